This is an optimization exercise on Yosys and OpenROAD, whose aim is small area, a short achievable clock period and few clock cycles per item, not a production implementation.
RTL that was checked went through simulation tests only; none was proved equivalent to the original.
Runs are listed by start time; runs that overlapped did not see each other's results, and the first one shown may already differ from the original design.
Some runs may be left out. An edit can pass the tests and still lose a function that they never use.
The RTL of runs 2 to 4 was laid out without a check of its function.

==> design.v <==
module codec_residue_coder (
    input  wire        clk,
    input  wire        rst,           
    input  wire        in_valid,
    output wire        in_ready,
    input  wire        in_first,      
    input  wire [1:0]  in_kind,       
    input  wire [2:0]  in_near,       
    input  wire        in_pred_ext,   
    input  wire [15:0] in_p,
    input  wire [15:0] in_x,
    input  wire [15:0] in_a,
    input  wire [15:0] in_b,
    input  wire [15:0] in_c,
    input  wire [15:0] in_d,
    output reg         out_valid,
    input  wire        out_ready,
    output reg  [15:0] out_xr,        
    output reg  [31:0] out_code,      
    output reg  [5:0]  out_len        
);
    reg [1:0] kind_q;
    reg [2:0] near_q;
    reg [20:0] ctx_a [0:63];
    reg [6:0]  ctx_n [0:63];
    wire       accept = in_valid && in_ready;
    assign in_ready = !out_valid || out_ready;
    wire [1:0] kind = in_first ? in_kind : kind_q;
    wire [2:0] near = in_first ? in_near : near_q;
    reg  [4:0]  bits;
    always @(*) begin
        case (kind)
            2'd1:    bits = 5'd8;
            2'd2:    bits = 5'd16;
            default: bits = 5'd10;
        endcase
    end
    wire [16:0] maxval = (17'd1 << bits) - 17'd1;
    wire [4:0]  step   = {1'b0, near, 1'b0} + 5'd1;
    wire [17:0] range  = (maxval + {near, 1'b0}) / step + 18'd1;
    wire [17:0] rm1 = range - 18'd1;
    reg  [4:0]  qbpp;
    integer i;
    always @(*) begin
        qbpp = 5'd0;
        for (i = 0; i < 18; i = i + 1)
            if (rm1[i]) qbpp = i[4:0] + 5'd1;
    end
    wire [4:0] ulimit = 5'd31 - qbpp;
    wire [3:0] shift  = (kind == 2'd2) ? 4'd6 : 4'd0;
    wire [20:0] a_init = ((range + 18'd32) >> 6) > 18'd2 ? {3'b0, (range + 18'd32) >> 6} : 21'd2;
    function [15:0] absdiff(input [15:0] p, input [15:0] q);
        absdiff = (p > q) ? p - q : q - p;
    endfunction
    wire [17:0] act  = absdiff(in_d, in_b) + absdiff(in_b, in_c) + absdiff(in_c, in_a);
    wire [17:0] acts = act >> shift;
    reg  [4:0]  actlen;
    always @(*) begin
        actlen = 5'd0;
        for (i = 0; i < 18; i = i + 1)
            if (acts[i]) actlen = i[4:0] + 5'd1;
    end
    wire [3:0] g   = (actlen > 5'd15) ? 4'd15 : actlen[3:0];
    wire [5:0] ctx = {g, in_c > in_a, in_c > in_b};
    wire [20:0] cur_a = in_first ? a_init : ctx_a[ctx];
    wire [6:0]  cur_n = in_first ? 7'd1   : ctx_n[ctx];
    reg [4:0] kp;
    reg       kfound;
    always @(*) begin
        kp = qbpp;
        kfound = 1'b0;
        for (i = 0; i <= 16; i = i + 1)
            if (!kfound && ({21'd0, cur_n} << i) >= {7'd0, cur_a}) begin
                kp = (i[4:0] < qbpp) ? i[4:0] : qbpp;
                kfound = 1'b1;
            end
    end
    wire [15:0] mx = (in_a > in_b) ? in_a : in_b;
    wire [15:0] mn = (in_a > in_b) ? in_b : in_a;
    reg  [15:0] pred;
    always @(*) begin
        if (in_pred_ext)
            pred = in_p;
        else if (in_c >= mx)
            pred = mn;
        else if (in_c <= mn)
            pred = mx;
        else
            pred = in_a + in_b - in_c;
    end
    wire signed [17:0] e    = $signed({2'b0, in_x}) - $signed({2'b0, pred});
    wire               eneg = e[17];
    wire [17:0]        enum_ = eneg ? ({15'd0, near} - e) : (e + {15'd0, near});
    wire [17:0]        qa   = enum_ / step;
    wire signed [18:0] q0   = eneg ? -$signed({1'b0, qa}) : $signed({1'b0, qa});
    wire signed [18:0] q1   = (q0 < 0) ? q0 + $signed({1'b0, range}) : q0;
    wire signed [18:0] q    = (q1 >= $signed({1'b0, (range + 18'd1) >> 1})) ?
                              q1 - $signed({1'b0, range}) : q1;
    wire signed [23:0] xr0 = $signed({8'd0, pred}) + q * $signed({1'b0, step});
    wire signed [23:0] rs  = $signed({6'd0, range}) * $signed({19'd0, step});
    reg  signed [23:0] xr1;
    always @(*) begin
        if (xr0 < -$signed({21'd0, near}))
            xr1 = xr0 + rs;
        else if (xr0 > $signed({7'd0, maxval}) + $signed({21'd0, near}))
            xr1 = xr0 - rs;
        else
            xr1 = xr0;
    end
    wire [15:0] xr = (xr1 < 0) ? 16'd0 :
                     (xr1 > $signed({7'd0, maxval})) ? maxval[15:0] : xr1[15:0];
    wire [17:0] qabs = q[18] ? -q[17:0] : q[17:0];
    wire [16:0] m    = q[18] ? {qabs[15:0], 1'b0} - 17'd1 : {q[15:0], 1'b0};
    wire [16:0] u    = m >> kp;
    wire        esc  = u >= {12'd0, ulimit};
    wire [16:0] mm1  = m - 17'd1;
    reg [31:0] code;
    reg [5:0]  len;
    always @(*) begin
        if (esc) begin
            code = (32'd1 << qbpp) | ({15'd0, mm1} & ((32'd1 << qbpp) - 32'd1));
            len  = {1'b0, ulimit} + {1'b0, qbpp} + 6'd1;
        end else begin
            code = (32'd1 << kp) | ({15'd0, m} & ((32'd1 << kp) - 32'd1));
            len  = u[5:0] + {1'b0, kp} + 6'd1;
        end
    end
    wire [21:0] a_sum = {1'b0, cur_a} + {4'd0, qabs};
    wire [6:0]  n_sum = cur_n + 7'd1;
    integer j;
    always @(posedge clk) begin
        if (accept) begin
            if (in_first) begin
                kind_q <= in_kind;
                near_q <= in_near;
                for (j = 0; j < 64; j = j + 1) begin
                    ctx_a[j] <= a_init;
                    ctx_n[j] <= 7'd1;
                end
            end
            if (n_sum == 7'd64) begin
                ctx_a[ctx] <= a_sum[21:1];
                ctx_n[ctx] <= 7'd32;
            end else begin
                ctx_a[ctx] <= a_sum[20:0];
                ctx_n[ctx] <= n_sum;
            end
        end
    end
    always @(posedge clk) begin
        if (rst) begin
            out_valid <= 1'b0;
        end else if (accept) begin
            out_valid <= 1'b1;
        end else if (out_ready) begin
            out_valid <= 1'b0;
        end
    end
    always @(posedge clk) begin
        if (accept) begin
            out_xr   <= xr;
            out_code <= code;
            out_len  <= len;
        end
    end
endmodule
==> run.sh <==
#!/bin/bash
# synth_recipe.tcl (not shown) runs the flow's synth.tcl, then flattens the netlist and writes it again
# the make line also repeats each setting of config.mk as NAME=value (left out here)
make -C /OpenROAD-flow-scripts/flow DESIGN_CONFIG=/design/flow/config.mk WORK_HOME=/design/flow/orfs CLKGATE_MAP_FILE= SYNTH_SCRIPT=/design/flow/synth_recipe.tcl finish
==> config.mk <==
export PLATFORM = sky130hd
export DESIGN_NAME = codec_residue_coder
export DESIGN_NICKNAME = codec_residue_coder
export VERILOG_FILES = /design/flow/design.v
export SDC_FILE = /design/flow/constraint.sdc
export NUM_CORES = 4
export LEC_CHECK = 0
export CAP_MARGIN = 20
export CORE_MARGIN = 2
export CORE_UTILIZATION = 40
export SLEW_MARGIN = 20
==> constraint.sdc <==
create_clock -name core_clock -period 62.0 [get_ports {clk}]
set_input_delay 12.4000 -clock core_clock [delete_from_list [all_inputs] [get_ports {clk}]]
set_output_delay 12.4000 -clock core_clock [all_outputs]
set_load 0.01 [all_outputs]
==> results of run 1 <==
## through the flow
stage          cells  setup TNS [ns]  area, sq um  hold slack [ns]  setup slack (ns)
2_1_floorplan  13500               0       128000            0.593            0.0202
3_3_place_gp   17700           -6.93       137000            0.540            -0.485
3_5_place_dp   17700          -14.47       138000            0.559            -0.985
4_1_cts        18000               0       144000            0.571            0.0268
5_1_grt        18100           -6.19       146000            0.616            -0.430
6_report       18100               0       146000            0.564              2.32
## area by class of cell
| cell class | instances | area (sq um) |
|---|---|---|
| inverters | 589 | 2240 |
| fillers | 29900 | 172000 |
| clock inverters | 117 | 1110 |
| diodes | 10 | 25.0 |
| well taps | 4180 | 5230 |
| flip-flops and latches | 1852 | 55600 |
| clock buffers | 255 | 5320 |
| multi-input cells | 10200 | 68600 |
| repair buffers | 968 | 8020 |
## logic make-up after synthesis
logic type / count (synthesis) / synth area share
compound gates: 3925 / 0.203
xor+xnor: 499 / 0.0347
fa+ha+maj: 851 / 0.0908
buf+inv: 1490 / 0.0482
flops: 1852 / 0.435
mux: 314 / 0.0259
other cells: 2 / 0.0000588
simple gates: 4547 / 0.162
## metal layers
layer	global-route usage	up-vias	wire length [um]
met4	0.146	22	28000
li1	-	50500	-
met1	0.397	54500	199000
met2	0.470	6283	224000
met5	0	-	153
met3	0.0558	1176	52400
## path summary, 6_finish.rpt
| path | from | to | slack (ns) | cells past startpoint |
|---|---|---|---|---|
| worst max-delay path | in_a[14] | out_xr[10] | 2.32 | 270 |
| worst min-delay path | out_valid | out_valid | 0.56 | 2 |
| worst min register to register | out_valid | out_valid | 0.56 | 2 |
| worst max register to register | near_q[0] | out_xr[10] | 14.55 | 241 |
## timing repair
item	4_1_cts	5_1_grt
resized for setup	6	269
setup buffers	0	80
cloned	0	3
pin swaps	0	156
endpoints found under the setup margin	16	572
## critical path, delay by kind of cell
kind / cells / cell delay (ns)
AOI/OAI and AO/OA: 107 / 17.69
and+or+nand+nor: 91 / 14.68
adders and majority gates: 31 / 9.55
buffers and inverters: 24 / 2.95
muxes: 8 / 1.97
xor gates and xnor gates: 9 / 1.00
## state kept, by name (all words and copies together), names as in the netlist
name / count
out_valid: 1
out_code: 32
kind_q: 2
out_len: 6
near_q: 3
out_xr: 16
ctx_n: 448
ctx_a: 1344
## placed cells by master (no fill, tap or decap), types with 48 or more instances in the layout
cell,instances
a211oi_1,74
a21o_1,242
a21oi_1,949
a21oi_2,62
a221oi_1,48
a22oi_1,278
a31oi_1,129
and2_1,69
and3_1,61
buf_4,771
clkbuf_1,50
clkbuf_16,208
clkdlybuf4s50_1,154
clkinv_1,50
edfxtp_1,1851
fa_1,128
ha_1,688
inv_1,563
mux2_2,89
mux2i_1,187
nand2_1,978
nand2_2,50
nand2b_1,81
nand3_1,161
nand4_1,127
nor2_1,2101
nor2b_1,80
nor3_1,206
nor4_1,127
o211ai_1,73
o21a_1,68
o21ai_0,618
o21bai_1,115
o221ai_1,61
o22ai_1,441
o31ai_1,65
or2_2,55
or3_1,69
xnor2_1,322
xor2_1,142
==> impl_metrics.env, run 1 <==
export IMPL_cts_root_buffer="clkbuf_16"
export IMPL_fp_dieH_um=569
export IMPL_syn_avg_cell_area_sq_um=9.47
export IMPL_hold_viol=0
export IMPL_die_area_sq_um=324000
export IMPL_cp_max_fo=11
export IMPL_grt_antenna_before_repair=17
export IMPL_synth_most_common_cell="nor2_1"
export IMPL_ctsHoldBuffers=0
export IMPL_cts_tree="done"
export IMPL_slew_viol_final=0
export IMPL_drive_gt1_frac=0.136
export IMPL_status="complete, no violations"
export IMPL_dp_hpwl_mm=334
export IMPL_hold_class="register to register"
export IMPL_htreeDepth=4
export IMPL_grt_pass1_vias=105000
export IMPL_synthToLayoutAreaGrowth_pct=14.4
export IMPL_drtAntennaViolNets=0
export IMPL_wl_per_cell_um=27.8
export IMPL_grt_pass1_wl_mm=725
export IMPL_cp_end_kind="register"
export IMPL_finalCriticalPeriod_ns=59.68
export IMPL_worstSkewPairLatency_ns=0.96
export IMPL_setup_viol=0
export IMPL_timing_fmax_ghz=0.0168
export IMPL_tightest_slew_ns=1.27
export IMPL_maxCapViolCount=0
export IMPL_io_buffers=162
export IMPL_num_rows=207
export IMPL_critical_path_slowest_cell="or4_4"
export IMPL_cp_data_required_time_ns=62.65
export IMPL_synth_cell_type_count=177
export IMPL_worst_setup_path_start_kind="primary input"
export IMPL_ios=163
export IMPL_cpMostUsedCell="a21oi_2"
export IMPL_final_period_utilization=0.963
export IMPL_core_sq_um=318000
export IMPL_cts_buffer_depth=4
export IMPL_ys_ff_latch=1852
export IMPL_start_util=0.402
export IMPL_yosysWarnings=1
export IMPL_synth_cells_most_frequent="2149 x nor2_1, 1851 x edfxtp_1, 1037 x nand2_1, 1020 x a21oi_1, 714 x ha_1"
export IMPL_finalNetCount=14700
export IMPL_slowest_delay_ns=0.63
export IMPL_ys_seq_area_frac=0.435
export IMPL_yosys_area_top_type="edfxtp_1"
export IMPL_synthFlopType="edfxtp_1"
export IMPL_numCtsBuffers=204
export IMPL_die_x_um=569
export IMPL_cp_data_arrival_time_ns=60.33
export IMPL_cts_sinks=1852
export IMPL_synthCells=13500
export IMPL_critPathKind="primary input to register"
export IMPL_overflow=0
export IMPL_vias=112000
export IMPL_synth_area_sq_um=128000
export IMPL_via_per_inst=6.20
export IMPL_gp_congestion=0.972
export IMPL_drt_initial_drc_count=13700
export IMPL_synth_top_area_frac=0.435
export IMPL_fin_skew_ns=0.143
export IMPL_postLayoutCoreUtil=0.460
export IMPL_clk_pin_slew_ns=0.06
export IMPL_grtUsageTotal=0.299
export IMPL_grt_start_max_net_pins=102
export IMPL_drc_errors=0
export IMPL_synthTopCellsByArea="edfxtp_1 44%, ha_1 7.0%, nor2_1 6.3%"
export IMPL_async_reset_ff_frac=0
export IMPL_drt_wl_total_mm=504
export IMPL_synth_edf_count=1851
export IMPL_drt_first_pass_iters=6
export IMPL_slew_headroom=0.143
Testbench counts, summed over its fixed seeds: cycles 99,236, items 99,228.
Power of run 1 is not shown: default switching activity piles up to over one toggle a cycle in this logic, so the estimate is an artifact.
==> run 2, diff against run 1 <==
==> design.v (replaced) <==
module codec_residue_coder (
    input  wire        clk,
    input  wire        rst,           
    input  wire        in_valid,
    output wire        in_ready,
    input  wire        in_first,      
    input  wire [1:0]  in_kind,       
    input  wire [2:0]  in_near,       
    input  wire        in_pred_ext,   
    input  wire [15:0] in_p,
    input  wire [15:0] in_x,
    input  wire [15:0] in_a,
    input  wire [15:0] in_b,
    input  wire [15:0] in_c,
    input  wire [15:0] in_d,
    output reg         out_valid,
    input  wire        out_ready,
    output wire [15:0] out_xr,        
    output wire [31:0] out_code,      
    output wire [5:0]  out_len        
);
    localparam NCTX = 52;
    function [16:0] f_range(input [1:0] kind, input [2:0] near);
        case ({kind, near})
            5'o00: f_range = 17'd1024;  5'o01: f_range = 17'd342;
            5'o02: f_range = 17'd206;   5'o03: f_range = 17'd148;
            5'o04: f_range = 17'd115;   5'o05: f_range = 17'd94;
            5'o06: f_range = 17'd80;    5'o07: f_range = 17'd70;
            5'o10: f_range = 17'd256;   5'o11: f_range = 17'd86;
            5'o12: f_range = 17'd52;    5'o13: f_range = 17'd38;
            5'o14: f_range = 17'd30;    5'o15: f_range = 17'd25;
            5'o16: f_range = 17'd21;    5'o17: f_range = 17'd18;
            5'o20: f_range = 17'd65536; 5'o21: f_range = 17'd21846;
            5'o22: f_range = 17'd13108; 5'o23: f_range = 17'd9364;
            5'o24: f_range = 17'd7283;  5'o25: f_range = 17'd5959;
            5'o26: f_range = 17'd5043;  5'o27: f_range = 17'd4370;
            5'o30: f_range = 17'd1024;  5'o31: f_range = 17'd342;
            5'o32: f_range = 17'd206;   5'o33: f_range = 17'd148;
            5'o34: f_range = 17'd115;   5'o35: f_range = 17'd94;
            5'o36: f_range = 17'd80;    default: f_range = 17'd70;
        endcase
    endfunction
    function [4:0] f_qbpp(input [1:0] kind, input [2:0] near);
        case ({kind, near})
            5'o00: f_qbpp = 5'd10; 5'o01: f_qbpp = 5'd9;  5'o02: f_qbpp = 5'd8;  5'o03: f_qbpp = 5'd8;
            5'o04: f_qbpp = 5'd7;  5'o05: f_qbpp = 5'd7;  5'o06: f_qbpp = 5'd7;  5'o07: f_qbpp = 5'd7;
            5'o10: f_qbpp = 5'd8;  5'o11: f_qbpp = 5'd7;  5'o12: f_qbpp = 5'd6;  5'o13: f_qbpp = 5'd6;
            5'o14: f_qbpp = 5'd5;  5'o15: f_qbpp = 5'd5;  5'o16: f_qbpp = 5'd5;  5'o17: f_qbpp = 5'd5;
            5'o20: f_qbpp = 5'd16; 5'o21: f_qbpp = 5'd15; 5'o22: f_qbpp = 5'd14; 5'o23: f_qbpp = 5'd14;
            5'o24: f_qbpp = 5'd13; 5'o25: f_qbpp = 5'd13; 5'o26: f_qbpp = 5'd13; 5'o27: f_qbpp = 5'd13;
            5'o30: f_qbpp = 5'd10; 5'o31: f_qbpp = 5'd9;  5'o32: f_qbpp = 5'd8;  5'o33: f_qbpp = 5'd8;
            5'o34: f_qbpp = 5'd7;  5'o35: f_qbpp = 5'd7;  5'o36: f_qbpp = 5'd7;  default: f_qbpp = 5'd7;
        endcase
    endfunction
    function [10:0] f_ainit(input [1:0] kind, input [2:0] near);
        case ({kind, near})
            5'o00: f_ainit = 11'd16;   5'o01: f_ainit = 11'd5;   5'o02: f_ainit = 11'd3;
            5'o10: f_ainit = 11'd4;
            5'o20: f_ainit = 11'd1024; 5'o21: f_ainit = 11'd341; 5'o22: f_ainit = 11'd205;
            5'o23: f_ainit = 11'd146;  5'o24: f_ainit = 11'd114; 5'o25: f_ainit = 11'd93;
            5'o26: f_ainit = 11'd79;   5'o27: f_ainit = 11'd68;
            5'o30: f_ainit = 11'd16;   5'o31: f_ainit = 11'd5;   5'o32: f_ainit = 11'd3;
            default: f_ainit = 11'd2;
        endcase
    endfunction
    reg  skid_v;
    wire adv = !skid_v;
    assign in_ready = adv;
    reg        v0;
    reg        first0, pext0;
    reg [1:0]  kind0;
    reg [2:0]  near0;
    reg [15:0] x0, a0, b0, c0, d0, p0;
    always @(posedge clk) begin
        if (rst)
            v0 <= 1'b0;
        else if (adv)
            v0 <= in_valid;
        if (adv) begin
            first0 <= in_first;
            kind0  <= in_kind;
            near0  <= in_near;
            pext0  <= in_pred_ext;
            p0 <= in_p;
            x0 <= in_x;
            a0 <= in_a;
            b0 <= in_b;
            c0 <= in_c;
            d0 <= in_d;
        end
    end
    reg [1:0] kind_q;
    reg [2:0] near_q;
    wire [1:0] kind_s1 = first0 ? kind0 : kind_q;
    wire [2:0] near_s1 = first0 ? near0 : near_q;
    wire [16:0] d_ca = {1'b0, c0} - {1'b0, a0};    
    wire [16:0] d_bc = {1'b0, b0} - {1'b0, c0};    
    wire [16:0] d_db = {1'b0, d0} - {1'b0, b0};    
    wire [16:0] d_ab = {1'b0, a0} - {1'b0, b0};    
    wire [15:0] ad_ca = d_ca[16] ? -d_ca[15:0] : d_ca[15:0];
    wire [15:0] ad_bc = d_bc[16] ? -d_bc[15:0] : d_bc[15:0];
    wire [15:0] ad_db = d_db[16] ? -d_db[15:0] : d_db[15:0];
    wire c_gt_a = !d_ca[16] && (d_ca[15:0] != 16'd0);
    wire c_gt_b = d_bc[16];
    wire c_lt_a = d_ca[16];
    wire c_lt_b = !d_bc[16] && (d_bc[15:0] != 16'd0);
    wire a_gt_b = !d_ab[16] && (d_ab[15:0] != 16'd0);
    wire [17:0] act  = {2'b0, ad_db} + {2'b0, ad_bc} + {2'b0, ad_ca};
    wire [11:0] acts = (kind_s1 == 2'd2) ? act[17:6] : act[11:0];
    reg  [3:0]  g;
    integer i;
    always @(*) begin
        g = 4'd0;
        for (i = 0; i < 12; i = i + 1)
            if (acts[i]) g = i[3:0] + 4'd1;
    end
    wire [5:0] ctx_s1 = {g, c_gt_a, c_gt_b};
    reg [15:0] pred;
    always @(*) begin
        if (pext0)
            pred = p0;
        else if (!c_lt_a && !c_lt_b)         
            pred = a_gt_b ? b0 : a0;
        else if (!c_gt_a && !c_gt_b)         
            pred = a_gt_b ? a0 : b0;
        else
            pred = a0 + d_bc[15:0];          
    end
    wire [16:0] e     = {1'b0, x0} - {1'b0, pred};
    wire        sgn   = e[16];
    wire [16:0] n_s1  = (e ^ {17{sgn}}) + {13'd0, sgn} + {14'd0, near_s1};
    reg        v1, first1, sgn1;
    reg [1:0]  kind1;
    reg [2:0]  near1;
    reg [16:0] n1;
    reg [15:0] x1;
    reg [5:0]  ctx1;
    always @(posedge clk) begin
        if (rst)
            v1 <= 1'b0;
        else if (adv)
            v1 <= v0;
        if (adv) begin
            if (v0 && first0) begin
                kind_q <= kind0;
                near_q <= near0;
            end
            first1 <= first0;
            kind1  <= kind_s1;
            near1  <= near_s1;
            sgn1   <= sgn;
            n1     <= n_s1;
            x1     <= x0;
            ctx1   <= ctx_s1;
        end
    end
    function [4:0] div_step(input [3:0] rem, input nb, input [2:0] nr);
        reg [5:0] s;
        begin
            s = {1'b0, rem, nb} - {2'b0, nr, 1'b1};
            div_step = s[5] ? {1'b0, rem[2:0], nb} : {1'b1, s[3:0]};    
        end
    endfunction
    reg [3:0]  rem_d1;
    reg [7:0]  qh_d1;
    reg [4:0]  st;
    always @(*) begin
        rem_d1 = 4'd0;
        for (i = 16; i >= 9; i = i - 1) begin
            st = div_step(rem_d1, n1[i], near1);
            qh_d1[i-9] = st[4];
            rem_d1 = st[3:0];
        end
    end
    reg        v2, first2, sgn2;
    reg [1:0]  kind2;
    reg [2:0]  near2;
    reg [7:0]  qh2;
    reg [8:0]  nl2;
    reg [3:0]  rem2;
    reg [15:0] x2;
    reg [5:0]  ctx2;
    always @(posedge clk) begin
        if (rst)
            v2 <= 1'b0;
        else if (adv)
            v2 <= v1;
        if (adv) begin
            first2 <= first1;
            kind2  <= kind1;
            near2  <= near1;
            sgn2   <= sgn1;
            qh2    <= qh_d1;
            nl2    <= n1[8:0];
            rem2   <= rem_d1;
            x2     <= x1;
            ctx2   <= ctx1;
        end
    end
    reg [3:0]  rem_d2;
    reg [8:0]  ql_d2;
    always @(*) begin
        rem_d2 = rem2;
        for (i = 8; i >= 0; i = i - 1) begin
            st = div_step(rem_d2, nl2[i], near2);
            ql_d2[i] = st[4];
            rem_d2 = st[3:0];
        end
    end
    reg        v3, first3, sgn3;
    reg [1:0]  kind3;
    reg [2:0]  near3;
    reg [16:0] qa3;
    reg [3:0]  rem3;
    reg [15:0] x3;
    reg [5:0]  ctx3;
    always @(posedge clk) begin
        if (rst)
            v3 <= 1'b0;
        else if (adv)
            v3 <= v2;
        if (adv) begin
            first3 <= first2;
            kind3  <= kind2;
            near3  <= near2;
            sgn3   <= sgn2;
            qa3    <= {qh2, ql_d2};
            rem3   <= rem_d2;
            x3     <= x2;
            ctx3   <= ctx2;
        end
    end
    wire [16:0] range3 = f_range(kind3, near3);
    wire [16:0] thr    = ((range3 + 17'd1) >> 1) + {16'd0, sgn3 & ~range3[0]};
    wire        flip   = qa3 >= thr;
    wire [16:0] aq     = flip ? range3 - qa3 : qa3;
    wire        negq   = sgn3 ? (!flip && qa3 != 17'd0) : flip;
    wire [16:0] m3     = {aq[15:0], 1'b0} - {16'd0, negq};
    wire signed [5:0]  tn  = $signed({3'b0, near3}) - $signed({2'b0, rem3});
    wire signed [5:0]  tns = sgn3 ? -tn : tn;
    wire signed [17:0] xr0 = $signed({2'b0, x3}) + tns;
    wire [15:0] maxv = (kind3 == 2'd2) ? 16'hffff : (kind3 == 2'd1) ? 16'h00ff : 16'h03ff;
    wire [15:0] xr3 = xr0[17] ? 16'd0 :
                      (xr0[16:0] > {1'b0, maxv}) ? maxv : xr0[15:0];
    reg [20:0]     ctx_a [0:NCTX-1];
    reg [5:0]      ctx_n [0:NCTX-1];
    reg [NCTX-1:0] ctx_v;
    wire [4:0]  qbpp   = f_qbpp(kind3, near3);
    wire [10:0] a_init = f_ainit(kind3, near3);
    wire        use_init = first3 || !ctx_v[ctx3];
    reg  [26:0] rd;
    always @(*) begin
        rd = 27'd0;
        for (i = 0; i < NCTX; i = i + 1)
            rd = rd | ({ctx_a[i], ctx_n[i]} & {27{ctx3 == i}});
    end
    wire [20:0] cur_a = use_init ? {10'd0, a_init} : rd[26:6];
    wire [5:0]  cur_n = use_init ? 6'd1 : rd[5:0];
    reg [4:0] k;
    always @(*) begin
        k = qbpp;
        for (i = 15; i >= 0; i = i - 1)
            if (({16'd0, cur_n} << i) >= {1'b0, cur_a} && i < qbpp)
                k = i[4:0];
    end
    wire [21:0] a_sum = {1'b0, cur_a} + {6'd0, m3[16:1]} + {21'd0, m3[0]};
    wire        n_wrap = (cur_n == 6'd63);
    wire [20:0] a_new = n_wrap ? a_sum[21:1] : a_sum[20:0];
    wire [5:0]  n_new = n_wrap ? 6'd32 : cur_n + 6'd1;
    wire        wr    = v3 && adv;
    integer j;
    always @(posedge clk) begin
        if (wr) begin
            ctx_a[ctx3] <= a_new;
            ctx_n[ctx3] <= n_new;
        end
        for (j = 0; j < NCTX; j = j + 1)
            if (wr && (first3 || ctx3 == j))
                ctx_v[j] <= (ctx3 == j);
    end
    wire [16:0] u      = m3 >> k;
    wire [4:0]  ulimit = 5'd31 - qbpp;
    wire        esc    = u >= {12'd0, ulimit};
    wire [16:0] mm1    = m3 - 17'd1;
    wire [16:0] kmask  = ~(17'h1ffff << k);
    wire [16:0] code3  = esc ? ((17'd1 << qbpp) | mm1)
                             : ((17'd1 << k) | (m3 & kmask));
    wire [5:0]  len3   = esc ? 6'd32 : {1'b0, u[4:0]} + {1'b0, k} + 6'd1;
    reg [15:0] o_xr,  s_xr;
    reg [16:0] o_code, s_code;
    reg [5:0]  o_len, s_len;
    wire head_free = !out_valid || out_ready;
    always @(posedge clk) begin
        if (rst) begin
            out_valid <= 1'b0;
            skid_v    <= 1'b0;
        end else if (head_free) begin
            out_valid <= skid_v || wr;
            skid_v    <= 1'b0;
        end else if (wr) begin
            skid_v    <= 1'b1;
        end
        if (head_free) begin
            if (skid_v) begin
                o_xr <= s_xr; o_code <= s_code; o_len <= s_len;
            end else begin
                o_xr <= xr3;  o_code <= code3;  o_len <= len3;
            end
        end
        if (!head_free && wr) begin
            s_xr <= xr3; s_code <= code3; s_len <= len3;
        end
    end
    assign out_xr   = o_xr;
    assign out_code = {15'd0, o_code};
    assign out_len  = o_len;
endmodule
==> impl_metrics.env, run 2 <==
export IMPL_slowest_delay_ns=0.58
export IMPL_ios=163
export IMPL_use_met1=0.377
export IMPL_ctsHoldBuffers=0
export IMPL_reg2reg_from="near2[0]"
export IMPL_finalCriticalPeriod_ns=14.87
export IMPL_htreeDepth=4
export IMPL_ys_seq_area_frac=0.622
export IMPL_timing_fmax_ghz=0.0672
export IMPL_synth_top_area_frac=0.615
export IMPL_drt_first_pass_iters=8
export IMPL_r2r_end="rem2[3]"
export IMPL_worst_setup_path_start_kind="register"
export IMPL_grt_pass1_wl_mm=453
export IMPL_yosys_area_top_type="edfxtp_1"
export IMPL_finalNetCount=7512
export IMPL_synthCells=6752
export IMPL_synth_cell_type_count=116
export IMPL_num_rows=171
export IMPL_rsz0062_at_grt="no"
export IMPL_grt_use_met3=0.0815
export IMPL_tightest_slew_ns=1.23
export IMPL_maxCapViolCount=0
export IMPL_grt_antenna_before_repair=15
export IMPL_r2r_slack_ns=47.72
export IMPL_overflow=0
export IMPL_start_util=0.402
export IMPL_cts_tree="done"
export IMPL_largest_reg_flops=1092
export IMPL_drt_wl_total_mm=327
export IMPL_post_cts_buffers=0
export IMPL_dp_slack_ns=47.37
export IMPL_r2r_cells=56
export IMPL_die_area_sq_um=221000
export IMPL_synthFlopType="edfxtp_1"
export IMPL_vias=64000
export IMPL_via_per_inst=6.38
export IMPL_critPathKind="register to output port"
export IMPL_final_cell_mix="1783 x edfxtp_1, 568 x and3_1, 359 x nor2_1"
export IMPL_wl_per_cell_um=32.5
export IMPL_slew_headroom=0.182
export IMPL_synth_most_common_cell="edfxtp_1"
export IMPL_setup_viol=0
export IMPL_cp_data_arrival_time_ns=2.47
export IMPL_cts_sinks=1813
export IMPL_clk_pin_slew_ns=0.06
export IMPL_fp_dieH_um=471
export IMPL_min_from="ctx2[5]"
export IMPL_gp_congestion=0.934
export IMPL_met2_usage=0.430
export IMPL_critical_path_slowest_cell="clkdlybuf4s50_1"
export IMPL_ys_ff_latch=1813
export IMPL_io_buffers=147
export IMPL_largestRegisters="ctx_a x1092, ctx_n x312, ctx_v x52"
export IMPL_drc_errors=0
export IMPL_async_reset_ff_frac=0
export IMPL_worst_slack_ns=47.13
export IMPL_status="complete, no violations"
export IMPL_syn_avg_cell_area_sq_um=12.9
export IMPL_die_x_um=471
export IMPL_cp_end_kind="output port"
export IMPL_synth_edf_count=1783
export IMPL_hold_viol=0
export IMPL_min_to="ctx3[5]"
export IMPL_cts_buffer_depth=3
export IMPL_fin_skew_ns=0.112
export IMPL_synth_area_sq_um=87100
export IMPL_cts_root_buffer="clkbuf_16"
export IMPL_slew_viol_final=0
export IMPL_hold_ws_ns=0.360
export IMPL_largest_register="ctx_a"
export IMPL_final_period_utilization=0.240
export IMPL_drt_initial_drc_count=9471
export IMPL_numCtsBuffers=184
export IMPL_grtUsageTotal=0.286
export IMPL_hold_class="register to register"
export IMPL_cts_resized=0
export IMPL_worstSkewPairLatency_ns=0.90
export IMPL_cp_data_required_time_ns=49.60
export IMPL_yosysWarnings=6
export IMPL_drtAntennaViolNets=0
export IMPL_min_path_cells=0
export IMPL_dp_hpwl_mm=204
export IMPL_grt_start_max_net_pins=91
export IMPL_drive_gt1_frac=0.110
export IMPL_cp_max_fo=44
export IMPL_core_sq_um=217000
export IMPL_synth_cells_most_frequent="1783 x edfxtp_1, 568 x and3_1, 404 x nor2_1, 345 x ha_1, 317 x inv_1"
export IMPL_busiest_layer="met2"
export IMPL_synthTopCellsByArea="edfxtp_1 61%, ha_1 5.0%, and3_1 4.1%"
export IMPL_tns_ns=0
export IMPL_path_cells="buf_4, inv_8, clkdlybuf4s50_1"
export IMPL_final_common_cell="edfxtp_1"
export IMPL_grt_pass1_vias=59400
export IMPL_synthToLayoutAreaGrowth_pct=14.3
==> run 2: cell count changes in the layout (fill, tap and decap cells not counted), sizes merged, moves of 181 or more <==
cell   delta
and3    +498
nand2   -728
buf     -535
inv     -262
nor2   -1752
o22ai   -412
a21oi   -765
a21o    -181
o21ai   -487
ha      -369
==> run 2: area by class of cell <==
cell class	count	area (sq um)
Antenna cell	17	42.5
Clock buffer	226	4760
Clock inverter	113	1190
Fill cell	19100	117000
Inverter	326	1230
Multi-Input combinational cell	4276	31100
Sequential cell	1813	54100
Tap cell	2854	3570
Timing Repair Buffer	415	3530
==> run 2: worst max-delay path, delay by kind of cell, from the launching register on <==
kind	cells	cell delay [ns]
buffers and inverters	3	1.29
DFF	1	0.31
==> run 2: how the worst max path moves through the flow <==
stage / from / endpoint / slack, ns / cells past startpoint
after floorplan: skid_v / in_ready / 42.00 / 3
after global placement: out_ready / s_xr[2] / 47.42 / 4
after detailed placement: out_ready / s_xr[2] / 47.37 / 4
after CTS: skid_v / in_ready / 47.08 / 3
after global routing: near2[0] / rem2[3] / 46.46 / 57
final: skid_v / in_ready / 47.13 / 3
==> run 2: metrics by stage <==
stage	area, sq um	std cells	utilization
after detailed placement	93500	9681	0.431
after global routing	99500	10000	0.459
after CTS	99400	10000	0.459
after floorplan	87100	6767	-
final	99500	10000	0.459
after global placement	93400	9681	0.431
==> run 2: kinds of logic (layout without fill, tap and decap cells) <==
group | count (synthesis) | after routing | synth area share
adders and majority gates | 391 | 391 | 0.0599
buffers and inverters | 678 | 1080 | 0.0314
DFF | 1813 | 1813 | 0.622
xor gates and xnor gates | 271 | 271 | 0.0273
other | 2 | 34 | 0.0000862
and+or+nand+nor | 2084 | 2084 | 0.129
AOI/OAI and AO/OA | 1362 | 1362 | 0.112
muxes | 151 | 151 | 0.0188
==> run 2: per-layer routing <==
| metal | part of all wire | up-vias |
|---|---|---|
| li1 | - | 26700 |
| met1 | 0.37 | 31700 |
| met2 | 0.43 | 4560 |
| met3 | 0.13 | 1027 |
| met4 | 0.061 | 2 |
| met5 | 0.000061 | - |
Power of run 2 is not shown: the default activity estimate is doubtful for this run.
==> run 3, diff against run 2 <==
--- a/design.v
+++ b/design.v
@@ -21,3 +21,3 @@
 );
-    localparam NCTX = 52;
+    localparam NCTX = 50;
     function [16:0] f_range(input [1:0] kind, input [2:0] near);
@@ -65,5 +65,14 @@
     endfunction
+    function [4:0] div_step(input [3:0] rem, input nb, input [2:0] nr);
+        reg [5:0] s;
+        begin
+            s = {1'b0, rem, nb} - {2'b0, nr, 1'b1};
+            div_step = s[5] ? {1'b0, rem[2:0], nb} : {1'b1, s[3:0]};
+        end
+    endfunction
+    integer i;
     reg  skid_v;
+    reg  rdy_q;
     wire adv = !skid_v;
-    assign in_ready = adv;
+    assign in_ready = rdy_q;
     reg        v0;
@@ -110,3 +119,2 @@
     reg  [3:0]  g;
-    integer i;
     always @(*) begin
@@ -116,3 +124,3 @@
     end
-    wire [5:0] ctx_s1 = {g, c_gt_a, c_gt_b};
+    wire [5:0] ctx_s1 = (g == 4'd12) ? {5'b11000, c_gt_a} : {g, c_gt_a, c_gt_b};
     reg [15:0] pred;
@@ -128,5 +136,16 @@
     end
-    wire [16:0] e     = {1'b0, x0} - {1'b0, pred};
-    wire        sgn   = e[16];
-    wire [16:0] n_s1  = (e ^ {17{sgn}}) + {13'd0, sgn} + {14'd0, near_s1};
+    wire [16:0] e    = {1'b0, x0} - {1'b0, pred};
+    wire        sgn  = e[16];
+    wire [16:0] n_s1 = (e ^ {17{sgn}}) + {13'd0, sgn} + {14'd0, near_s1};
+    reg [3:0] rem_s1;
+    reg [2:0] qh_s1;
+    reg [4:0] st;
+    always @(*) begin
+        rem_s1 = 4'd0;
+        for (i = 16; i >= 14; i = i - 1) begin
+            st = div_step(rem_s1, n_s1[i], near_s1);
+            qh_s1[i-14] = st[4];
+            rem_s1 = st[3:0];
+        end
+    end
     reg        v1, first1, sgn1;
@@ -134,3 +153,5 @@
     reg [2:0]  near1;
-    reg [16:0] n1;
+    reg [2:0]  qh1;
+    reg [13:0] nl1;
+    reg [3:0]  rem1;
     reg [15:0] x1;
@@ -151,3 +172,5 @@
             sgn1   <= sgn;
-            n1     <= n_s1;
+            qh1    <= qh_s1;
+            nl1    <= n_s1[13:0];
+            rem1   <= rem_s1;
             x1     <= x0;
@@ -156,17 +179,9 @@
     end
-    function [4:0] div_step(input [3:0] rem, input nb, input [2:0] nr);
-        reg [5:0] s;
-        begin
-            s = {1'b0, rem, nb} - {2'b0, nr, 1'b1};
-            div_step = s[5] ? {1'b0, rem[2:0], nb} : {1'b1, s[3:0]};    
-        end
-    endfunction
-    reg [3:0]  rem_d1;
-    reg [7:0]  qh_d1;
-    reg [4:0]  st;
+    reg [3:0] rem_d1;
+    reg [6:0] qm_d1;
     always @(*) begin
-        rem_d1 = 4'd0;
-        for (i = 16; i >= 9; i = i - 1) begin
-            st = div_step(rem_d1, n1[i], near1);
-            qh_d1[i-9] = st[4];
+        rem_d1 = rem1;
+        for (i = 13; i >= 7; i = i - 1) begin
+            st = div_step(rem_d1, nl1[i], near1);
+            qm_d1[i-7] = st[4];
             rem_d1 = st[3:0];
@@ -177,4 +192,4 @@
     reg [2:0]  near2;
-    reg [7:0]  qh2;
-    reg [8:0]  nl2;
+    reg [9:0]  qh2;
+    reg [6:0]  nl2;
     reg [3:0]  rem2;
@@ -192,4 +207,4 @@
             sgn2   <= sgn1;
-            qh2    <= qh_d1;
-            nl2    <= n1[8:0];
+            qh2    <= {qh1, qm_d1};
+            nl2    <= nl1[6:0];
             rem2   <= rem_d1;
@@ -199,7 +214,7 @@
     end
-    reg [3:0]  rem_d2;
-    reg [8:0]  ql_d2;
+    reg [3:0] rem_d2;
+    reg [6:0] ql_d2;
     always @(*) begin
         rem_d2 = rem2;
-        for (i = 8; i >= 0; i = i - 1) begin
+        for (i = 6; i >= 0; i = i - 1) begin
             st = div_step(rem_d2, nl2[i], near2);
@@ -249,9 +264,13 @@
     wire [10:0] a_init = f_ainit(kind3, near3);
-    wire        use_init = first3 || !ctx_v[ctx3];
-    reg  [26:0] rd;
+    reg [26:0] rd;
+    reg        rd_v;
     always @(*) begin
-        rd = 27'd0;
-        for (i = 0; i < NCTX; i = i + 1)
-            rd = rd | ({ctx_a[i], ctx_n[i]} & {27{ctx3 == i}});
+        rd   = 27'd0;
+        rd_v = 1'b0;
+        for (i = 0; i < NCTX; i = i + 1) begin
+            rd   = rd | ({ctx_a[i], ctx_n[i]} & {27{ctx3 == i}});
+            rd_v = rd_v | (ctx_v[i] & (ctx3 == i));
+        end
     end
+    wire        use_init = first3 || !rd_v;
     wire [20:0] cur_a = use_init ? {10'd0, a_init} : rd[26:6];
@@ -270,3 +289,2 @@
     wire        wr    = v3 && adv;
-    integer j;
     always @(posedge clk) begin
@@ -276,5 +294,5 @@
         end
-        for (j = 0; j < NCTX; j = j + 1)
-            if (wr && (first3 || ctx3 == j))
-                ctx_v[j] <= (ctx3 == j);
+        for (i = 0; i < NCTX; i = i + 1)
+            if (wr && (first3 || ctx3 == i))
+                ctx_v[i] <= (ctx3 == i);
     end
@@ -296,2 +314,3 @@
             skid_v    <= 1'b0;
+            rdy_q     <= 1'b1;
         end else if (head_free) begin
@@ -299,4 +318,6 @@
             skid_v    <= 1'b0;
+            rdy_q     <= 1'b1;
         end else if (wr) begin
             skid_v    <= 1'b1;
+            rdy_q     <= 1'b0;
         end
--- a/config.mk
+++ b/config.mk
@@ -7,5 +7,7 @@
 export LEC_CHECK = 0
-export CAP_MARGIN = 20
+export ABC_AREA = 1
+export CAP_MARGIN = 10
 export CORE_MARGIN = 2
-export CORE_UTILIZATION = 40
-export SLEW_MARGIN = 20
+export CORE_UTILIZATION = 60
+export CTS_BUF_LIST = sky130_fd_sc_hd__clkbuf_4 sky130_fd_sc_hd__clkbuf_8
+export SLEW_MARGIN = 10
==> impl_metrics.env, run 3 <==
export IMPL_finalNetCount=8556
export IMPL_min_path_cells=0
export IMPL_crit_family="buffers and inverters"
export IMPL_overflow=0
export IMPL_synth_top_area_frac=0.619
export IMPL_final_common_cell="nand2_1"
export IMPL_cts_root_buffer="clkbuf_8"
export IMPL_final_period_utilization=0.230
export IMPL_cts_tree="done"
export IMPL_min_to="ctx3[5]"
export IMPL_maxCapViolCount=0
export IMPL_grt_pass1_vias=57600
export IMPL_drt_initial_drc_count=8342
export IMPL_hold_class="register to register"
export IMPL_path_buf_inv=1
export IMPL_cp_max_fo=1
export IMPL_setup_viol=0
export IMPL_fin_skew_ns=0.0920
export IMPL_syn_avg_cell_area_sq_um=10.9
export IMPL_tns_ns=0
export IMPL_synth_area_sq_um=83600
export IMPL_cp_end_kind="output port"
export IMPL_ys_seq_area_frac=0.626
export IMPL_worst_setup_path_start_kind="register"
export IMPL_io_buffers=147
export IMPL_finalCriticalPeriod_ns=14.26
export IMPL_timing_fmax_ghz=0.0701
export IMPL_die_x_um=377
export IMPL_largest_register="ctx_a"
export IMPL_hold_viol=0
export IMPL_reg2reg_from="a0[0]"
export IMPL_ctsHoldBuffers=0
export IMPL_synth_cells_most_frequent="2128 x nand2_1, 1723 x edfxtp_1, 622 x inv_1, 569 x nor2_1, 356 x ha_1"
export IMPL_min_from="ctx2[5]"
export IMPL_path_cells="clkdlybuf4s50_1"
export IMPL_start_util=0.606
export IMPL_yosys_area_top_type="edfxtp_1"
export IMPL_ios=163
export IMPL_gp_congestion=0.945
export IMPL_via_per_inst=6.19
export IMPL_tightest_slew_ns=1.28
export IMPL_fp_dieH_um=377
export IMPL_cts_buffer_depth=4
export IMPL_clk_pin_slew_ns=0.06
export IMPL_r2r_cells=59
export IMPL_cts_sinks=1754
export IMPL_drt_wl_total_mm=276
export IMPL_synth_most_common_cell="nand2_1"
export IMPL_synthCells=7660
export IMPL_muxShareOfSynthArea=0.000120
export IMPL_synthToLayoutAreaGrowth_pct=12.2
export IMPL_grt_pass1_wl_mm=389
export IMPL_slew_headroom=0.149
export IMPL_core_sq_um=138000
export IMPL_yosysWarnings=6
export IMPL_slew_viol_final=0
export IMPL_grt_antenna_before_repair=11
export IMPL_critical_path_slowest_cell="clkdlybuf4s50_1"
export IMPL_rsz0062_at_grt="no"
export IMPL_critPathKind="register to output port"
export IMPL_synthTopCellsByArea="edfxtp_1 62%, nand2_1 9.6%, ha_1 5.3%"
export IMPL_synth_xor_area_share=0.0277
export IMPL_r2r_end="rem2[3]"
export IMPL_yosys_area_share_simple=0.176
export IMPL_numCtsBuffers=295
export IMPL_cp_data_required_time_ns=49.60
export IMPL_grt_start_max_net_pins=80
export IMPL_synth_edf_count=1723
export IMPL_drtAntennaViolNets=0
export IMPL_largestRegisters="ctx_a x1050, ctx_n x300, ctx_v x50"
export IMPL_die_area_sq_um=142000
export IMPL_synth_comb_area_leader="simple AND/OR/NAND/NOR gates"
export IMPL_post_cts_buffers=0
export IMPL_dp_hpwl_mm=176
export IMPL_vias=62200
export IMPL_ys_ff_latch=1754
export IMPL_drc_errors=0
export IMPL_r2r_slack_ns=49.66
export IMPL_status="complete, no violations"
export IMPL_worstSkewPairLatency_ns=1.04
export IMPL_async_reset_ff_frac=0
export IMPL_drt_first_pass_iters=8
export IMPL_synth_compound_area_frac=0.0647
export IMPL_drive_gt1_frac=0.100
export IMPL_slowest_delay_ns=0.54
export IMPL_final_cell_mix="2120 x nand2_1, 1723 x edfxtp_1, 619 x inv_1"
export IMPL_wl_per_cell_um=27.4
export IMPL_num_rows=136
export IMPL_cts_resized=0
export IMPL_synth_adder_area_share=0.0631
export IMPL_synthFlopType="edfxtp_1"
export IMPL_dp_slack_ns=47.19
export IMPL_worst_slack_ns=47.74
export IMPL_grtUsageTotal=0.386
export IMPL_synth_cell_type_count=70
export IMPL_cp_data_arrival_time_ns=1.86
export IMPL_largest_reg_flops=1050
export IMPL_htreeDepth=5
[run 3: layout make-up]
type                       instances  area [sq um]
sequential                      1754         52400
fill                           10400         44000
multi-input combinational       5047         28600
clock buffer                     403          4920
timing repair buffer             307          2690
inverter                         647          2440
tap                             1794          2240
clock inverter                    92           543
antenna                            9          22.5
[run 3: how the worst max path moves through the flow]
stage / to / depth (start not counted) / startpoint
2_1_floorplan: s_code[0] / 3 / out_ready
5_1_grt: out_code[2] / 1 / o_code[2]
3_5_place_dp: s_code[7] / 4 / out_ready
3_3_place_gp: s_code[7] / 4 / out_ready
6_report: out_code[14] / 1 / o_code[14]
4_1_cts: out_code[14] / 1 / o_code[14]
[run 3: metal layers]
layer,vias up,share of wire,global-route usage
met5,-,0.00017,0
met4,8,0.050,0.166
met3,832,0.15,0.128
met2,4268,0.43,0.568
met1,29600,0.37,0.528
li1,27500,-,-
[run 3: metrics by stage]
step	hold WS, ns	util	instance area, sq um	cells
finish	0.392	0.680	93800	10100
global route	0.395	0.680	93800	10000
CTS	0.391	0.680	93700	10000
detailed placement	0.405	0.640	88300	9548
global placement	0.402	0.640	88300	9548
floorplan	0.400	-	83600	7674
[run 3: logic make-up (layout without fill, tap and decap cells)]
family,after synthesis,after routing
xor+xnor,264,264
mux,1,1
buf+inv,873,1449
compound gates,881,881
fa+ha+maj,397,397
simple gates,3488,3488
flops,1754,1754
other cells,2,25
Power of run 3 is not shown: default switching activity piles up to over one toggle a cycle in this logic, so the estimate is an artifact.
==> run 4, diff against run 3 <==
--- a/design.v
+++ b/design.v
@@ -23,43 +23,81 @@
     function [16:0] f_range(input [1:0] kind, input [2:0] near);
-        case ({kind, near})
-            5'o00: f_range = 17'd1024;  5'o01: f_range = 17'd342;
-            5'o02: f_range = 17'd206;   5'o03: f_range = 17'd148;
-            5'o04: f_range = 17'd115;   5'o05: f_range = 17'd94;
-            5'o06: f_range = 17'd80;    5'o07: f_range = 17'd70;
-            5'o10: f_range = 17'd256;   5'o11: f_range = 17'd86;
-            5'o12: f_range = 17'd52;    5'o13: f_range = 17'd38;
-            5'o14: f_range = 17'd30;    5'o15: f_range = 17'd25;
-            5'o16: f_range = 17'd21;    5'o17: f_range = 17'd18;
-            5'o20: f_range = 17'd65536; 5'o21: f_range = 17'd21846;
-            5'o22: f_range = 17'd13108; 5'o23: f_range = 17'd9364;
-            5'o24: f_range = 17'd7283;  5'o25: f_range = 17'd5959;
-            5'o26: f_range = 17'd5043;  5'o27: f_range = 17'd4370;
-            5'o30: f_range = 17'd1024;  5'o31: f_range = 17'd342;
-            5'o32: f_range = 17'd206;   5'o33: f_range = 17'd148;
-            5'o34: f_range = 17'd115;   5'o35: f_range = 17'd94;
-            5'o36: f_range = 17'd80;    default: f_range = 17'd70;
-        endcase
+        f_range =
+            (kind == 2'd2 && near == 3'd0) ? 17'd65536 :
+            (kind == 2'd2 && near == 3'd1) ? 17'd21846 :
+            (kind == 2'd2 && near == 3'd2) ? 17'd13108 :
+            (kind == 2'd2 && near == 3'd3) ? 17'd9364 :
+            (kind == 2'd2 && near == 3'd4) ? 17'd7283 :
+            (kind == 2'd2 && near == 3'd5) ? 17'd5959 :
+            (kind == 2'd2 && near == 3'd6) ? 17'd5043 :
+            (kind == 2'd2 && near == 3'd7) ? 17'd4370 :
+            (kind == 2'd1 && near == 3'd0) ? 17'd256 :
+            (kind == 2'd1 && near == 3'd1) ? 17'd86 :
+            (kind == 2'd1 && near == 3'd2) ? 17'd52 :
+            (kind == 2'd1 && near == 3'd3) ? 17'd38 :
+            (kind == 2'd1 && near == 3'd4) ? 17'd30 :
+            (kind == 2'd1 && near == 3'd5) ? 17'd25 :
+            (kind == 2'd1 && near == 3'd6) ? 17'd21 :
+            (kind == 2'd1 && near == 3'd7) ? 17'd18 :
+            (near == 3'd0) ? 17'd1024 :
+            (near == 3'd1) ? 17'd342 :
+            (near == 3'd2) ? 17'd206 :
+            (near == 3'd3) ? 17'd148 :
+            (near == 3'd4) ? 17'd115 :
+            (near == 3'd5) ? 17'd94 :
+            (near == 3'd6) ? 17'd80 :
+            17'd70;
     endfunction
     function [4:0] f_qbpp(input [1:0] kind, input [2:0] near);
-        case ({kind, near})
-            5'o00: f_qbpp = 5'd10; 5'o01: f_qbpp = 5'd9;  5'o02: f_qbpp = 5'd8;  5'o03: f_qbpp = 5'd8;
-            5'o04: f_qbpp = 5'd7;  5'o05: f_qbpp = 5'd7;  5'o06: f_qbpp = 5'd7;  5'o07: f_qbpp = 5'd7;
-            5'o10: f_qbpp = 5'd8;  5'o11: f_qbpp = 5'd7;  5'o12: f_qbpp = 5'd6;  5'o13: f_qbpp = 5'd6;
-            5'o14: f_qbpp = 5'd5;  5'o15: f_qbpp = 5'd5;  5'o16: f_qbpp = 5'd5;  5'o17: f_qbpp = 5'd5;
-            5'o20: f_qbpp = 5'd16; 5'o21: f_qbpp = 5'd15; 5'o22: f_qbpp = 5'd14; 5'o23: f_qbpp = 5'd14;
-            5'o24: f_qbpp = 5'd13; 5'o25: f_qbpp = 5'd13; 5'o26: f_qbpp = 5'd13; 5'o27: f_qbpp = 5'd13;
-            5'o30: f_qbpp = 5'd10; 5'o31: f_qbpp = 5'd9;  5'o32: f_qbpp = 5'd8;  5'o33: f_qbpp = 5'd8;
-            5'o34: f_qbpp = 5'd7;  5'o35: f_qbpp = 5'd7;  5'o36: f_qbpp = 5'd7;  default: f_qbpp = 5'd7;
-        endcase
+        f_qbpp =
+            (kind == 2'd2 && near == 3'd0) ? 5'd16 :
+            (kind == 2'd2 && near == 3'd1) ? 5'd15 :
+            (kind == 2'd2 && near == 3'd2) ? 5'd14 :
+            (kind == 2'd2 && near == 3'd3) ? 5'd14 :
+            (kind == 2'd2 && near == 3'd4) ? 5'd13 :
+            (kind == 2'd2 && near == 3'd5) ? 5'd13 :
+            (kind == 2'd2 && near == 3'd6) ? 5'd13 :
+            (kind == 2'd2 && near == 3'd7) ? 5'd13 :
+            (kind == 2'd1 && near == 3'd0) ? 5'd8 :
+            (kind == 2'd1 && near == 3'd1) ? 5'd7 :
+            (kind == 2'd1 && near == 3'd2) ? 5'd6 :
+            (kind == 2'd1 && near == 3'd3) ? 5'd6 :
+            (kind == 2'd1 && near == 3'd4) ? 5'd5 :
+            (kind == 2'd1 && near == 3'd5) ? 5'd5 :
+            (kind == 2'd1 && near == 3'd6) ? 5'd5 :
+            (kind == 2'd1 && near == 3'd7) ? 5'd5 :
+            (near == 3'd0) ? 5'd10 :
+            (near == 3'd1) ? 5'd9 :
+            (near == 3'd2) ? 5'd8 :
+            (near == 3'd3) ? 5'd8 :
+            (near == 3'd4) ? 5'd7 :
+            (near == 3'd5) ? 5'd7 :
+            (near == 3'd6) ? 5'd7 :
+            5'd7;
     endfunction
     function [10:0] f_ainit(input [1:0] kind, input [2:0] near);
-        case ({kind, near})
-            5'o00: f_ainit = 11'd16;   5'o01: f_ainit = 11'd5;   5'o02: f_ainit = 11'd3;
-            5'o10: f_ainit = 11'd4;
-            5'o20: f_ainit = 11'd1024; 5'o21: f_ainit = 11'd341; 5'o22: f_ainit = 11'd205;
-            5'o23: f_ainit = 11'd146;  5'o24: f_ainit = 11'd114; 5'o25: f_ainit = 11'd93;
-            5'o26: f_ainit = 11'd79;   5'o27: f_ainit = 11'd68;
-            5'o30: f_ainit = 11'd16;   5'o31: f_ainit = 11'd5;   5'o32: f_ainit = 11'd3;
-            default: f_ainit = 11'd2;
-        endcase
+        f_ainit =
+            (kind == 2'd2 && near == 3'd0) ? 11'd1024 :
+            (kind == 2'd2 && near == 3'd1) ? 11'd341 :
+            (kind == 2'd2 && near == 3'd2) ? 11'd205 :
+            (kind == 2'd2 && near == 3'd3) ? 11'd146 :
+            (kind == 2'd2 && near == 3'd4) ? 11'd114 :
+            (kind == 2'd2 && near == 3'd5) ? 11'd93 :
+            (kind == 2'd2 && near == 3'd6) ? 11'd79 :
+            (kind == 2'd2 && near == 3'd7) ? 11'd68 :
+            (kind == 2'd1 && near == 3'd0) ? 11'd4 :
+            (kind == 2'd1 && near == 3'd1) ? 11'd2 :
+            (kind == 2'd1 && near == 3'd2) ? 11'd2 :
+            (kind == 2'd1 && near == 3'd3) ? 11'd2 :
+            (kind == 2'd1 && near == 3'd4) ? 11'd2 :
+            (kind == 2'd1 && near == 3'd5) ? 11'd2 :
+            (kind == 2'd1 && near == 3'd6) ? 11'd2 :
+            (kind == 2'd1 && near == 3'd7) ? 11'd2 :
+            (near == 3'd0) ? 11'd16 :
+            (near == 3'd1) ? 11'd5 :
+            (near == 3'd2) ? 11'd3 :
+            (near == 3'd3) ? 11'd2 :
+            (near == 3'd4) ? 11'd2 :
+            (near == 3'd5) ? 11'd2 :
+            (near == 3'd6) ? 11'd2 :
+            11'd2;
     endfunction
@@ -72,3 +110,3 @@
     endfunction
-    integer i;
+    integer i, j;
     reg  skid_v;
@@ -141,3 +179,3 @@
     reg [2:0] qh_s1;
-    reg [4:0] st;
+    reg [4:0] st1;
     always @(*) begin
@@ -145,5 +183,5 @@
         for (i = 16; i >= 14; i = i - 1) begin
-            st = div_step(rem_s1, n_s1[i], near_s1);
-            qh_s1[i-14] = st[4];
-            rem_s1 = st[3:0];
+            st1 = div_step(rem_s1, n_s1[i], near_s1);
+            qh_s1[i-14] = st1[4];
+            rem_s1 = st1[3:0];
         end
@@ -181,2 +219,3 @@
     reg [6:0] qm_d1;
+    reg [4:0] st2;
     always @(*) begin
@@ -184,5 +223,5 @@
         for (i = 13; i >= 7; i = i - 1) begin
-            st = div_step(rem_d1, nl1[i], near1);
-            qm_d1[i-7] = st[4];
-            rem_d1 = st[3:0];
+            st2 = div_step(rem_d1, nl1[i], near1);
+            qm_d1[i-7] = st2[4];
+            rem_d1 = st2[3:0];
         end
@@ -216,2 +255,3 @@
     reg [6:0] ql_d2;
+    reg [4:0] st3;
     always @(*) begin
@@ -219,5 +259,5 @@
         for (i = 6; i >= 0; i = i - 1) begin
-            st = div_step(rem_d2, nl2[i], near2);
-            ql_d2[i] = st[4];
-            rem_d2 = st[3:0];
+            st3 = div_step(rem_d2, nl2[i], near2);
+            ql_d2[i] = st3[4];
+            rem_d2 = st3[3:0];
         end
@@ -277,7 +317,23 @@
     wire [5:0]  cur_n = use_init ? 6'd1 : rd[5:0];
-    reg [4:0] k;
+    reg [21:0] zh;
+    reg [20:0] zl;
+    reg [15:0] c_k;
+    reg        ge;
+    reg [4:0]  k;
     always @(*) begin
+        zh[21] = 1'b1;
+        for (i = 20; i >= 0; i = i - 1)
+            zh[i] = zh[i+1] & ~cur_a[i];
+        zl[0] = 1'b1;
+        for (i = 1; i <= 20; i = i + 1)
+            zl[i] = zl[i-1] & ~cur_a[i-1];
+        for (i = 0; i < 16; i = i + 1) begin
+            ge = zl[i];
+            for (j = 0; j < 6; j = j + 1)
+                ge = (cur_n[j] & ~cur_a[i+j]) | (cur_n[j] & ge) | (~cur_a[i+j] & ge);
+            c_k[i] = zh[i+6] & ge;
+        end
         k = qbpp;
         for (i = 15; i >= 0; i = i - 1)
-            if (({16'd0, cur_n} << i) >= {1'b0, cur_a} && i < qbpp)
+            if (c_k[i] && i < qbpp)
                 k = i[4:0];
--- a/config.mk
+++ b/config.mk
@@ -11,3 +11,5 @@
 export CORE_UTILIZATION = 60
-export CTS_BUF_LIST = sky130_fd_sc_hd__clkbuf_4 sky130_fd_sc_hd__clkbuf_8
+export CTS_BUF_LIST = sky130_fd_sc_hd__clkbuf_16
+export CTS_CLUSTER_DIAMETER = 60
+export CTS_CLUSTER_SIZE = 24
 export SLEW_MARGIN = 10
==> impl_metrics.env, run 4 <==
export IMPL_cts_buffer_depth=3
export IMPL_synth_cells_most_frequent="1736 x edfxtp_1, 1668 x nand2_1, 625 x inv_1, 505 x nor2_1, 298 x a21oi_1"
export IMPL_tns_ns=0
export IMPL_multi_input_area_sq_um=26100
export IMPL_synth_adder_area_share=0.0510
export IMPL_status="complete, no violations"
export IMPL_yosysWarnings=1
export IMPL_worstSkewPairLatency_ns=0.79
export IMPL_ys_seq_area_frac=0.645
export IMPL_hold_viol=0
export IMPL_cp_end_kind="output port"
export IMPL_synthFlopType="edfxtp_1"
export IMPL_cp_data_arrival_time_ns=1.60
export IMPL_final_period_utilization=0.226
export IMPL_synth_comb_area_leader="simple AND/OR/NAND/NOR gates"
export IMPL_grt_start_max_net_pins=86
export IMPL_place_area_sq_um=85800
export IMPL_grt_pass1_wl_mm=380
export IMPL_ios=163
export IMPL_fin_skew_ns=0.0962
export IMPL_synthCells=7049
export IMPL_final_common_cell="edfxtp_1"
export IMPL_start_util=0.606
export IMPL_vias=58200
export IMPL_timing_fmax_ghz=0.0714
export IMPL_largest_reg_flops=1050
export IMPL_synth_top_area_frac=0.643
export IMPL_drt_initial_drc_count=8656
export IMPL_setup_viol=0
export IMPL_grt_antenna_before_repair=6
export IMPL_synth_compound_area_frac=0.0817
export IMPL_ys_ff_latch=1743
export IMPL_synth_area_sq_um=81100
export IMPL_drtAntennaViolNets=0
export IMPL_finalNetCount=7673
export IMPL_drt_first_pass_iters=7
export IMPL_path_cells="clkdlybuf4s50_1"
export IMPL_final_cell_mix="1736 x edfxtp_1, 1665 x nand2_1, 628 x inv_1"
export IMPL_drt_wl_total_mm=270
export IMPL_muxShareOfSynthArea=0.000525
export IMPL_slew_viol_final=0
export IMPL_cts_resized=0
export IMPL_slowest_delay_ns=0.53
export IMPL_crit_family="buffers and inverters"
export IMPL_die_x_um=372
export IMPL_core_sq_um=134000
export IMPL_critPathKind="register to output port"
export IMPL_num_rows=134
export IMPL_post_cts_buffers=0
export IMPL_slew_headroom=0.0749
export IMPL_worst_setup_path_start_kind="register"
export IMPL_drive_gt1_frac=0.0783
export IMPL_fin_area_sq_um=89900
export IMPL_synth_most_common_cell="edfxtp_1"
export IMPL_finalCriticalPeriod_ns=14.00
export IMPL_tightest_slew_ns=1.38
export IMPL_ctsHoldBuffers=0
export IMPL_cts_root_buffer="clkbuf_16"
export IMPL_yosys_area_share_simple=0.149
export IMPL_synthToLayoutAreaGrowth_pct=10.9
export IMPL_async_reset_ff_frac=0
export IMPL_dp_hpwl_mm=170
export IMPL_via_per_inst=6.38
export IMPL_register_area_sq_um=52300
export IMPL_drc_errors=0
export IMPL_rsz0062_at_grt="no"
export IMPL_cp_data_required_time_ns=49.60
export IMPL_clk_pin_slew_ns=0.09
export IMPL_largest_register="ctx_a"
export IMPL_critical_path_slowest_cell="clkdlybuf4s50_1"
export IMPL_hold_class="register to register"
export IMPL_cts_tree="done"
export IMPL_synth_edf_count=1736
export IMPL_die_area_sq_um=138000
export IMPL_grtUsageTotal=0.390
export IMPL_num_fill_cells=9866
export IMPL_fp_dieH_um=372
export IMPL_maxCapViolCount=0
export IMPL_cp_max_fo=1
export IMPL_path_buf_inv=1
export IMPL_wl_per_cell_um=29.6
export IMPL_cts_sinks=1743
export IMPL_overflow=0
export IMPL_syn_avg_cell_area_sq_um=11.5
export IMPL_grt_pass1_vias=53700
export IMPL_largestRegisters="ctx_a x1050, ctx_n x300, ctx_v x50"
export IMPL_htreeDepth=3
export IMPL_numCtsBuffers=113
export IMPL_gp_congestion=0.960
export IMPL_synth_xor_area_share=0.0288
export IMPL_io_buffers=147
export IMPL_synthTopCellsByArea="edfxtp_1 64%, nand2_1 7.7%, ha_1 4.0%"
export IMPL_yosys_area_top_type="edfxtp_1"
export IMPL_synth_cell_type_count=77
==> run 4: cell types whose count changed in the layout (fill, tap and decap cells not counted), sizes merged, moves of 15 or more <==
cell,before,now
nor2,604,534
ha,356,256
dfxtp,31,7
a211oi,30,46
clkbuf,403,114
a22o,59,153
nand3,351,256
clkinv,85,41
o22ai,18,36
inv,644,695
nand2,2151,1684
a2111oi,9,24
a21oi,333,298
==> run 4: cells by family (layout without fill, tap and decap cells) <==
family                     Yosys count  in the layout
buffers and inverters              886           1179
and+or+nand+nor                   2830           2830
xor gates and xnor gates           267            267
AOI/OAI and AO/OA                 1013           1013
other                                2             20
DFF                               1743           1743
adders and majority gates          304            304
muxes                                4              4
==> run 4: area by class of cell <==
type                            instances  share of cell area
Timing Repair Buffer                  315              0.0305
Clock inverter                         93              0.0136
Multi-Input combinational cell       4435               0.291
Antenna cell                            3           0.0000835
Sequential cell                      1743               0.581
Inverter                              657              0.0275
Clock buffer                          114              0.0317
Tap cell                             1768              0.0246
==> run 4: worst paths after layout <==
check	start	end	slack, ns	depth (start not counted)
worst min register to register	nl1[6]	nl2[6]	0.42	0
worst min-delay path	nl1[6]	nl2[6]	0.42	0
worst max-delay path	o_xr[9]	out_xr[9]	48.00	1
worst max register to register	a0[1]	rem1[1]	48.07	75
==> run 4: metal layers <==
layer | GRT usage | part of all wire | wire [um]
met5 | 0 | 0.000048 | 13
met3 | 0.117 | 0.15 | 40200
met1 | 0.544 | 0.37 | 99500
met4 | 0.167 | 0.055 | 14900
met2 | 0.573 | 0.43 | 115000
==> run 4: through the flow <==
step	hold slack, ns	worst slack, ns	cells	util
after global placement	0.402	47.40	8916	0.641
after global routing	0.420	46.55	9125	0.672
after detailed placement	0.405	47.38	8916	0.641
after CTS	0.424	47.96	9123	0.672
final	0.422	48.00	9128	0.672
after floorplan	0.400	46.70	7064	-
Power of run 4 is left out for the same reason.
==> run 5, diff against run 4 <==
--- a/design.v
+++ b/design.v
@@ -178,3 +178,3 @@
     reg [3:0] rem_s1;
-    reg [2:0] qh_s1;
+    reg [1:0] qh_s1;
     reg [4:0] st1;
@@ -182,5 +182,5 @@
         rem_s1 = 4'd0;
-        for (i = 16; i >= 14; i = i - 1) begin
+        for (i = 16; i >= 15; i = i - 1) begin
             st1 = div_step(rem_s1, n_s1[i], near_s1);
-            qh_s1[i-14] = st1[4];
+            qh_s1[i-15] = st1[4];
             rem_s1 = st1[3:0];
@@ -191,4 +191,4 @@
     reg [2:0]  near1;
-    reg [2:0]  qh1;
-    reg [13:0] nl1;
+    reg [1:0]  qh1;
+    reg [14:0] nl1;
     reg [3:0]  rem1;
@@ -211,3 +211,3 @@
             qh1    <= qh_s1;
-            nl1    <= n_s1[13:0];
+            nl1    <= n_s1[14:0];
             rem1   <= rem_s1;
@@ -222,5 +222,5 @@
         rem_d1 = rem1;
-        for (i = 13; i >= 7; i = i - 1) begin
+        for (i = 14; i >= 8; i = i - 1) begin
             st2 = div_step(rem_d1, nl1[i], near1);
-            qm_d1[i-7] = st2[4];
+            qm_d1[i-8] = st2[4];
             rem_d1 = st2[3:0];
@@ -231,4 +231,4 @@
     reg [2:0]  near2;
-    reg [9:0]  qh2;
-    reg [6:0]  nl2;
+    reg [8:0]  qh2;
+    reg [7:0]  nl2;
     reg [3:0]  rem2;
@@ -247,3 +247,3 @@
             qh2    <= {qh1, qm_d1};
-            nl2    <= nl1[6:0];
+            nl2    <= nl1[7:0];
             rem2   <= rem_d1;
@@ -254,3 +254,3 @@
     reg [3:0] rem_d2;
-    reg [6:0] ql_d2;
+    reg [7:0] ql_d2;
     reg [4:0] st3;
@@ -258,3 +258,3 @@
         rem_d2 = rem2;
-        for (i = 6; i >= 0; i = i - 1) begin
+        for (i = 7; i >= 0; i = i - 1) begin
             st3 = div_step(rem_d2, nl2[i], near2);
==> impl_metrics.env, run 5 <==
export IMPL_post_cts_buffers=0
export IMPL_cp_max_fo=2
export IMPL_overflow=0
export IMPL_drt_wl_total_mm=267
export IMPL_drive_gt1_frac=0.0803
export IMPL_drt_initial_drc_count=8557
export IMPL_largest_register="ctx_a"
export IMPL_core_sq_um=135000
export IMPL_maxCapViolCount=0
export IMPL_synthToLayoutAreaGrowth_pct=10.4
export IMPL_synthCells=7065
export IMPL_final_common_cell="edfxtp_1"
export IMPL_cp_end_kind="output port"
export IMPL_hold_viol=0
export IMPL_slew_viol_final=0
export IMPL_htreeDepth=3
export IMPL_cts_tree="done"
export IMPL_synth_area_sq_um=81700
export IMPL_synthTopCellsByArea="edfxtp_1 64%, nand2_1 7.6%, ha_1 3.9%"
export IMPL_synth_edf_count=1736
export IMPL_grtUsageTotal=0.380
export IMPL_finalCriticalPeriod_ns=14.05
export IMPL_synth_most_common_cell="edfxtp_1"
export IMPL_drc_errors=0
export IMPL_largest_reg_flops=1050
export IMPL_ios=163
export IMPL_rsz0062_at_grt="no"
export IMPL_start_util=0.604
export IMPL_synth_top_area_frac=0.638
export IMPL_synth_cells_most_frequent="1736 x edfxtp_1, 1660 x nand2_1, 619 x inv_1, 456 x nor2_1, 285 x nand3_1"
export IMPL_grt_pass1_wl_mm=377
export IMPL_cts_resized=0
export IMPL_min_path_cells=0
export IMPL_numCtsBuffers=114
export IMPL_final_cell_mix="1736 x edfxtp_1, 1644 x nand2_1, 626 x inv_1"
export IMPL_worst_setup_path_start_kind="register"
export IMPL_gp_congestion=0.983
export IMPL_num_rows=135
export IMPL_ys_ff_latch=1743
export IMPL_dp_hpwl_mm=167
export IMPL_synthFlopType="edfxtp_1"
export IMPL_path_depth=1
export IMPL_path_cells="clkdlybuf4s50_1"
export IMPL_postLayoutCoreUtil=0.667
export IMPL_vias=58200
export IMPL_die_x_um=373
export IMPL_setup_viol=0
export IMPL_via_per_inst=6.36
export IMPL_slew_headroom=0.129
export IMPL_cts_sinks=1743
export IMPL_num_fill_cells=10200
export IMPL_worstSkewPairLatency_ns=0.80
export IMPL_path_buf_inv=1
export IMPL_tns_ns=0
export IMPL_grt_pass1_vias=53500
export IMPL_cts_buffer_depth=3
export IMPL_r2r_cells=66
export IMPL_cp_data_arrival_time_ns=1.65
export IMPL_status="complete, no violations"
export IMPL_async_reset_ff_frac=0
export IMPL_wl_per_cell_um=29.2
export IMPL_critical_path_slowest_cell="clkdlybuf4s50_1"
export IMPL_tightest_slew_ns=1.30
export IMPL_die_area_sq_um=139000
export IMPL_timing_fmax_ghz=0.0712
export IMPL_drt_first_pass_iters=8
export IMPL_synth_cell_type_count=83
export IMPL_crit_family="buffers and inverters"
export IMPL_ctsHoldBuffers=0
export IMPL_yosysWarnings=1
export IMPL_syn_avg_cell_area_sq_um=11.6
export IMPL_grt_antenna_before_repair=15
export IMPL_critPathKind="register to output port"
export IMPL_final_period_utilization=0.227
export IMPL_clk_pin_slew_ns=0.09
export IMPL_yosys_area_top_type="edfxtp_1"
export IMPL_fin_skew_ns=0.0632
export IMPL_hold_class="register to register"
export IMPL_cp_data_required_time_ns=49.60
export IMPL_slowest_delay_ns=0.54
export IMPL_ys_seq_area_frac=0.640
export IMPL_largestRegisters="ctx_a x1050, ctx_n x300, ctx_v x50"
export IMPL_io_buffers=147
export IMPL_fp_dieH_um=373
export IMPL_drtAntennaViolNets=0
export IMPL_cts_root_buffer="clkbuf_16"
export IMPL_finalNetCount=7670
export IMPL_grt_start_max_net_pins=188
==> run 5: cell types whose count changed after synthesis, moves of 10 or more <==
cell,delta
nor2_1,-49
a221oi_1,+32
a211oi_1,-24
a32o_1,+12
buf_6,+12
a22o_1,-22
nand3_1,+34
clkbuf_1,-29
buf_2,+20
a21oi_1,-18
a2111oi_0,-10
o21ai_0,-17
==> run 5: layer usage <==
metal / vias up / share of wire / global-route usage
met4: 14 / 0.054 / 0.161
met2: 3768 / 0.44 / 0.573
met1: 28200 / 0.37 / 0.516
met3: 719 / 0.14 / 0.112
li1: 25500 / - / -
met5: - / 0.00037 / 0
==> run 5: area by class of cell <==
type                            instances  area (sq um)  share of cell area
Clock inverter                         96          1330              0.0148
Multi-Input combinational cell       4449         26400               0.293
Antenna cell                            5          12.5            0.000139
Inverter                              659          2490              0.0276
Sequential cell                      1743         52300               0.579
Tap cell                             1781          2230              0.0247
Clock buffer                          115          2880              0.0319
Timing Repair Buffer                  294          2600              0.0288
==> run 5: final timing paths <==
path / start / end / slack [ns]
setup / recovery: rdy_q / in_ready / 47.95
hold / removal: ctx2[0] / ctx3[0] / 0.42
setup reg to reg: a0[1] / rem1[2] / 49.39
hold reg to reg: ctx2[0] / ctx3[0] / 0.42
==> run 5: cells by family after synthesis <==
kind of cell / synth area share
and+or+nand+nor: 0.155
DFF: 0.640
AOI/OAI and AO/OA: 0.0794
buffers and inverters: 0.0462
adders and majority gates: 0.0508
xor gates and xnor gates: 0.0288
muxes: 0.000398
other: 0.0000919
==> run 5: through the flow <==
step | worst slack [ns] | cell area, sq um | hold WS, ns | instances
after floorplan | 46.70 | 81800 | 0.400 | 7081
after global placement | 47.65 | 86000 | 0.400 | 8925
after detailed placement | 47.66 | 86000 | 0.405 | 8925
after CTS | 47.92 | 90200 | 0.410 | 9136
after global routing | 47.90 | 90200 | 0.428 | 9137
final | 47.95 | 90300 | 0.418 | 9142
Testbench counts for the RTL of run 5, summed over its fixed seeds: cycles 99,268, items 99,228.
Power of run 5 is left out for the same reason.
==> run 6, diff against run 5 <==
==> flow/run.sh (new file) <==
#!/bin/bash
# The standard layout, with the port buffers placed as buf_2 cells instead of the
# resizer's default pick (a slow clkdlybuf4s50_1 delay cell). Everything else, synthesis
# included, is standard.sh unchanged.
set -euo pipefail
cd "$(dirname "$0")/.."
echo 'export BUFFER_PORTS_ARGS = -buffer_cell sky130_fd_sc_hd__buf_2' >> config.mk
bash standard.sh > standard.log 2>&1
==> standard.sh (new file) <==
#!/bin/bash
# synth_recipe.tcl (not shown) runs the flow's synth.tcl, then flattens the netlist and writes it again
# the make line also repeats each setting of config.mk as NAME=value (left out here)
make -C /OpenROAD-flow-scripts/flow DESIGN_CONFIG=/design/flow/config.mk WORK_HOME=/design/flow/orfs CLKGATE_MAP_FILE= SYNTH_SCRIPT=/design/flow/synth_recipe.tcl "${@:-finish}"
--- a/config.mk
+++ b/config.mk
@@ -15 +15,2 @@
 export SLEW_MARGIN = 10
+export BUFFER_PORTS_ARGS = -buffer_cell sky130_fd_sc_hd__buf_2
removed: run.sh
==> impl_metrics.env, run 6 <==
export IMPL_status="complete, no violations"
export IMPL_synth_edf_count=1736
export IMPL_via_per_inst=6.36
export IMPL_largestRegisters="ctx_a x1050, ctx_n x300, ctx_v x50"
export IMPL_fin_skew_ns=0.0899
export IMPL_tns_ns=0
export IMPL_dp_cells=8929
export IMPL_critPathKind="register to output port"
export IMPL_yosysWarnings=1
export IMPL_drc_errors=0
export IMPL_slew_headroom=0.123
export IMPL_grt_start_max_net_pins=144
export IMPL_ys_seq_area_frac=0.640
export IMPL_tightest_slew_ns=1.31
export IMPL_start_util=0.604
export IMPL_vias=58200
export IMPL_crit_family="flip-flops"
export IMPL_final_period_utilization=0.220
export IMPL_wl_per_cell_um=29.3
export IMPL_slew_viol_final=0
export IMPL_core_sq_um=135000
export IMPL_synth_most_common_cell="edfxtp_1"
export IMPL_hold_class="register to register"
export IMPL_syn_avg_cell_area_sq_um=11.6
export IMPL_async_reset_ff_frac=0
export IMPL_grtUsageTotal=0.381
export IMPL_timing_fmax_ghz=0.0732
export IMPL_fp_dieH_um=373
export IMPL_gp_congestion=0.965
export IMPL_ios=163
export IMPL_synth_cells_most_frequent="1736 x edfxtp_1, 1660 x nand2_1, 619 x inv_1, 456 x nor2_1, 285 x nand3_1"
export IMPL_cp_data_required_time_ns=49.60
export IMPL_path_cells="buf_2"
export IMPL_rsz0062_at_grt="no"
export IMPL_cts_sinks=1743
export IMPL_cp_end_kind="output port"
export IMPL_cts_root_buffer="clkbuf_16"
export IMPL_worstSkewPairLatency_ns=0.81
export IMPL_finalNonFillerCells=9148
export IMPL_worst_setup_path_start_kind="register"
export IMPL_final_cell_mix="1736 x edfxtp_1, 1643 x nand2_1, 626 x inv_1"
export IMPL_synth_area_sq_um=81700
export IMPL_largest_reg_flops=1050
export IMPL_dp_hpwl_mm=168
export IMPL_yosys_area_top_type="edfxtp_1"
export IMPL_ys_ff_latch=1743
export IMPL_grt_pass1_vias=53800
export IMPL_synthCells=7065
export IMPL_cts_buffer_depth=3
export IMPL_critical_path_slowest_cell="edfxtp_1"
export IMPL_synthTopCellsByArea="edfxtp_1 64%, nand2_1 7.6%, ha_1 3.9%"
export IMPL_die_x_um=373
export IMPL_finalCriticalPeriod_ns=13.66
export IMPL_cp_max_fo=1
export IMPL_synth_top_area_frac=0.638
export IMPL_numCtsBuffers=116
export IMPL_drt_initial_drc_count=8452
export IMPL_grt_antenna_before_repair=14
export IMPL_cp_data_arrival_time_ns=1.26
export IMPL_drtAntennaViolNets=0
export IMPL_clk_pin_slew_ns=0.08
export IMPL_synthFlopType="edfxtp_1"
export IMPL_ctsHoldBuffers=0
export IMPL_final_common_cell="edfxtp_1"
export IMPL_io_buffers=147
export IMPL_finalNetCount=7677
export IMPL_drt_wl_total_mm=268
export IMPL_maxCapViolCount=0
export IMPL_htreeDepth=3
export IMPL_largest_register="ctx_a"
export IMPL_post_cts_buffers=0
export IMPL_drive_gt1_frac=0.101
export IMPL_synthToLayoutAreaGrowth_pct=9.42
export IMPL_cts_tree="done"
export IMPL_hold_viol=0
export IMPL_path_buf_inv=1
export IMPL_overflow=0
export IMPL_drt_first_pass_iters=8
export IMPL_setup_viol=0
export IMPL_slowest_delay_ns=0.39
export IMPL_num_rows=135
export IMPL_cts_resized=0
export IMPL_grt_pass1_wl_mm=379
export IMPL_die_area_sq_um=139000
export IMPL_synth_cell_type_count=83
==> run 6: kinds of logic after synthesis <==
group / after synthesis / synth area share
adders and majority gates: 305 / 0.0508
DFF: 1743 / 0.640
muxes: 3 / 0.000398
xor gates and xnor gates: 269 / 0.0288
and+or+nand+nor: 2871 / 0.155
AOI/OAI and AO/OA: 983 / 0.0794
buffers and inverters: 889 / 0.0462
other: 2 / 0.0000919
==> run 6: area by class of cell <==
type	count	area, sq um
Tap cell	1781	2230
Multi-Input combinational cell	4449	26400
Antenna cell	5	12.5
Inverter	659	2490
Clock buffer	117	2930
Timing Repair Buffer	299	1910
Fill cell	10300	45900
Clock inverter	95	1130
Sequential cell	1743	52300
==> run 6: routing by layer <==
layer	global-route usage	up-vias	part of all wire
met5	0	-	0.00037
met4	0.162	12	0.054
met3	0.104	794	0.14
met2	0.569	3801	0.43
met1	0.531	28200	0.38
li1	-	25400	-
==> run 6: final timing paths <==
check,start,to,slack [ns],cells past startpoint
max,o_code[1],out_code[1],48.34,1
min,nl1[2],nl2[2],0.41,0
max reg2reg,b0[0],rem1[0],49.33,67
min reg2reg,nl1[2],nl2[2],0.41,0
==> run 6: metrics by stage <==
| stage | cell area, sq um | hold slack (ns) | utilization | worst slack [ns] |
|---|---|---|---|---|
| 6_report | 89400 | 0.412 | 0.661 | 48.34 |
| 5_1_grt | 89400 | 0.416 | 0.661 | 47.61 |
| 4_1_cts | 89400 | 0.403 | 0.660 | 48.26 |
| 3_3_place_gp | 85300 | 0.401 | 0.630 | 47.98 |
| 3_5_place_dp | 85300 | 0.405 | 0.630 | 47.99 |
| 2_1_floorplan | 81800 | 0.400 | - | 46.70 |
Power of run 6 is left out for the same reason.
==> run 7, diff against run 6 <==
--- a/design.v
+++ b/design.v
@@ -290,5 +290,5 @@
     wire        flip   = qa3 >= thr;
-    wire [16:0] aq     = flip ? range3 - qa3 : qa3;
-    wire        negq   = sgn3 ? (!flip && qa3 != 17'd0) : flip;
-    wire [16:0] m3     = {aq[15:0], 1'b0} - {16'd0, negq};
+    wire        negq   = flip ? !sgn3 : (sgn3 && qa3 != 17'd0);
+    wire [16:0] aqm    = (qa3 ^ {17{flip}}) + (flip ? range3 : {17{negq}}) + {16'd0, flip & sgn3};
+    wire [16:0] m3     = {aqm[15:0], negq};
     wire signed [5:0]  tn  = $signed({3'b0, near3}) - $signed({2'b0, rem3});
@@ -296,5 +296,6 @@
     wire signed [17:0] xr0 = $signed({2'b0, x3}) + tns;
+    wire xr_ovf = (kind3 == 2'd2) ? xr0[16] :
+                  (kind3 == 2'd1) ? (xr0[16:8] != 9'd0) : (xr0[16:10] != 7'd0);
     wire [15:0] maxv = (kind3 == 2'd2) ? 16'hffff : (kind3 == 2'd1) ? 16'h00ff : 16'h03ff;
-    wire [15:0] xr3 = xr0[17] ? 16'd0 :
-                      (xr0[16:0] > {1'b0, maxv}) ? maxv : xr0[15:0];
+    wire [15:0] xr3 = xr0[17] ? 16'd0 : xr_ovf ? maxv : xr0[15:0];
     reg [20:0]     ctx_a [0:NCTX-1];
==> impl_metrics.env, run 7 <==
export IMPL_ys_seq_area_frac=0.648
export IMPL_synthFlopType="edfxtp_1"
export IMPL_num_rows=134
export IMPL_overflow=0
export IMPL_synthCells=6923
export IMPL_ios=163
export IMPL_start_util=0.604
export IMPL_largest_reg_flops=1050
export IMPL_drive_gt1_frac=0.101
export IMPL_die_x_um=371
export IMPL_timing_fmax_ghz=0.0730
export IMPL_synthTopCellsByArea="edfxtp_1 65%, nand2_1 7.4%, ha_1 3.8%"
export IMPL_die_area_sq_um=137000
export IMPL_yosysWarnings=1
export IMPL_cts_buffer_depth=3
export IMPL_cts_sinks=1743
export IMPL_drt_first_pass_iters=7
export IMPL_slew_viol_final=0
export IMPL_ctsHoldBuffers=0
export IMPL_fin_skew_ns=0.0563
export IMPL_status="complete, no violations"
export IMPL_final_common_cell="edfxtp_1"
export IMPL_worstSkewPairLatency_ns=0.79
export IMPL_drtAntennaViolNets=0
export IMPL_cts_tree="done"
export IMPL_async_reset_ff_frac=0
export IMPL_hold_viol=0
export IMPL_ys_ff_latch=1743
export IMPL_slew_headroom=0.0575
export IMPL_post_cts_buffers=0
export IMPL_grt_pass1_vias=53000
export IMPL_syn_avg_cell_area_sq_um=11.6
export IMPL_grtUsageTotal=0.391
export IMPL_min_to="x2[13]"
export IMPL_hold_ws_ns=0.409
export IMPL_core_sq_um=133000
export IMPL_cts_root_buffer="clkbuf_16"
export IMPL_synthToLayoutAreaGrowth_pct=10.3
export IMPL_crit_family="flip-flops"
export IMPL_path_buf_inv=1
export IMPL_maxCapViolCount=0
export IMPL_htreeDepth=3
export IMPL_r2r_end="rem1[0]"
export IMPL_largest_register="ctx_a"
export IMPL_gp_congestion=1.00
export IMPL_hold_class="register to register"
export IMPL_path_cells="buf_2"
export IMPL_cts_resized=0
export IMPL_synth_cell_type_count=75
export IMPL_grt_antenna_before_repair=17
export IMPL_synth_edf_count=1736
export IMPL_via_per_inst=6.45
export IMPL_fp_dieH_um=371
export IMPL_dp_hpwl_mm=170
export IMPL_synth_top_area_frac=0.647
export IMPL_synth_most_common_cell="edfxtp_1"
export IMPL_grt_start_max_net_pins=101
export IMPL_finalCriticalPeriod_ns=13.70
export IMPL_cp_data_required_time_ns=49.60
export IMPL_vias=58100
export IMPL_worst_setup_path_start_kind="register"
export IMPL_tightest_slew_ns=1.41
export IMPL_final_period_utilization=0.221
export IMPL_final_cell_mix="1736 x edfxtp_1, 1581 x nand2_1, 582 x inv_1"
export IMPL_drt_wl_total_mm=270
export IMPL_drt_initial_drc_count=8753
export IMPL_r2r_cells=68
export IMPL_setup_viol=0
export IMPL_grt_pass1_wl_mm=378
export IMPL_postLayoutCoreUtil=0.666
export IMPL_io_buffers=147
export IMPL_tns_ns=0
export IMPL_min_path_cells=0
export IMPL_drc_errors=0
export IMPL_min_from="x1[13]"
export IMPL_critical_path_slowest_cell="edfxtp_1"
export IMPL_reg2reg_from="a0[1]"
export IMPL_cp_end_kind="output port"
export IMPL_finalNonFillerCells=9017
export IMPL_dp_cells=8795
export IMPL_critPathKind="register to output port"
export IMPL_numCtsBuffers=115
export IMPL_finalNetCount=7544
export IMPL_r2r_slack_ns=49.47
export IMPL_slowest_delay_ns=0.40
export IMPL_yosys_area_top_type="edfxtp_1"
export IMPL_num_fill_cells=10000
export IMPL_cp_max_fo=1
export IMPL_synth_area_sq_um=80600
export IMPL_cp_data_arrival_time_ns=1.30
export IMPL_largestRegisters="ctx_a x1050, ctx_n x300, ctx_v x50"
export IMPL_rsz0062_at_grt="no"
export IMPL_wl_per_cell_um=29.9
export IMPL_synth_cells_most_frequent="1736 x edfxtp_1, 1583 x nand2_1, 578 x inv_1, 488 x nor2_1, 314 x a21oi_1"
export IMPL_clk_pin_slew_ns=0.09
-- run 7: kinds of logic (layout without fill, tap and decap cells) --
family	count (synthesis)	count (layout)	share of synthesized area
other cells	2	23	0.0000932
buf+inv	840	1145	0.0415
fa+ha+maj	299	299	0.0505
simple gates	2756	2756	0.146
mux	5	5	0.000683
flops	1743	1743	0.648
compound gates	995	995	0.0817
xor+xnor	283	283	0.0307
-- run 7: per-stage QoR --
step,setup WS (ns),instance area (sq um)
after floorplan,46.70,80700
after detailed placement,47.96,84600
final,48.30,88900
after global routing,47.85,88900
after CTS,48.25,88900
after global placement,47.99,84600
-- run 7: layout make-up --
type                    instances  area [sq um]  area share
flip-flops and latches       1743         52300       0.588
multi-input cells            4356         25800       0.291
clock buffers                 116          2900      0.0326
inverters                     609          2290      0.0258
well taps                    1768          2210      0.0249
repair buffers                320          2050      0.0230
clock inverters               100          1340      0.0151
diodes                          5          12.5    0.000141
-- run 7: layer usage --
metal | track usage | routed length [um]
met1 | 0.538 | 98700
met2 | 0.567 | 114000
met3 | 0.128 | 41300
met4 | 0.180 | 15800
met5 | 0 | 63
-- run 7: how the worst max path moves through the flow --
| stage | from | endpoint | slack (ns) | cells past startpoint |
|---|---|---|---|---|
| global placement | out_ready | s_xr[10] | 47.99 | 4 |
| finish | o_code[5] | out_code[5] | 48.30 | 1 |
| global route | a0[1] | rem1[1] | 47.85 | 69 |
| CTS | o_code[5] | out_code[5] | 48.25 | 1 |
| detailed placement | out_ready | s_xr[10] | 47.96 | 4 |
| floorplan | out_ready | s_code[0] | 46.70 | 3 |
Testbench counts for the RTL of run 7, summed over its fixed seeds: cycles 99,268, items 99,228.
Power of run 7 is left out for the same reason.
==> run 8, diff against run 7 <==
--- a/config.mk
+++ b/config.mk
@@ -8,3 +8,3 @@
 export ABC_AREA = 1
-export CAP_MARGIN = 10
+export CAP_MARGIN = 5
 export CORE_MARGIN = 2
@@ -14,3 +14,3 @@
 export CTS_CLUSTER_SIZE = 24
-export SLEW_MARGIN = 10
+export SLEW_MARGIN = 5
 export BUFFER_PORTS_ARGS = -buffer_cell sky130_fd_sc_hd__buf_2
==> impl_metrics.env, run 8 <==
export IMPL_tns_ns=0
export IMPL_slowest_delay_ns=0.39
export IMPL_cts_resized=0
export IMPL_via_per_inst=6.43
export IMPL_vias=58000
export IMPL_die_area_sq_um=137000
export IMPL_grt_pass1_vias=53000
export IMPL_start_util=0.604
export IMPL_finalCriticalPeriod_ns=13.69
export IMPL_htreeDepth=3
export IMPL_cp_data_required_time_ns=49.60
export IMPL_critical_path_slowest_cell="edfxtp_1"
export IMPL_final_period_utilization=0.221
export IMPL_synth_top_area_frac=0.647
export IMPL_synth_most_common_cell="edfxtp_1"
export IMPL_wl_met3_mm=40.6
export IMPL_critPathKind="register to output port"
export IMPL_largest_register="ctx_a"
export IMPL_min_from="kind2[1]"
export IMPL_wl_met1_mm=99.9
export IMPL_overflow=0
export IMPL_critPathLaunch="o_code[5]"
export IMPL_post_cts_buffers=0
export IMPL_cts_tree="done"
export IMPL_die_x_um=371
export IMPL_final_cell_mix="1736 x edfxtp_1, 1581 x nand2_1, 582 x inv_1"
export IMPL_fin_skew_ns=0.0616
export IMPL_top_layer="met5"
export IMPL_fp_dieH_um=371
export IMPL_path_buf_inv=1
export IMPL_cp_max_fo=1
export IMPL_synth_cells_most_frequent="1736 x edfxtp_1, 1583 x nand2_1, 578 x inv_1, 488 x nor2_1, 314 x a21oi_1"
export IMPL_worstSkewPairLatency_ns=0.80
export IMPL_grt_antenna_before_repair=17
export IMPL_cp_end_kind="output port"
export IMPL_cts_root_buffer="clkbuf_16"
export IMPL_slew_headroom=0.0654
export IMPL_hold_class="register to register"
export IMPL_slew_viol_final=0
export IMPL_timing_fmax_ghz=0.0730
export IMPL_yosys_area_share_simple=0.146
export IMPL_dp_hpwl_mm=170
export IMPL_grt_start_max_net_pins=101
export IMPL_setup_viol=0
export IMPL_synthToLayoutAreaGrowth_pct=10.3
export IMPL_synthCells=6923
export IMPL_yosys_area_top_type="edfxtp_1"
export IMPL_maxCapViolCount=0
export IMPL_synth_adder_area_share=0.0505
export IMPL_grtUsageTotal=0.391
export IMPL_dr_wl_met2_mm=114
export IMPL_ios=163
export IMPL_synth_comb_area_leader="simple AND/OR/NAND/NOR gates"
export IMPL_synthFlopType="edfxtp_1"
export IMPL_drive_gt1_frac=0.101
export IMPL_drt_initial_drc_count=8728
export IMPL_worst_setup_path_start_kind="register"
export IMPL_drtAntennaViolNets=0
export IMPL_largest_reg_flops=1050
export IMPL_muxShareOfSynthArea=0.000683
export IMPL_yosysWarnings=1
export IMPL_tightest_slew_ns=1.40
export IMPL_gp_congestion=1.00
export IMPL_finalNetCount=7543
export IMPL_cp_data_arrival_time_ns=1.29
export IMPL_num_rows=134
export IMPL_synth_xor_area_share=0.0307
export IMPL_async_reset_ff_frac=0
export IMPL_cts_buffer_depth=3
export IMPL_path_cells="buf_2"
export IMPL_grt_pass1_wl_mm=378
export IMPL_hold_viol=0
export IMPL_final_common_cell="edfxtp_1"
export IMPL_status="complete, no violations"
export IMPL_synth_cell_type_count=75
export IMPL_io_buffers=147
export IMPL_synthTopCellsByArea="edfxtp_1 65%, nand2_1 7.4%, ha_1 3.8%"
export IMPL_ctsHoldBuffers=0
export IMPL_numCtsBuffers=115
export IMPL_synth_compound_area_frac=0.0817
export IMPL_rsz0062_at_grt="no"
export IMPL_syn_avg_cell_area_sq_um=11.6
export IMPL_clk_pin_slew_ns=0.09
export IMPL_core_sq_um=133000
export IMPL_wl_per_cell_um=30.0
export IMPL_ys_seq_area_frac=0.648
export IMPL_r2r_slack_ns=49.40
export IMPL_drc_errors=0
export IMPL_drt_first_pass_iters=8
export IMPL_cts_sinks=1743
export IMPL_reg2reg_from="b0[0]"
export IMPL_drt_wl_total_mm=270
export IMPL_ys_ff_latch=1743
export IMPL_synth_area_sq_um=80600
export IMPL_crit_family="flip-flops"
export IMPL_largestRegisters="ctx_a x1050, ctx_n x300, ctx_v x50"
export IMPL_synth_edf_count=1736
==> run 8: cell counts after synthesis <==
Identical to the previous run, type by type.
==> run 8: worst paths after layout <==
path / end / depth (start not counted)
min: kind3[1] / 0
max: out_code[5] / 1
min reg2reg: kind3[1] / 0
max reg2reg: rem1[0] / 69
==> run 8: cell type report <==
cell class / instances / area (sq um)
fillers: 10000 / 44500
diodes: 6 / 15.0
clock buffers: 116 / 2900
clock inverters: 100 / 1340
inverters: 609 / 2290
well taps: 1768 / 2210
flip-flops and latches: 1743 / 52300
multi-input cells: 4356 / 25800
repair buffers: 319 / 2030
==> run 8: logic make-up (layout without fill, tap and decap cells) <==
group | count (synthesis) | in the layout
xor+xnor | 283 | 283
flops | 1743 | 1743
buf+inv | 840 | 1144
fa+ha+maj | 299 | 299
compound gates | 995 | 995
other cells | 2 | 24
simple gates | 2756 | 2756
mux | 5 | 5
==> run 8: stage by stage <==
step	setup WS, ns	cell area [sq um]	util	hold slack [ns]	std cells
floorplan	46.70	80700	-	0.400	6939
global placement	47.99	84600	0.634	0.401	8795
detailed placement	47.96	84600	0.634	0.405	8795
CTS	48.25	88900	0.666	0.405	9011
global route	47.85	88900	0.666	0.403	9011
finish	48.31	88900	0.666	0.409	9017
==> run 8: layer usage <==
metal,vias to the layer above,global-route usage
met2,4060,0.567
met3,827,0.128
met5,-,0
met1,28000,0.538
met4,14,0.180
li1,25100,-
Power of run 8 is left out for the same reason.
==> run 9, diff against run 8 <==
--- a/config.mk
+++ b/config.mk
@@ -8,9 +8,10 @@
 export ABC_AREA = 1
-export CAP_MARGIN = 5
+export CAP_MARGIN = 10
 export CORE_MARGIN = 2
-export CORE_UTILIZATION = 60
+export CORE_UTILIZATION = 65
 export CTS_BUF_LIST = sky130_fd_sc_hd__clkbuf_16
-export CTS_CLUSTER_DIAMETER = 60
-export CTS_CLUSTER_SIZE = 24
-export SLEW_MARGIN = 5
+export CTS_CLUSTER_DIAMETER = 65
+export CTS_CLUSTER_SIZE = 27
+export PLACE_DENSITY = 0.7
+export SLEW_MARGIN = 10
 export BUFFER_PORTS_ARGS = -buffer_cell sky130_fd_sc_hd__buf_2
==> impl_metrics.env, run 9 <==
export IMPL_largest_reg_flops=1050
export IMPL_finalNetCount=7535
export IMPL_cts_root_buffer="clkbuf_16"
export IMPL_tightest_slew_ns=1.29
export IMPL_cp_data_arrival_time_ns=1.37
export IMPL_slew_viol_final=0
export IMPL_maxCapViolCount=0
export IMPL_cts_resized=0
export IMPL_ys_seq_area_frac=0.648
export IMPL_dp_hpwl_mm=166
export IMPL_drc_errors=0
export IMPL_fp_dieH_um=356
export IMPL_finalCriticalPeriod_ns=13.77
export IMPL_worstSkewPairLatency_ns=0.82
export IMPL_htreeDepth=3
export IMPL_finalNonFillerCells=8870
export IMPL_dp_slack_ns=47.92
export IMPL_largestRegisters="ctx_a x1050, ctx_n x300, ctx_v x50"
export IMPL_cp_data_required_time_ns=49.60
export IMPL_final_period_utilization=0.222
export IMPL_largest_register="ctx_a"
export IMPL_worst_slack_ns=48.23
export IMPL_path_buf_inv=1
export IMPL_synthTopCellsByArea="edfxtp_1 65%, nand2_1 7.4%, ha_1 3.8%"
export IMPL_async_reset_ff_frac=0
export IMPL_drt_wl_total_mm=263
export IMPL_grt_antenna_before_repair=11
export IMPL_place_area_sq_um=84500
export IMPL_grtUsageTotal=0.414
export IMPL_core_sq_um=123000
export IMPL_overflow=0
export IMPL_reg2reg_from="ctx3[5]"
export IMPL_synth_top_area_frac=0.647
export IMPL_fin_skew_ns=0.0908
export IMPL_final_cell_mix="1736 x edfxtp_1, 1581 x nand2_1, 577 x inv_1"
export IMPL_grt_pass1_vias=54000
export IMPL_ios=163
export IMPL_critPathKind="register to output port"
export IMPL_rsz0062_at_grt="no"
export IMPL_grt_start_max_net_pins=89
export IMPL_drive_gt1_frac=0.0993
export IMPL_cp_max_fo=1
export IMPL_synth_area_sq_um=80600
export IMPL_slew_headroom=0.135
export IMPL_cp_end_kind="output port"
export IMPL_status="complete, no violations"
export IMPL_final_common_cell="edfxtp_1"
export IMPL_crit_family="flip-flops"
export IMPL_fin_area_sq_um=88400
export IMPL_cts_tree="done"
export IMPL_path_cells="buf_2"
export IMPL_vias=58100
export IMPL_drt_initial_drc_count=9290
export IMPL_synth_cell_type_count=75
export IMPL_synthCells=6923
export IMPL_min_path_cells=0
export IMPL_synthToLayoutAreaGrowth_pct=9.71
export IMPL_io_buffers=147
export IMPL_hold_class="register to register"
export IMPL_drtAntennaViolNets=0
export IMPL_post_cts_buffers=0
export IMPL_die_x_um=356
export IMPL_min_from="nl1[7]"
export IMPL_die_area_sq_um=127000
export IMPL_synth_most_common_cell="edfxtp_1"
export IMPL_worst_setup_path_start_kind="register"
export IMPL_path_depth=1
export IMPL_synthFlopType="edfxtp_1"
export IMPL_timing_fmax_ghz=0.0726
export IMPL_grt_pass1_wl_mm=371
export IMPL_synth_edf_count=1736
export IMPL_critPathLaunch="o_code[11]"
export IMPL_tns_ns=0
export IMPL_critical_path_slowest_cell="edfxtp_1"
export IMPL_cts_buffer_depth=3
export IMPL_cts_sinks=1743
export IMPL_setup_viol=0
export IMPL_gp_congestion=0.995
export IMPL_wl_per_cell_um=29.7
export IMPL_slowest_delay_ns=0.42
export IMPL_ys_ff_latch=1743
export IMPL_dp_cells=8665
export IMPL_via_per_inst=6.55
export IMPL_r2r_cells=57
export IMPL_yosys_area_top_type="edfxtp_1"
export IMPL_yosysWarnings=1
export IMPL_syn_avg_cell_area_sq_um=11.6
export IMPL_clk_pin_slew_ns=0.09
export IMPL_numCtsBuffers=105
export IMPL_drt_first_pass_iters=8
export IMPL_synth_cells_most_frequent="1736 x edfxtp_1, 1583 x nand2_1, 578 x inv_1, 488 x nor2_1, 314 x a21oi_1"
export IMPL_start_util=0.654
export IMPL_hold_viol=0
export IMPL_ctsHoldBuffers=0
export IMPL_num_rows=129
export IMPL_num_fill_cells=8441
## run 9: cell counts after synthesis
No cell type changed its count.
## run 9: cell families after synthesis
kind of cell	share of synthesized area
AO/OA/AOI/OAI	0.0817
AND/OR/NAND/NOR	0.146
multiplexers	0.000683
other	0.0000932
flip-flops	0.648
adder cells (fa/ha/maj)	0.0505
buffers and inverters	0.0415
XOR/XNOR	0.0307
## run 9: final timing paths
path                                endpoint  slack [ns]
worst max-delay path            out_code[11]       48.23
worst min-delay path                  nl2[7]        0.39
worst max register to register     o_code[0]       49.78
worst min register to register        nl2[7]        0.39
## run 9: final cells by class
cell class | count | area (sq um) | area share
Tap cell | 1637 | 2050 | 0.0232
Sequential cell | 1743 | 52300 | 0.591
Clock inverter | 92 | 1290 | 0.0146
Clock buffer | 106 | 2650 | 0.0300
Timing Repair Buffer | 321 | 2060 | 0.0233
Antenna cell | 6 | 15.0 | 0.000170
Multi-Input combinational cell | 4356 | 25800 | 0.292
Inverter | 609 | 2290 | 0.0259
## run 9: stage by stage
step / util / hold WS (ns)
floorplan: - / 0.400
global placement: 0.685 / 0.401
detailed placement: 0.685 / 0.405
CTS: 0.717 / 0.386
global route: 0.717 / 0.399
finish: 0.717 / 0.387
## run 9: routing by layer
layer	vias to the layer above	track usage	routed length, um
li1	25100	-	-
met5	-	0	63
met3	992	0.141	42900
met4	10	0.202	16300
met1	27700	0.564	93000
met2	4409	0.599	111000
Power of run 9 is left out for the same reason.
==> run 10, diff against run 9 <==
--- a/config.mk
+++ b/config.mk
@@ -12,4 +12,4 @@
 export CTS_BUF_LIST = sky130_fd_sc_hd__clkbuf_16
-export CTS_CLUSTER_DIAMETER = 65
-export CTS_CLUSTER_SIZE = 27
+export CTS_CLUSTER_DIAMETER = 60
+export CTS_CLUSTER_SIZE = 24
 export PLACE_DENSITY = 0.7
==> impl_metrics.env, run 10 <==
export IMPL_status="complete, no violations"
export IMPL_crit_family="flip-flops"
export IMPL_via_per_inst=6.54
export IMPL_r2r_cells=41
export IMPL_drc_errors=0
export IMPL_path_cells="buf_2"
export IMPL_ys_ff_latch=1743
export IMPL_min_path_cells=0
export IMPL_yosysWarnings=1
export IMPL_drt_initial_drc_count=9390
export IMPL_cp_end_kind="output port"
export IMPL_post_cts_buffers=0
export IMPL_grtUsageTotal=0.412
export IMPL_syn_avg_cell_area_sq_um=11.6
export IMPL_numCtsBuffers=107
export IMPL_critPathKind="register to output port"
export IMPL_grt_antenna_before_repair=13
export IMPL_slew_viol_final=0
export IMPL_finalCriticalPeriod_ns=13.69
export IMPL_synth_top_area_frac=0.647
export IMPL_grt_start_max_net_pins=89
export IMPL_hold_viol=0
export IMPL_synthFlopType="edfxtp_1"
export IMPL_ios=163
export IMPL_final_cell_mix="1736 x edfxtp_1, 1581 x nand2_1, 582 x inv_1"
export IMPL_postLayoutCoreUtil=0.717
export IMPL_cts_root_buffer="clkbuf_16"
export IMPL_clk_pin_slew_ns=0.09
export IMPL_cts_resized=0
export IMPL_synthCells=6923
export IMPL_tns_ns=0
export IMPL_dp_hpwl_mm=166
export IMPL_synthToLayoutAreaGrowth_pct=9.73
export IMPL_gp_congestion=0.995
export IMPL_cts_sinks=1743
export IMPL_vias=58000
export IMPL_die_x_um=356
export IMPL_cp_endpoint="out_xr[10]"
export IMPL_drtAntennaViolNets=0
export IMPL_register_area_sq_um=52300
export IMPL_timing_fmax_ghz=0.0730
export IMPL_die_area_sq_um=127000
export IMPL_synth_cells_most_frequent="1736 x edfxtp_1, 1583 x nand2_1, 578 x inv_1, 488 x nor2_1, 314 x a21oi_1"
export IMPL_wl_per_cell_um=29.6
export IMPL_fp_dieH_um=356
export IMPL_drt_first_pass_iters=6
export IMPL_reg2reg_from="ctx3[5]"
export IMPL_largest_reg_flops=1050
export IMPL_ctsHoldBuffers=0
export IMPL_worstSkewPairLatency_ns=0.80
export IMPL_num_fill_cells=8490
export IMPL_r2r_end="o_code[0]"
export IMPL_r2r_slack_ns=49.77
export IMPL_tightest_slew_ns=1.27
export IMPL_critPathLaunch="o_xr[10]"
export IMPL_path_depth=1
export IMPL_hold_class="register to register"
export IMPL_worst_setup_path_start_kind="register"
export IMPL_grt_pass1_vias=54000
export IMPL_cts_buffer_depth=3
export IMPL_cp_max_fo=1
export IMPL_start_util=0.654
export IMPL_drive_gt1_frac=0.0982
export IMPL_cts_tree="done"
export IMPL_core_sq_um=123000
export IMPL_synth_area_sq_um=80600
export IMPL_critical_path_slowest_cell="edfxtp_1"
export IMPL_path_buf_inv=1
export IMPL_cp_data_required_time_ns=49.60
export IMPL_final_common_cell="edfxtp_1"
export IMPL_overflow=0
export IMPL_synth_edf_count=1736
export IMPL_slowest_delay_ns=0.38
export IMPL_largestRegisters="ctx_a x1050, ctx_n x300, ctx_v x50"
export IMPL_cp_data_arrival_time_ns=1.29
export IMPL_async_reset_ff_frac=0
export IMPL_slew_headroom=0.151
export IMPL_fin_skew_ns=0.0661
export IMPL_multi_input_area_sq_um=25800
export IMPL_yosys_area_top_type="edfxtp_1"
export IMPL_htreeDepth=3
export IMPL_num_rows=129
export IMPL_drt_wl_total_mm=263
export IMPL_maxCapViolCount=0
export IMPL_grt_pass1_wl_mm=370
export IMPL_io_buffers=147
export IMPL_synth_cell_type_count=75
export IMPL_ys_seq_area_frac=0.648
export IMPL_rsz0062_at_grt="no"
export IMPL_final_period_utilization=0.221
export IMPL_synthTopCellsByArea="edfxtp_1 65%, nand2_1 7.4%, ha_1 3.8%"
export IMPL_synth_most_common_cell="edfxtp_1"
export IMPL_finalNetCount=7537
export IMPL_setup_viol=0
export IMPL_largest_register="ctx_a"
## run 10: cell count changes in the layout (fill, tap and decap cells not counted), sizes merged
| cell | delta |
|---|---|
| bufinv | +5 |
| clkbuf | +3 |
| clkinv | -4 |
| clkinvlp | +3 |
| diode | +5 |
| inv | -6 |
## run 10: layout make-up
type | count | area share
diodes | 11 | 0.000311
clock buffers | 109 | 0.0308
clock inverters | 90 | 0.0138
inverters | 609 | 0.0259
multi-input cells | 4356 | 0.292
flip-flops and latches | 1743 | 0.591
well taps | 1637 | 0.0232
repair buffers | 321 | 0.0233
## run 10: logic make-up after synthesis
logic type      after synthesis  share of synthesized area
compound gates              995                     0.0817
buf+inv                     840                     0.0415
xor+xnor                    283                     0.0307
fa+ha+maj                   299                     0.0505
simple gates               2756                      0.146
flops                      1743                      0.648
mux                           5                   0.000683
other cells                   2                  0.0000932
## run 10: worst min-delay path by stage
stage	startpoint	end	slack [ns]
final	x1[0]	x2[0]	0.42
after CTS	qh1[0]	qh2[7]	0.42
after detailed placement	ctx2[2]	ctx3[2]	0.40
after global placement	kind2[0]	kind3[0]	0.40
after floorplan	ctx1[0]	ctx2[0]	0.40
after global routing	ctx2[0]	ctx3[0]	0.43
## run 10: per-stage QoR
step	hold slack (ns)	cell area (sq um)	worst slack, ns	instances
floorplan	0.400	80700	46.70	6939
global placement	0.401	84500	47.91	8665
global route	0.427	88400	48.26	8865
finish	0.422	88500	48.31	8876
detailed placement	0.405	84500	47.92	8665
CTS	0.424	88400	48.25	8864
## run 10: per-layer routing
metal / global-route usage / wire length, um
met1: 0.560 / 91400
met2: 0.595 / 111000
met3: 0.143 / 44000
met4: 0.209 / 16400
met5: 0 / 76
Power of run 10 is left out for the same reason.
==> run 11, diff against run 10 <==
--- a/config.mk
+++ b/config.mk
@@ -12,4 +12,4 @@
 export CTS_BUF_LIST = sky130_fd_sc_hd__clkbuf_16
-export CTS_CLUSTER_DIAMETER = 60
-export CTS_CLUSTER_SIZE = 24
+export CTS_CLUSTER_DIAMETER = 70
+export CTS_CLUSTER_SIZE = 30
 export PLACE_DENSITY = 0.7
==> impl_metrics.env, run 11 <==
export IMPL_status="complete, no violations"
export IMPL_ctsHoldBuffers=0
export IMPL_slew_headroom=0.196
export IMPL_die_area_sq_um=127000
export IMPL_drive_gt1_frac=0.0967
export IMPL_fin_skew_ns=0.0817
export IMPL_cts_tree="done"
export IMPL_critical_path_slowest_cell="edfxtp_1"
export IMPL_grt_antenna_before_repair=12
export IMPL_hold_class="register to register"
export IMPL_slew_viol_final=0
export IMPL_register_area_sq_um=52300
export IMPL_largest_reg_flops=1050
export IMPL_synth_cell_type_count=75
export IMPL_gp_congestion=0.995
export IMPL_synth_adder_area_share=0.0505
export IMPL_final_cell_mix="1736 x edfxtp_1, 1581 x nand2_1, 579 x inv_1"
export IMPL_synthTopCellsByArea="edfxtp_1 65%, nand2_1 7.4%, ha_1 3.8%"
export IMPL_fp_dieH_um=356
export IMPL_slowest_delay_ns=0.39
export IMPL_synth_xor_area_share=0.0307
export IMPL_yosys_area_top_type="edfxtp_1"
export IMPL_largest_register="ctx_a"
export IMPL_finalNetCount=7527
export IMPL_overflow=0
export IMPL_yosys_area_share_simple=0.146
export IMPL_start_util=0.654
export IMPL_cts_sinks=1743
export IMPL_synthToLayoutAreaGrowth_pct=9.31
export IMPL_synthFlopType="edfxtp_1"
export IMPL_final_period_utilization=0.221
export IMPL_path_buf_inv=1
export IMPL_path_cells="buf_2"
export IMPL_wl_per_cell_um=29.6
export IMPL_maxCapViolCount=0
export IMPL_ios=163
export IMPL_finalCriticalPeriod_ns=13.71
export IMPL_critPathKind="register to output port"
export IMPL_synth_most_common_cell="edfxtp_1"
export IMPL_yosysWarnings=1
export IMPL_setup_viol=0
export IMPL_grtUsageTotal=0.412
export IMPL_synth_compound_area_frac=0.0817
export IMPL_drtAntennaViolNets=0
export IMPL_largestRegisters="ctx_a x1050, ctx_n x300, ctx_v x50"
export IMPL_hold_viol=0
export IMPL_drc_errors=0
export IMPL_synth_area_sq_um=80600
export IMPL_cts_root_buffer="clkbuf_16"
export IMPL_cts_buffer_depth=3
export IMPL_cp_data_required_time_ns=49.60
export IMPL_synth_top_area_frac=0.647
export IMPL_dp_hpwl_mm=166
export IMPL_num_rows=129
export IMPL_die_x_um=356
export IMPL_grt_pass1_vias=53700
export IMPL_ys_seq_area_frac=0.648
export IMPL_muxShareOfSynthArea=0.000683
export IMPL_core_sq_um=123000
export IMPL_synthCells=6923
export IMPL_ys_ff_latch=1743
export IMPL_drt_first_pass_iters=7
export IMPL_tns_ns=0
export IMPL_crit_family="flip-flops"
export IMPL_final_common_cell="edfxtp_1"
export IMPL_rsz0062_at_grt="no"
export IMPL_cp_data_arrival_time_ns=1.31
export IMPL_drt_wl_total_mm=262
export IMPL_grt_start_max_net_pins=89
export IMPL_worstSkewPairLatency_ns=0.79
export IMPL_tightest_slew_ns=1.21
export IMPL_multi_input_area_sq_um=25800
export IMPL_grt_pass1_wl_mm=370
export IMPL_via_per_inst=6.56
export IMPL_vias=58100
export IMPL_cts_resized=0
export IMPL_synth_edf_count=1736
export IMPL_synth_comb_area_leader="simple AND/OR/NAND/NOR gates"
export IMPL_cp_end_kind="output port"
export IMPL_num_fill_cells=8514
export IMPL_post_cts_buffers=0
export IMPL_timing_fmax_ghz=0.0730
export IMPL_synth_cells_most_frequent="1736 x edfxtp_1, 1583 x nand2_1, 578 x inv_1, 488 x nor2_1, 314 x a21oi_1"
export IMPL_numCtsBuffers=97
export IMPL_clk_pin_slew_ns=0.10
export IMPL_drt_initial_drc_count=9722
export IMPL_syn_avg_cell_area_sq_um=11.6
export IMPL_async_reset_ff_frac=0
export IMPL_worst_setup_path_start_kind="register"
export IMPL_io_buffers=147
export IMPL_htreeDepth=3
export IMPL_cp_max_fo=1
-- run 11: final cells by class --
type	count	area share
repair buffers	321	0.0234
flip-flops and latches	1743	0.593
diodes	12	0.000341
multi-input cells	4356	0.293
clock inverters	82	0.0134
inverters	609	0.0260
well taps	1637	0.0232
clock buffers	97	0.0275
-- run 11: final timing paths --
check / from / end / slack, ns / cells past startpoint
worst max-delay path: o_code[14] / out_code[14] / 48.29 / 1
worst min-delay path: x2[7] / x3[7] / 0.41 / 0
worst max register to register: near2[0] / rem3[2] / 49.85 / 58
worst min register to register: x2[7] / x3[7] / 0.41 / 0
-- run 11: cell families after synthesis --
kind of cell	after synthesis
AO/OA/AOI/OAI	995
XOR/XNOR	283
adder cells (fa/ha/maj)	299
buffers and inverters	840
flip-flops	1743
multiplexers	5
other	2
AND/OR/NAND/NOR	2756
-- run 11: per-layer routing --
layer | track usage | part of all wire
met5 | 0 | 0.00029
met1 | 0.564 | 0.35
met4 | 0.207 | 0.061
met2 | 0.595 | 0.42
met3 | 0.136 | 0.16
-- run 11: metrics by stage --
stage / hold slack [ns] / utilization / cell area, sq um / setup WS, ns / std cells
4_1_cts: 0.393 / 0.714 / 88100 / 48.23 / 8844
5_1_grt: 0.401 / 0.714 / 88100 / 48.24 / 8845
3_5_place_dp: 0.405 / 0.685 / 84500 / 47.92 / 8665
3_3_place_gp: 0.401 / 0.685 / 84500 / 47.91 / 8665
6_report: 0.409 / 0.715 / 88100 / 48.29 / 8857
2_1_floorplan: 0.400 / - / 80700 / 46.70 / 6939
Power of run 11 is left out for the same reason.
==> run 12, diff against run 11 <==
--- a/design.v
+++ b/design.v
@@ -104,6 +104,6 @@
     function [4:0] div_step(input [3:0] rem, input nb, input [2:0] nr);
-        reg [5:0] s;
+        reg [4:0] d;
         begin
-            s = {1'b0, rem, nb} - {2'b0, nr, 1'b1};
-            div_step = s[5] ? {1'b0, rem[2:0], nb} : {1'b1, s[3:0]};
+            d = {1'b0, rem} - {2'b0, nr} - {4'b0, ~nb};
+            div_step = d[4] ? {1'b0, rem[2:0], nb} : {1'b1, d[2:0], ~nb};
         end
--- a/config.mk
+++ b/config.mk
@@ -12,4 +12,4 @@
 export CTS_BUF_LIST = sky130_fd_sc_hd__clkbuf_16
-export CTS_CLUSTER_DIAMETER = 70
-export CTS_CLUSTER_SIZE = 30
+export CTS_CLUSTER_DIAMETER = 60
+export CTS_CLUSTER_SIZE = 24
 export PLACE_DENSITY = 0.7
==> impl_metrics.env, run 12 <==
export IMPL_numCtsBuffers=111
export IMPL_largest_reg_flops=1050
export IMPL_muxShareOfSynthArea=0.00174
export IMPL_synthCells=6809
export IMPL_synth_compound_area_frac=0.0859
export IMPL_gp_congestion=0.973
export IMPL_reg2reg_from="b0[0]"
export IMPL_drt_wl_total_mm=259
export IMPL_overflow=0
export IMPL_maxCapViolCount=0
export IMPL_final_period_utilization=0.221
export IMPL_final_cell_mix="1736 x edfxtp_1, 1503 x nand2_1, 623 x inv_1"
export IMPL_async_reset_ff_frac=0
export IMPL_path_buf_inv=1
export IMPL_ctsHoldBuffers=0
export IMPL_multi_input_area_sq_um=25400
export IMPL_drc_errors=0
export IMPL_ios=163
export IMPL_synthToLayoutAreaGrowth_pct=9.84
export IMPL_core_sq_um=122000
export IMPL_finalNonFillerCells=8742
export IMPL_fin_skew_ns=0.0795
export IMPL_min_from="x1[11]"
export IMPL_cts_tree="done"
export IMPL_worstSkewPairLatency_ns=0.81
export IMPL_synth_adder_area_share=0.0518
export IMPL_crit_family="flip-flops"
export IMPL_fp_dieH_um=356
export IMPL_synth_cells_most_frequent="1736 x edfxtp_1, 1505 x nand2_1, 620 x inv_1, 467 x nor2_1, 304 x a21oi_1"
export IMPL_tns_ns=0
export IMPL_synth_top_area_frac=0.649
export IMPL_cts_sinks=1743
export IMPL_vias=57300
export IMPL_cp_max_fo=1
export IMPL_via_per_inst=6.56
export IMPL_final_common_cell="edfxtp_1"
export IMPL_grt_antenna_before_repair=10
export IMPL_synth_cell_type_count=68
export IMPL_hold_ws_ns=0.395
export IMPL_yosysWarnings=1
export IMPL_r2r_slack_ns=48.79
export IMPL_grt_start_max_net_pins=101
export IMPL_ys_seq_area_frac=0.651
export IMPL_cp_end_kind="output port"
export IMPL_die_area_sq_um=126000
export IMPL_start_util=0.657
export IMPL_cts_resized=0
export IMPL_cts_root_buffer="clkbuf_16"
export IMPL_cts_buffer_depth=3
export IMPL_min_to="x2[11]"
export IMPL_wl_per_cell_um=29.7
export IMPL_num_rows=128
export IMPL_grt_pass1_vias=52900
export IMPL_yosys_area_top_type="edfxtp_1"
export IMPL_grtUsageTotal=0.408
export IMPL_synthFlopType="edfxtp_1"
export IMPL_tightest_slew_ns=1.39
export IMPL_cp_data_required_time_ns=49.60
export IMPL_yosys_area_share_simple=0.137
export IMPL_hold_viol=0
export IMPL_slew_viol_final=0
export IMPL_finalCriticalPeriod_ns=13.70
export IMPL_worst_setup_path_start_kind="register"
export IMPL_synth_most_common_cell="edfxtp_1"
export IMPL_setup_viol=0
export IMPL_critical_path_slowest_cell="edfxtp_1"
export IMPL_drt_first_pass_iters=6
export IMPL_largestRegisters="ctx_a x1050, ctx_n x300, ctx_v x50"
export IMPL_rsz0062_at_grt="no"
export IMPL_hold_class="register to register"
export IMPL_slowest_delay_ns=0.38
export IMPL_finalNetCount=7420
export IMPL_io_buffers=147
export IMPL_synthTopCellsByArea="edfxtp_1 65%, nand2_1 7.0%, ha_1 3.6%"
export IMPL_grt_pass1_wl_mm=365
export IMPL_largest_register="ctx_a"
export IMPL_drt_initial_drc_count=9123
export IMPL_ys_ff_latch=1743
export IMPL_register_area_sq_um=52300
export IMPL_syn_avg_cell_area_sq_um=11.8
export IMPL_dp_hpwl_mm=164
export IMPL_timing_fmax_ghz=0.0730
export IMPL_drive_gt1_frac=0.101
export IMPL_r2r_cells=77
export IMPL_status="complete, no violations"
export IMPL_dp_cells=8530
export IMPL_min_path_cells=0
export IMPL_drtAntennaViolNets=0
export IMPL_synth_area_sq_um=80300
export IMPL_post_cts_buffers=0
export IMPL_critPathKind="register to output port"
export IMPL_path_cells="buf_2"
export IMPL_clk_pin_slew_ns=0.09
export IMPL_htreeDepth=3
export IMPL_num_fill_cells=8310
export IMPL_die_x_um=356
export IMPL_synth_edf_count=1736
export IMPL_slew_headroom=0.0653
export IMPL_synth_xor_area_share=0.0285
export IMPL_cp_data_arrival_time_ns=1.30
export IMPL_r2r_end="rem1[3]"
export IMPL_synth_comb_area_leader="simple AND/OR/NAND/NOR gates"
## run 12: how the worst max path moves through the flow
stage | start | endpoint | slack (ns) | depth (start not counted)
6_report | o_xr[10] | out_xr[10] | 48.30 | 1
3_3_place_gp | out_ready | s_xr[10] | 47.60 | 4
4_1_cts | o_xr[10] | out_xr[10] | 48.25 | 1
5_1_grt | b0[0] | rem1[3] | 47.49 | 77
2_1_floorplan | out_ready | s_code[0] | 46.70 | 3
3_5_place_dp | out_ready | s_len[1] | 47.58 | 4
## run 12: cells by family after synthesis
group           Yosys count
mux                      14
buf+inv                 885
xor+xnor                261
other cells               2
compound gates         1030
flops                  1743
simple gates           2578
fa+ha+maj               296
## run 12: worst reg2reg max path, delay by kind of cell, from the launching register on
family | cells | cell delay [ns]
flip-flops | 1 | 0.47
XOR/XNOR | 1 | 0.25
buffers and inverters | 16 | 1.89
AND/OR/NAND/NOR | 18 | 2.60
AO/OA/AOI/OAI | 34 | 5.51
adder cells (fa/ha/maj) | 8 | 2.30
## run 12: layout make-up
cell class | instances | area share
Clock buffer | 113 | 0.0320
Tap cell | 1625 | 0.0230
Multi-Input combinational cell | 4196 | 0.288
Inverter | 656 | 0.0280
Sequential cell | 1743 | 0.592
Clock inverter | 90 | 0.0137
Timing Repair Buffer | 311 | 0.0224
Antenna cell | 8 | 0.000227
## run 12: through the flow
stage	setup slack (ns)	area [sq um]	util
after detailed placement	47.58	84100	0.689
after floorplan	46.70	80400	-
after global placement	47.60	84100	0.689
after global routing	47.49	88200	0.722
after CTS	48.25	88200	0.722
final	48.30	88200	0.722
## run 12: metal layers
| layer | wire length [um] | part of all wire | GRT usage |
|---|---|---|---|
| met1 | 92700 | 0.36 | 0.564 |
| met2 | 110000 | 0.42 | 0.590 |
| met3 | 42100 | 0.16 | 0.130 |
| met4 | 14900 | 0.057 | 0.198 |
| met5 | 49 | 0.00019 | 0 |
Testbench counts for the RTL of run 12, summed over its fixed seeds: cycles 99,268, items 99,228.
Power of run 12 is left out for the same reason.
==> run 13, diff against run 12 <==
--- a/config.mk
+++ b/config.mk
@@ -12,5 +12,5 @@
 export CTS_BUF_LIST = sky130_fd_sc_hd__clkbuf_16
-export CTS_CLUSTER_DIAMETER = 60
-export CTS_CLUSTER_SIZE = 24
-export PLACE_DENSITY = 0.7
+export CTS_CLUSTER_DIAMETER = 70
+export CTS_CLUSTER_SIZE = 30
+export PLACE_DENSITY = 0.8
 export SLEW_MARGIN = 10
==> impl_metrics.env, run 13 <==
export IMPL_hold_viol=0
export IMPL_cts_tree="done"
export IMPL_drtAntennaViolNets=0
export IMPL_rsz0062_at_grt="no"
export IMPL_worst_setup_path_start_kind="primary input"
export IMPL_grtUsageTotal=0.405
export IMPL_final_common_cell="edfxtp_1"
export IMPL_drive_gt1_frac=0.0940
export IMPL_die_area_sq_um=126000
export IMPL_wl_per_cell_um=29.6
export IMPL_largest_reg_flops=1050
export IMPL_overflow=0
export IMPL_cts_buffer_depth=3
export IMPL_ctsHoldBuffers=0
export IMPL_critPathLaunch="out_ready"
export IMPL_finalNonFillerCells=8681
export IMPL_cts_root_buffer="clkbuf_16"
export IMPL_tightest_slew_ns=1.27
export IMPL_drc_errors=0
export IMPL_reg2reg_from="b0[0]"
export IMPL_post_cts_buffers=0
export IMPL_r2r_cells=77
export IMPL_ys_seq_area_frac=0.651
export IMPL_cp_data_arrival_time_ns=14.11
export IMPL_grt_pass1_wl_mm=365
export IMPL_fin_skew_ns=0.0803
export IMPL_maxCapViolCount=0
export IMPL_numCtsBuffers=87
export IMPL_synthFlopType="edfxtp_1"
export IMPL_dp_cells=8523
export IMPL_yosys_area_share_simple=0.137
export IMPL_synth_cells_most_frequent="1736 x edfxtp_1, 1505 x nand2_1, 620 x inv_1, 467 x nor2_1, 304 x a21oi_1"
export IMPL_fp_dieH_um=356
export IMPL_synthTopCellsByArea="edfxtp_1 65%, nand2_1 7.0%, ha_1 3.6%"
export IMPL_grt_start_max_net_pins=96
export IMPL_cp_max_fo=42
export IMPL_drt_first_pass_iters=8
export IMPL_dp_hpwl_mm=162
export IMPL_tns_ns=0
export IMPL_r2r_end="rem1[3]"
export IMPL_ys_ff_latch=1743
export IMPL_worst_slack_ns=48.27
export IMPL_timing_fmax_ghz=0.0728
export IMPL_io_buffers=147
export IMPL_muxShareOfSynthArea=0.00174
export IMPL_grt_antenna_before_repair=7
export IMPL_cts_sinks=1743
export IMPL_min_from="ctx2[3]"
export IMPL_cp_end_kind="register"
export IMPL_die_x_um=356
export IMPL_hold_class="register to register"
export IMPL_status="complete, no violations"
export IMPL_final_cell_mix="1736 x edfxtp_1, 1504 x nand2_1, 623 x inv_1"
export IMPL_cts_resized=0
export IMPL_synth_compound_area_frac=0.0859
export IMPL_drt_wl_total_mm=257
export IMPL_cp_data_required_time_ns=62.38
export IMPL_worstSkewPairLatency_ns=0.81
export IMPL_synth_adder_area_share=0.0518
export IMPL_via_per_inst=6.60
export IMPL_min_path_cells=0
export IMPL_num_rows=128
export IMPL_async_reset_ff_frac=0
export IMPL_slew_viol_final=0
export IMPL_synth_xor_area_share=0.0285
export IMPL_synth_comb_area_leader="simple AND/OR/NAND/NOR gates"
export IMPL_grt_pass1_vias=54300
export IMPL_r2r_slack_ns=48.83
export IMPL_htreeDepth=3
export IMPL_final_period_utilization=0.221
export IMPL_synth_edf_count=1736
export IMPL_start_util=0.657
export IMPL_synthToLayoutAreaGrowth_pct=8.63
export IMPL_core_sq_um=122000
export IMPL_synth_cell_type_count=68
export IMPL_slew_headroom=0.129
export IMPL_synth_most_common_cell="edfxtp_1"
export IMPL_synthCells=6809
export IMPL_largestRegisters="ctx_a x1050, ctx_n x300, ctx_v x50"
export IMPL_finalNetCount=7391
export IMPL_vias=57300
export IMPL_clk_pin_slew_ns=0.10
export IMPL_critPathKind="primary input to register"
export IMPL_synth_top_area_frac=0.649
export IMPL_yosysWarnings=1
export IMPL_syn_avg_cell_area_sq_um=11.8
export IMPL_ios=163
export IMPL_drt_initial_drc_count=9825
export IMPL_setup_viol=0
export IMPL_dp_slack_ns=47.49
export IMPL_yosys_area_top_type="edfxtp_1"
export IMPL_synth_area_sq_um=80300
export IMPL_hold_ws_ns=0.398
export IMPL_largest_register="ctx_a"
export IMPL_finalCriticalPeriod_ns=13.73
export IMPL_gp_congestion=0.992
export IMPL_min_to="ctx3[3]"
==> run 13: worst max-delay path, cell delays in order <==
cell	delay [ns]
buf_2	0.15
nor2_1	0.21
inv_2	0.05
buf_4	0.27
nor2_4	0.95
==> run 13: final cells by class <==
type / count / area, sq um
fill: 8157 / 34900
timing repair buffer: 306 / 1970
clock buffer: 88 / 2200
multi-input combinational: 4196 / 25400
inverter: 656 / 2470
antenna: 4 / 10.0
sequential: 1743 / 52300
clock inverter: 63 / 928
tap: 1625 / 2030
==> run 13: kinds of logic (layout without fill, tap and decap cells) <==
| family | Yosys count | in the layout |
|---|---|---|
| and+or+nand+nor | 2578 | 2578 |
| DFF | 1743 | 1743 |
| AOI/OAI and AO/OA | 1030 | 1030 |
| buffers and inverters | 885 | 1113 |
| adders and majority gates | 296 | 296 |
| xor gates and xnor gates | 261 | 261 |
| muxes | 14 | 14 |
| other | 2 | 21 |
==> run 13: how the worst max path moves through the flow <==
stage	depth (start not counted)	endpoint	slack (ns)
finish	5	s_code[6]	48.27
global route	77	rem1[3]	47.56
CTS	1	out_code[6]	48.25
detailed placement	5	s_len[1]	47.49
global placement	5	s_code[0]	47.51
floorplan	3	s_code[0]	46.70
==> run 13: layer usage <==
| metal | share of wire | track usage | wire (um) | vias up |
|---|---|---|---|---|
| li1 | - | - | - | 24500 |
| met1 | 0.34 | 0.541 | 87600 | 27000 |
| met2 | 0.42 | 0.590 | 108000 | 4739 |
| met3 | 0.17 | 0.136 | 42500 | 1088 |
| met4 | 0.071 | 0.217 | 18200 | 10 |
| met5 | 0.00094 | 0.0117 | 241 | - |
==> run 13: metrics by stage <==
| stage | util | instance area, sq um |
|---|---|---|
| detailed placement | 0.688 | 84100 |
| global route | 0.714 | 87200 |
| CTS | 0.713 | 87200 |
| finish | 0.714 | 87300 |
| floorplan | - | 80400 |
| global placement | 0.688 | 84100 |
Power of run 13 is left out for the same reason.
==> run 14, diff against run 13 <==
--- a/config.mk
+++ b/config.mk
@@ -14,3 +14,4 @@
 export CTS_CLUSTER_SIZE = 30
-export PLACE_DENSITY = 0.8
+export GPL_ROUTABILITY_DRIVEN = 0
+export PLACE_DENSITY = 0.7
 export SLEW_MARGIN = 10
==> impl_metrics.env, run 14 <==
export IMPL_cts_root_buffer="clkbuf_16"
export IMPL_drt_wl_total_mm=258
export IMPL_fin_skew_ns=0.0657
export IMPL_postLayoutCoreUtil=0.719
export IMPL_core_sq_um=122000
export IMPL_maxCapViolCount=0
export IMPL_cp_max_fo=20
export IMPL_tightest_slew_ns=1.41
export IMPL_finalCriticalPeriod_ns=13.69
export IMPL_via_per_inst=6.56
export IMPL_r2r_slack_ns=48.31
export IMPL_wl_per_cell_um=29.6
export IMPL_htreeDepth=3
export IMPL_worst_setup_path_start_kind="register"
export IMPL_largest_register="ctx_a"
export IMPL_yosysWarnings=1
export IMPL_cpMostUsedCell="a21oi_1"
export IMPL_largestRegisters="ctx_a x1050, ctx_n x300, ctx_v x50"
export IMPL_largest_reg_flops=1050
export IMPL_grt_antenna_before_repair=9
export IMPL_rsz0062_at_grt="no"
export IMPL_syn_avg_cell_area_sq_um=11.8
export IMPL_synthCells=6809
export IMPL_post_cts_buffers=0
export IMPL_final_common_cell="edfxtp_1"
export IMPL_drt_first_pass_iters=9
export IMPL_grt_start_max_net_pins=181
export IMPL_finalNetCount=7400
export IMPL_clk_pin_slew_ns=0.10
export IMPL_synthFlopType="edfxtp_1"
export IMPL_yosys_area_top_type="edfxtp_1"
export IMPL_tns_ns=0
export IMPL_hold_ws_ns=0.426
export IMPL_dp_cells=8522
export IMPL_timing_fmax_ghz=0.0731
export IMPL_slew_viol_final=0
export IMPL_hold_class="register to register"
export IMPL_cp_end_kind="register"
export IMPL_synth_top_area_frac=0.649
export IMPL_grt_pass1_vias=52100
export IMPL_ys_ff_latch=1743
export IMPL_cts_tree="done"
export IMPL_slew_headroom=0.0506
export IMPL_die_x_um=356
export IMPL_drtAntennaViolNets=0
export IMPL_die_area_sq_um=126000
export IMPL_num_rows=128
export IMPL_synthTopCellsByArea="edfxtp_1 65%, nand2_1 7.0%, ha_1 3.6%"
export IMPL_drt_initial_drc_count=9701
export IMPL_cts_sinks=1743
export IMPL_io_buffers=147
export IMPL_synthToLayoutAreaGrowth_pct=9.38
export IMPL_grt_use_met3=0.135
export IMPL_cts_resized=0
export IMPL_async_reset_ff_frac=0
export IMPL_synth_cells_most_frequent="1736 x edfxtp_1, 1505 x nand2_1, 620 x inv_1, 467 x nor2_1, 304 x a21oi_1"
export IMPL_synth_area_sq_um=80300
export IMPL_slowest_delay_ns=0.81
export IMPL_finalNonFillerCells=8709
export IMPL_use_met1=0.564
export IMPL_drive_gt1_frac=0.0972
export IMPL_ctsHoldBuffers=0
export IMPL_vias=57100
export IMPL_met2_usage=0.582
export IMPL_grtUsageTotal=0.405
export IMPL_cp_data_arrival_time_ns=14.21
export IMPL_critical_path_slowest_cell="a21oi_2"
export IMPL_final_period_utilization=0.221
export IMPL_final_cell_mix="1736 x edfxtp_1, 1503 x nand2_1, 620 x inv_1"
export IMPL_cts_buffer_depth=3
export IMPL_start_util=0.657
export IMPL_hold_viol=0
export IMPL_synth_cell_type_count=68
export IMPL_numCtsBuffers=96
export IMPL_dp_hpwl_mm=162
export IMPL_synth_most_common_cell="edfxtp_1"
export IMPL_overflow=0
export IMPL_synth_edf_count=1736
export IMPL_busiest_layer="met2"
export IMPL_cp_data_required_time_ns=62.52
export IMPL_fp_dieH_um=356
export IMPL_ios=163
export IMPL_grt_pass1_wl_mm=361
export IMPL_ys_seq_area_frac=0.651
export IMPL_worstSkewPairLatency_ns=0.78
export IMPL_status="complete, no violations"
export IMPL_critPathKind="register to register"
export IMPL_setup_viol=0
export IMPL_drc_errors=0
==> run 14: cell counts after synthesis <==
Identical to the previous run, type by type.
==> run 14: cell type report <==
cell class	instances	area, sq um
sequential	1743	52300
multi-input combinational	4196	25400
tap	1625	2030
fill	8398	34300
timing repair buffer	306	1990
clock inverter	76	1190
inverter	656	2470
antenna	8	20.0
clock buffer	99	2480
==> run 14: kinds of logic after synthesis <==
| kind of cell | synth area share |
|---|---|
| AND/OR/NAND/NOR | 0.137 |
| flip-flops | 0.651 |
| AO/OA/AOI/OAI | 0.0859 |
| buffers and inverters | 0.0446 |
| adder cells (fa/ha/maj) | 0.0518 |
| XOR/XNOR | 0.0285 |
| multiplexers | 0.00174 |
| other | 0.0000935 |
==> run 14: worst paths after layout <==
kind | startpoint | endpoint | depth (start not counted)
max reg2reg | b0[0] | rem1[3] | 76
min | nl1[7] | nl2[7] | 0
max | b0[0] | rem1[3] | 76
min reg2reg | nl1[7] | nl2[7] | 0
==> run 14: through the flow <==
stage,cell area (sq um),setup WS (ns)
6_report,87900,48.31
5_1_grt,87800,46.74
2_1_floorplan,80400,46.70
3_5_place_dp,84100,47.72
3_3_place_gp,84100,47.72
4_1_cts,87800,48.29
==> run 14: critical path, delay by kind of cell, from the launching register on <==
kind / cells / cell delay (ns)
AO/OA/AOI/OAI: 34 / 5.91
AND/OR/NAND/NOR: 18 / 2.62
flip-flops: 1 / 0.44
XOR/XNOR: 1 / 0.23
buffers and inverters: 15 / 1.91
adder cells (fa/ha/maj): 8 / 2.28
==> run 14: layer usage <==
layer | share of wire | wire [um] | up-vias
met4 | 0.059 | 15100 | 4
li1 | - | - | 24500
met5 | 0.00013 | 34 | -
met1 | 0.36 | 91800 | 27200
met2 | 0.42 | 109000 | 4470
met3 | 0.16 | 42400 | 921
Power of run 14 is left out for the same reason.

-- separate check: timing with driven ports --
How much do the figures lean on ideal ports? The routed layouts below were timed once more, with nothing changed but the port constraints. Step 1: set_driving_cell puts a clkbuf_16 on clk and a buf_2 on each other input, an assumption about the parent block. Step 2, shift: input delay + t, output delay - t, t = (earliest + latest rising clock arrival at the registers) / 2. This alone moves slack from input paths to output paths. Slacks: no drivers / after step 1 / after step 2; pairs: no drivers / after step 1.
run | t (ns) | slack for setup (ns) | worst hold slack (ns) | worst data-port slew with drivers (ns)
run 1 | 0.997 | 2.316 / 2.394 / 1.397 | 0.564 / 0.564 / 0.564 | 0.09
run 2 | 0.934 | 47.128 / 47.035 / 47.622 | 0.360 / 0.360 / 0.360 | 0.06
run 3 | 1.071 | 47.740 / 47.661 / 47.218 | 0.392 / 0.392 / 0.392 | 0.07
run 4 | 0.825 | 48.002 / 47.924 / 47.361 | 0.422 / 0.422 / 0.422 | 0.06
run 5 | 0.847 | 47.948 / 47.868 / 47.666 | 0.418 / 0.418 / 0.418 | 0.06
run 6 | 0.848 | 48.337 / 48.256 / 47.951 | 0.412 / 0.412 / 0.412 | 0.06
run 7 | 0.847 | 48.303 / 48.221 / 47.975 | 0.409 / 0.409 / 0.409 | 0.05
run 8 | 0.847 | 48.308 / 48.227 / 47.971 | 0.409 / 0.409 / 0.409 | 0.05
run 9 | 0.846 | 48.232 / 48.155 / 47.935 | 0.387 / 0.387 / 0.387 | 0.05
run 10 | 0.841 | 48.305 / 48.229 / 47.923 | 0.422 / 0.422 / 0.422 | 0.05
run 11 | 0.825 | 48.294 / 48.215 / 47.942 | 0.409 / 0.409 / 0.409 | 0.05
run 12 | 0.851 | 48.299 / 48.221 / 47.603 | 0.395 / 0.395 / 0.395 | 0.06
run 13 | 0.839 | 48.270 / 48.205 / 47.487 | 0.398 / 0.398 / 0.398 | 0.05
run 14 | 0.827 | 48.311 / 48.239 / 47.734 | 0.426 / 0.426 / 0.426 | 0.06
After both steps every run listed still meets setup and hold. For run 1, which loses most, drivers alone change the setup slack by +0.078 ns; drivers and shift together by -0.919 ns.
